Background: an optimization exercise with open tools, aiming at small area, a short achievable clock period and few clock cycles per item. Do not read the settings as production practice.
At most, simulation tests tie the RTL to the original design; equivalence was not proved.
Order is by start time. A run may have started before the one above it ended, and the first run may already hold edits.
Some runs may be left out. An edit can pass the tests and still lose a function that they never use.
No functional check of the RTL was part of runs 1 and 2.

$ cat design/flow/design.v
module abacus_conv (
    input  wire signed [75:0] acc,
    input  wire signed [3:0]  sh,
    output reg         [31:0] q,
    output reg                sat
);
    wire [5:0] e = 6'd31 - {{2{sh[3]}}, sh};
    wire signed [76:0] half    = 77'sd1 <<< (e - 6'd1);
    wire signed [76:0] rounded = {acc[75], acc} + half;
    wire signed [76:0] shifted = rounded >>> e;
    always @* begin
        if (shifted > 77'sh0_7FFF_FFFF) begin
            q   = 32'h7FFF_FFFF;
            sat = 1'b1;
        end else if (shifted < -77'sh0_8000_0000) begin
            q   = 32'h8000_0000;
            sat = 1'b1;
        end else begin
            q   = shifted[31:0];
            sat = 1'b0;
        end
    end
endmodule
module abacus_section (
    input  wire        clk,
    input  wire        rst,
    input  wire        start,
    output wire        ready,
    input  wire [2:0]  opc,
    input  wire [3:0]  shift,
    input  wire [1:0]  sub,
    input  wire [1:0]  aw,
    input  wire        limen,
    input  wire [31:0] opa,
    input  wire [31:0] opb,
    input  wire [31:0] gaina,
    input  wire [31:0] gainb,
    input  wire [31:0] b0,
    input  wire [31:0] b1,
    input  wire [31:0] b2,
    input  wire [31:0] a1,
    input  wire [31:0] a2,
    input  wire [31:0] limhi,
    input  wire [31:0] limlo,
    input  wire [31:0] aux,
    input  wire [31:0] st0,
    input  wire [31:0] st1,
    output reg         done,
    output reg  [31:0] y,
    output reg  [31:0] ns0,
    output reg  [31:0] ns1,
    output reg  [1:0]  ns_we,
    output reg  [2:0]  sat_cnt,
    output reg         divg
);
    localparam [2:0] OP_BQ = 3'd0, OP_SUM = 3'd1, OP_MUL = 3'd2, OP_DIVR = 3'd3,
                     OP_LIM = 3'd4, OP_SEL = 3'd5, OP_MINMAX = 3'd6, OP_HOLD = 3'd7;
    reg        [2:0]  r_opc;
    reg signed [3:0]  r_sh;
    reg        [1:0]  r_sub, r_aw;
    reg               r_limen;
    reg signed [31:0] r_a, r_b, r_ga, r_gb;
    reg signed [31:0] r_b0, r_b1, r_b2, r_a1, r_a2;
    reg signed [31:0] r_hi, r_lo, r_aux, r_s1, r_s2;
    reg               busy;
    reg        [6:0]  step;
    reg signed [75:0] acc;
    reg signed [31:0] xa;       
    reg signed [31:0] xb;       
    reg signed [31:0] w_r, vv, n1;
    reg        [2:0]  satc;
    reg               dg;
    reg        [32:0] aabs;
    reg        [32:0] dsor;
    reg        [33:0] rem;
    reg        [70:0] quo;
    reg        [11:0] dbits;
    reg               qneg, qovf;
    assign ready = !busy;
    wire cond = (r_aux >= 32'sh4000_0000);
    reg signed [31:0] mx, my;
    always @* begin
        mx = r_ga;
        my = r_a;
        case (r_opc)
            OP_BQ: case (step)
                7'd2:    begin mx = r_gb; my = r_b; end
                7'd4:    begin mx = r_b0; my = xa;  end
                7'd6:    begin mx = r_b1; my = xa;  end
                7'd7:    begin mx = r_a1; my = vv;  end
                7'd9:    begin mx = r_b2; my = xa;  end
                7'd10:   begin mx = r_a2; my = vv;  end
                default: begin mx = r_ga; my = r_a; end
            endcase
            OP_MUL: case (step)
                7'd2:    begin mx = r_gb; my = r_b; end
                7'd4:    begin mx = xa;   my = xb;  end
                default: begin mx = r_ga; my = r_a; end
            endcase
            OP_SEL: if (cond) begin mx = r_gb; my = r_b; end
            default: if (step == 7'd2) begin mx = r_gb; my = r_b; end
        endcase
    end
    wire signed [63:0] prod  = mx * my;
    wire signed [75:0] prod0 = {{12{prod[63]}}, prod};           
    wire signed [75:0] prod3 = {{9{prod[63]}}, prod, 3'b000};    
    reg               cv_use_sh;
    always @* begin
        case (r_opc)
            OP_BQ:     cv_use_sh = (step == 7'd5);
            OP_MUL:    cv_use_sh = (step == 7'd5);
            OP_DIVR:   cv_use_sh = (step == 7'd78);
            OP_MINMAX: cv_use_sh = (r_sub == 2'd2) ? 1'b1 : (step == 7'd5);
            default:   cv_use_sh = 1'b1;
        endcase
    end
    wire signed [75:0] acc_abs = acc[75] ? -acc : acc;
    wire signed [75:0] cv_in   = (r_opc == OP_MINMAX && r_sub == 2'd2) ? acc_abs : acc;
    wire        [31:0] cv_q;
    wire               cv_sat;
    abacus_conv u_conv (
        .acc (cv_in),
        .sh  (cv_use_sh ? r_sh : 4'sd0),
        .q   (cv_q),
        .sat (cv_sat)
    );
    wire signed [31:0] cq = cv_q;
    function signed [31:0] clampv;
        input signed [31:0] v;
        input signed [31:0] lo;
        input signed [31:0] hi;
        reg   signed [31:0] t;
        begin
            t = (v < lo) ? lo : v;
            clampv = (t > hi) ? hi : t;
        end
    endfunction
    wire signed [31:0] cq_lim = r_limen ? clampv(cq, r_lo, r_hi) : cq;
    reg signed [31:0] yv_r;
    wire        bq_frozen = (r_aw == 2'd1) && (yv_r != w_r);
    wire signed [36:0] lim_d0  = {{5{cq[31]}}, cq} - {{5{r_s1[31]}}, r_s1};
    wire        [32:0] b0_abs  = r_b0[31] ? -{r_b0[31], r_b0} : {r_b0[31], r_b0};
    wire signed [36:0] lim_r   = {1'b0, b0_abs, 3'b000};    
    wire signed [36:0] lim_d   = (r_b0 == 32'sd0) ? lim_d0 :
                                 (lim_d0 >  lim_r) ?  lim_r :
                                 (lim_d0 < -lim_r) ? -lim_r : lim_d0;
    wire signed [36:0] lim_s   = {{5{r_s1[31]}}, r_s1} + lim_d;
    wire signed [36:0] lim_lo  = {{5{r_lo[31]}}, r_lo};
    wire signed [36:0] lim_hi  = {{5{r_hi[31]}}, r_hi};
    wire signed [36:0] lim_t   = (lim_s < lim_lo) ? lim_lo : lim_s;
    wire signed [36:0] lim_y   = (lim_t > lim_hi) ? lim_hi : lim_t;
    wire        [32:0] xa_abs = xa[31] ? -{xa[31], xa} : {xa[31], xa};
    wire        [32:0] xb_abs = xb[31] ? -{xb[31], xb} : {xb[31], xb};
    wire        [33:0] rem_sh = {rem[32:0], dbits[11]};
    wire               rem_ge = (rem_sh >= {1'b0, dsor});
    wire        [73:0] qmag   = qovf ? {71'h7F_FFFF_FFFF_FFFF_FFFF, 3'b000} : {quo, 3'b000};
    wire signed [75:0] qacc   = qneg ? -{2'b00, qmag} : {2'b00, qmag};
    wire signed [31:0] mm_v = (r_sub == 2'd0) ? ((xa < xb) ? xa : xb)
                                              : ((xa > xb) ? xa : xb);
    task finish;
        input signed [31:0] yo;
        input signed [31:0] s0o;
        input signed [31:0] s1o;
        input        [1:0]  weo;
        input        [2:0]  sato;
        begin
            y       <= yo;
            ns0     <= s0o;
            ns1     <= s1o;
            ns_we   <= weo;
            sat_cnt <= sato;
            divg    <= dg;
            done    <= 1'b1;
            busy    <= 1'b0;
        end
    endtask
    always @(posedge clk) begin
        if (rst) begin
            busy <= 1'b0;
            done <= 1'b0;
            step <= 7'd0;
        end else begin
            done <= 1'b0;
            if (!busy) begin
                if (start) begin
                    r_opc   <= opc;
                    r_sh    <= shift;
                    r_sub   <= sub;
                    r_aw    <= aw;
                    r_limen <= limen;
                    r_a     <= opa;
                    r_b     <= opb;
                    r_ga    <= gaina;
                    r_gb    <= gainb;
                    r_b0    <= b0;
                    r_b1    <= b1;
                    r_b2    <= b2;
                    r_a1    <= a1;
                    r_a2    <= a2;
                    r_hi    <= limhi;
                    r_lo    <= limlo;
                    r_aux   <= aux;
                    r_s1    <= st0;
                    r_s2    <= st1;
                    satc    <= 3'd0;
                    dg      <= 1'b0;
                    busy    <= 1'b1;
                    step    <= 7'd1;
                end
            end else begin
                step <= step + 7'd1;
                case (r_opc)
                    OP_BQ: case (step)
                        7'd1: acc <= prod3;
                        7'd2: acc <= acc + prod3;
                        7'd3: begin xa <= cq; satc <= satc + cv_sat; end
                        7'd4: acc <= prod3 + {{13{r_s1[31]}}, r_s1, 31'd0};
                        7'd5: begin
                            w_r  <= cq;
                            yv_r <= cq_lim;
                            vv   <= (r_aw == 2'd2) ? cq_lim : cq;
                            satc <= satc + cv_sat;
                        end
                        7'd6: acc <= prod3 + {{13{r_s2[31]}}, r_s2, 31'd0};
                        7'd7: acc <= acc - prod3;
                        7'd8: begin n1 <= cq; satc <= satc + cv_sat; end
                        7'd9: acc <= prod3;
                        7'd10: acc <= acc - prod3;
                        default: begin
                            if (bq_frozen)
                                finish(yv_r, r_s1, r_s2, 2'b11, satc + cv_sat);
                            else
                                finish(yv_r, n1, cq, 2'b11, satc + cv_sat);
                        end
                    endcase
                    OP_SUM: case (step)
                        7'd1: acc <= prod3 + {{10{r_b0[31]}}, r_b0, 34'd0};
                        7'd2: acc <= acc + prod3;
                        default: finish(cq_lim, r_s1, r_s2, 2'b00, satc + cv_sat);
                    endcase
                    OP_MUL: case (step)
                        7'd1: acc <= prod3;
                        7'd2: begin xa <= cq; satc <= satc + cv_sat; acc <= prod3; end
                        7'd3: begin xb <= cq; satc <= satc + cv_sat; end
                        7'd4: acc <= prod0;
                        default: finish(cq_lim, r_s1, r_s2, 2'b00, satc + cv_sat);
                    endcase
                    OP_DIVR: begin
                        if (step == 7'd1) begin
                            acc <= prod3;
                        end else if (step == 7'd2) begin
                            xa <= cq; satc <= satc + cv_sat; acc <= prod3;
                        end else if (step == 7'd3) begin
                            xb <= cq; satc <= satc + cv_sat;
                        end else if (step == 7'd4) begin
                            aabs <= xa_abs;
                            qneg <= xa[31] ^ xb[31];
                            if (xb_abs < {1'b0, r_aux}) begin
                                dsor <= {1'b0, r_aux};
                                dg   <= 1'b1;
                            end else begin
                                dsor <= xb_abs;
                            end
                        end else if (step == 7'd5) begin
                            qovf  <= ({12'd0, aabs} >= {dsor, 12'd0});
                            rem   <= {13'd0, aabs[32:12]};
                            dbits <= aabs[11:0];
                            quo   <= 71'd0;
                        end else if (step <= 7'd76) begin
                            rem   <= rem_ge ? (rem_sh - {1'b0, dsor}) : rem_sh;
                            quo   <= {quo[69:0], rem_ge};
                            dbits <= {dbits[10:0], 1'b0};
                        end else if (step == 7'd77) begin
                            acc <= qacc;
                        end else begin
                            finish(cq_lim, r_s1, r_s2, 2'b00, satc + cv_sat);
                        end
                    end
                    OP_LIM: case (step)
                        7'd1: acc <= prod3;
                        7'd2: acc <= acc + prod3;
                        default: finish(lim_y[31:0], lim_y[31:0], r_s2, 2'b01, satc + cv_sat);
                    endcase
                    OP_SEL: case (step)
                        7'd1: acc <= prod3;
                        default: finish(cq_lim, r_s1, r_s2, 2'b00, satc + cv_sat);
                    endcase
                    OP_MINMAX: begin
                        if (r_sub == 2'd2) begin
                            case (step)
                                7'd1: acc <= prod3;
                                7'd2: acc <= acc + prod3;
                                default: finish(cq_lim, r_s1, r_s2, 2'b00, satc + cv_sat);
                            endcase
                        end else begin
                            case (step)
                                7'd1: acc <= prod3;
                                7'd2: begin xa <= cq; satc <= satc + cv_sat; acc <= prod3; end
                                7'd3: begin xb <= cq; satc <= satc + cv_sat; end
                                7'd4: acc <= {{13{mm_v[31]}}, mm_v, 31'd0};
                                default: finish(cq_lim, r_s1, r_s2, 2'b00, satc + cv_sat);
                            endcase
                        end
                    end
                    OP_HOLD: begin
                        if (!cond) begin
                            finish(r_limen ? clampv(r_s1, r_lo, r_hi) : r_s1, r_s1, r_s2, 2'b01, 3'd0);
                        end else begin
                            case (step)
                                7'd1: acc <= prod3;
                                7'd2: acc <= acc + prod3;
                                default: finish(cq_lim, cq_lim, r_s2, 2'b01, satc + cv_sat);
                            endcase
                        end
                    end
                endcase
            end
        end
    end
endmodule
$ cat design/flow/run.sh
#!/bin/bash
# synth_recipe.tcl (not shown) runs the flow's synth.tcl, then flattens the netlist and writes it again
# the make line also repeats each setting of config.mk as NAME=value (left out here)
make -C /OpenROAD-flow-scripts/flow DESIGN_CONFIG=/design/flow/config.mk WORK_HOME=/design/flow/orfs CLKGATE_MAP_FILE= SYNTH_SCRIPT=/design/flow/synth_recipe.tcl finish
$ cat design/flow/config.mk
export PLATFORM = sky130hd
export DESIGN_NAME = abacus_section
export DESIGN_NICKNAME = abacus_section
export VERILOG_FILES = /design/flow/design.v
export SDC_FILE = /design/flow/constraint.sdc
export NUM_CORES = 4
export LEC_CHECK = 0
export CAP_MARGIN = 20
export CORE_MARGIN = 2
export CORE_UTILIZATION = 20
export PLACE_DENSITY = 0.45
export SLEW_MARGIN = 20
$ cat design/flow/constraint.sdc
create_clock -name core_clock -period 30.0 [get_ports {clk}]
set_input_delay 6.0000 -clock core_clock [delete_from_list [all_inputs] [get_ports {clk}]]
set_output_delay 6.0000 -clock core_clock [all_outputs]
set_load 0.01 [all_outputs]
==> flow_metrics.env, run 1 <==
export IMPL_status="finished clean"
export IMPL_crit_top_cell="a21oi_1"
export IMPL_fillCellCount=67500
export IMPL_cts_htree_levels=4
export IMPL_hp_class="reg -> reg"
export IMPL_fin_setup_tns_ns=0
export IMPL_place_worst_setup_slack_ns=2.44
export IMPL_post_cts_buffers=0
export IMPL_core_region_area_um2=619000
export IMPL_ys_warn_count=2
export IMPL_hp_start="dbits[9]"
export IMPL_nets=17200
export IMPL_overflow=0
export IMPL_max_freq_mhz=35.4
export IMPL_synth_edff_count=1018
export IMPL_ant_nets=0
export IMPL_dp_hpwl_um=551000
export IMPL_start_kind="flip-flop"
export IMPL_worst_pin_slew_ns=1.32
export IMPL_hold_violations=0
export IMPL_reg2reg_from="r_opc[2]"
export IMPL_num_vias=116000
export IMPL_slowest_delay_ns=0.80
export IMPL_slew_headroom_pct=11.4
export IMPL_wl_per_cell_um=29.7
export IMPL_cp_required_ns=30.60
export IMPL_hold_path_cell_count=2
export IMPL_synthToLayoutAreaGrowth_pct=18.2
export IMPL_path_clk_slew_ns=0.06
export IMPL_max_cap_violations=0
export IMPL_clockRootBuffer="clkbuf_16"
export IMPL_drive_gt1_share_pct=6.78
export IMPL_synthFlopType="edfxtp_1"
export IMPL_grtUsageTotal_pct=21.1
export IMPL_r2r_slack_ns=1.77
export IMPL_synth_largest_area_cell="edfxtp_1"
export IMPL_place_gp_congestion=0.979
export IMPL_dr_pass1_iters=7
export IMPL_dieHeight_um=792
export IMPL_dieArea_um2=628000
export IMPL_finalCritPeriodShare_pct=94.1
export IMPL_setup_violations=0
export IMPL_fin_skew_ns=0.0905
export IMPL_period_minus_slack_ns=28.23
export IMPL_hold_end="dbits[10]"
export IMPL_yosysUniqueCellTypes=109
export IMPL_clock_sinks=1027
export IMPL_cts_buffer_depth=4
export IMPL_cts_tree="done"
export IMPL_grt_pass1_vias=111000
export IMPL_worst_r2r_cell_count=102
export IMPL_synth_area_um2=124000
export IMPL_portBuffers=566
export IMPL_ys_seq_elements=1027
export IMPL_num_rows=289
export IMPL_criticalPathCategory="reg -> reg"
export IMPL_timing_rr_end="y[5]"
export IMPL_fp_dieW_um=792
export IMPL_ys_seq_area_share_pct=24.7
export IMPL_yosysMostFrequentCell="nand2_1"
export IMPL_cts_resized=0
export IMPL_drt_total_wl_um=689000
export IMPL_slowest_stage="and2_1"
export IMPL_drt_initial_drc_count=13900
export IMPL_rsz0062_at_grt="no"
export IMPL_end_kind="flip-flop"
export IMPL_num_io_pins=567
export IMPL_maxSlewViolCount=0
export IMPL_post_drt_via_cell_ratio=5.02
export IMPL_setup_ws_ns=1.77
export IMPL_clk_insertion_delay_late_ns=0.93
export IMPL_ys_top_cells_by_area="edfxtp_1 25%, fa_1 18%, ha_1 9.6%"
export IMPL_initial_core_util_pct=20.1
export IMPL_worst_endpoint_arrival_ns=28.83
export IMPL_drc=0
export IMPL_grt_pass1_wl_um=933000
export IMPL_postSynthCellCount=14300
export IMPL_synthArstFlopShare_pct=0
export IMPL_synth_top_cells_by_count="1,942 x nand2_1, 1,695 x inv_1, 1,093 x nor2_1, 1,090 x fa_1, 1,018 x edfxtp_1"
export IMPL_grt_max_degree=150
export IMPL_synth_top_area_share_pct=24.6
export IMPL_antenna_found_initial=112
export IMPL_crit_fanout=60
export IMPL_cts_buffers=144
export IMPL_utilization_pct=23.7
export IMPL_cts_hold_buf=0
export IMPL_syn_area_per_cell_um2=8.71
[how the worst max path moves through the flow]
stage | from | endpoint | slack, ns | cells after the start
3_5_place_dp | r_opc[2] | y[5] | 2.44 | 102
6_report | r_opc[2] | y[5] | 1.77 | 102
3_3_place_gp | r_opc[2] | y[5] | 2.73 | 102
2_1_floorplan | rst | r_a1[0] | 3.44 | 2
4_1_cts | r_opc[2] | y[5] | 2.31 | 102
5_1_grt | r_opc[2] | y[5] | 0.18 | 104
[state kept, by name (all words and copies together), names as in the netlist, 33 cells and up]
signal,count
rem,33
quo,71
acc,76
aabs,33
dsor,33
[metal layers]
metal | part of all wire (%) | track usage (%) | vias up | routed length (um)
met1 | 41 | 27.2 | 58700 | 280000
met2 | 43 | 31.7 | 5812 | 294000
met4 | 8.1 | 14.1 | 54 | 55700
met5 | 0.050 | 0 | - | 344
met3 | 8.5 | 4.59 | 1262 | 58400
li1 | - | - | 50500 | -
[worst max-delay path: cells and delay by family (launching register included)]
family,cells,cell delay (ns)
buf+inv,6,1.70
mux,1,0.28
flops,1,0.76
fa+ha+maj,6,2.03
simple gates,29,7.50
compound gates,57,14.86
xor+xnor,3,0.64
[cells in the final DEF (no fill, tap or decap), types with 93 or more instances in the layout]
cell	count
a221oi_1	122
o21a_1	96
clkdlybuf4s50_1	566
inv_1	1693
mux2i_1	163
a21oi_1	971
o21ai_0	577
a22oi_1	113
nand3_1	228
fa_1	1090
nand2_1	1932
nor2b_1	203
xnor2_1	389
nor3_1	302
mux2_2	93
ha_1	956
edfxtp_1	1018
buf_4	398
clkbuf_16	149
nand2b_1	127
a21o_1	213
nor2_1	1074
nand4_1	117
xor2_1	239
a31oi_1	240
[metrics by stage]
step           hold slack, ns  area (um^2)  instances
3_5_place_dp            0.499       142000      22900
4_1_cts                 0.513       147000      23100
2_1_floorplan           0.458       125000      14300
3_3_place_gp            0.499       142000      22900
5_1_grt                 0.531       147000      23100
6_report                0.516       147000      23200
[area by class of cell]
type | instances | area, um^2 | area share (%)
sequential | 1027 | 30700 | 20.9
antenna | 49 | 123 | 0.0835
inverter | 1704 | 6400 | 4.35
tap | 8293 | 10400 | 7.06
multi-input combinational | 10900 | 85900 | 58.5
clock buffer | 168 | 3800 | 2.59
timing repair buffer | 968 | 8730 | 5.95
clock inverter | 89 | 832 | 0.566
[logic make-up (layout without fill, tap and decap cells)]
family	count (synthesis)	after routing	synth area share (%)
AO/OA/AOI/OAI	3360	3360	17.6
XOR/XNOR	649	649	4.58
adder cells (fa/ha/maj)	2046	2046	27.2
buffers and inverters	2417	2929	7.34
flip-flops	1027	1027	24.7
multiplexers	259	259	2.20
other	2	100	0.00604
AND/OR/NAND/NOR	4513	4513	16.3
Power of run 1 is left out: the tool's default activity adds up to more than one toggle a clock period on the data nets, which glitch-free logic cannot reach.
--- run 2: outline of the changes from run 1 ---
design/flow/design.v: 320 -> 2631 lines; modules unchanged: 0
  abacus_mac: new, 2315 lines, shown in part
  abacus_conv: edited, 23 -> 18 lines
  abacus_section: edited, 297 -> 298 lines
==> module abacus_mac as of run 2, first 37 of 2315 lines <==
module abacus_mac (
    input  wire [31:0] x1,
    input  wire [31:0] y1,
    input  wire        en1,
    input  wire        neg1,
    input  wire [31:0] x2,
    input  wire [31:0] y2,
    input  wire        en2,
    input  wire        neg2,
    input  wire [43:0] ad,
    input  wire [19:0] ex,
    output wire [64:0] z
);
    wire [32:0] xe1 = {x1[31], x1};
    wire [33:0] xs1 = {xe1, 1'b0};
    wire [32:0] yb1 = {y1, 1'b0};
    wire one1_0 = en1 & (yb1[1] ^ yb1[0]);
    wire two1_0 = en1 & ((yb1[2] & ~yb1[1] & ~yb1[0]) | (~yb1[2] & yb1[1] & yb1[0]));
    wire ng1_0 = en1 & (yb1[2] ^ neg1);
    wire [32:0] pp1_0 = (({33{one1_0}} & xe1) | ({33{two1_0}} & xs1[32:0])) ^ {33{ng1_0}};
    wire one1_1 = en1 & (yb1[3] ^ yb1[2]);
    wire two1_1 = en1 & ((yb1[4] & ~yb1[3] & ~yb1[2]) | (~yb1[4] & yb1[3] & yb1[2]));
    wire ng1_1 = en1 & (yb1[4] ^ neg1);
    wire [32:0] pp1_1 = (({33{one1_1}} & xe1) | ({33{two1_1}} & xs1[32:0])) ^ {33{ng1_1}};
    wire one1_2 = en1 & (yb1[5] ^ yb1[4]);
    wire two1_2 = en1 & ((yb1[6] & ~yb1[5] & ~yb1[4]) | (~yb1[6] & yb1[5] & yb1[4]));
    wire ng1_2 = en1 & (yb1[6] ^ neg1);
    wire [32:0] pp1_2 = (({33{one1_2}} & xe1) | ({33{two1_2}} & xs1[32:0])) ^ {33{ng1_2}};
    wire one1_3 = en1 & (yb1[7] ^ yb1[6]);
    wire two1_3 = en1 & ((yb1[8] & ~yb1[7] & ~yb1[6]) | (~yb1[8] & yb1[7] & yb1[6]));
    wire ng1_3 = en1 & (yb1[8] ^ neg1);
    wire [32:0] pp1_3 = (({33{one1_3}} & xe1) | ({33{two1_3}} & xs1[32:0])) ^ {33{ng1_3}};
    wire one1_4 = en1 & (yb1[9] ^ yb1[8]);
    wire two1_4 = en1 & ((yb1[10] & ~yb1[9] & ~yb1[8]) | (~yb1[10] & yb1[9] & yb1[8]));
    wire ng1_4 = en1 & (yb1[10] ^ neg1);
    wire [32:0] pp1_4 = (({33{one1_4}} & xe1) | ({33{two1_4}} & xs1[32:0])) ^ {33{ng1_4}};
    wire one1_5 = en1 & (yb1[11] ^ yb1[10]);
==> module abacus_conv as of run 2 <==
module abacus_conv (
    input  wire [64:0] z,
    input  wire [4:0]  rs,       
    output wire [31:0] q,
    output wire        sat
);
    wire [49:0] zs = {{6{z[64]}}, z[64:21]};
    wire [49:0] sh = zs >> rs;
    wire [11:0] diff = z[63:52] ^ {12{z[64]}};
    reg  [11:0] msk;
    integer i;
    always @* begin
        for (i = 0; i < 12; i = i + 1)
            msk[i] = (i >= rs);
    end
    assign sat = |(diff & msk);
    assign q   = sat ? {z[64], {31{~z[64]}}} : sh[31:0];
endmodule
==> module abacus_section as of run 2 <==
module abacus_section (
    input  wire        clk,
    input  wire        rst,
    input  wire        start,
    output wire        ready,
    input  wire [2:0]  opc,
    input  wire [3:0]  shift,
    input  wire [1:0]  sub,
    input  wire [1:0]  aw,
    input  wire        limen,
    input  wire [31:0] opa,
    input  wire [31:0] opb,
    input  wire [31:0] gaina,
    input  wire [31:0] gainb,
    input  wire [31:0] b0,
    input  wire [31:0] b1,
    input  wire [31:0] b2,
    input  wire [31:0] a1,
    input  wire [31:0] a2,
    input  wire [31:0] limhi,
    input  wire [31:0] limlo,
    input  wire [31:0] aux,
    input  wire [31:0] st0,
    input  wire [31:0] st1,
    output reg         done,
    output reg  [31:0] y,
    output reg  [31:0] ns0,
    output reg  [31:0] ns1,
    output reg  [1:0]  ns_we,
    output reg  [2:0]  sat_cnt,
    output reg         divg
);
    localparam [2:0] OP_BQ = 3'd0, OP_SUM = 3'd1, OP_MUL = 3'd2, OP_DIVR = 3'd3,
                     OP_LIM = 3'd4, OP_SEL = 3'd5, OP_MINMAX = 3'd6, OP_HOLD = 3'd7;
    reg        [2:0]  r_opc;
    reg signed [3:0]  r_sh;
    reg        [1:0]  r_sub, r_aw;
    reg               r_limen, r_cond;
    reg        [31:0] r_a, r_b, r_ga, r_gb;
    reg        [31:0] r_b0, r_b1, r_b2, r_a1, r_a2;
    reg        [31:0] r_hi, r_lo, r_s1, r_s2;
    reg               busy;
    reg        [3:0]  step;
    reg               frz;       
    reg               mmneg;     
    reg               qneg, dovf;
    wire is_bq  = (r_opc == OP_BQ);
    wire is_sum = (r_opc == OP_SUM);
    wire is_mul = (r_opc == OP_MUL);
    wire is_div = (r_opc == OP_DIVR);
    wire is_lim = (r_opc == OP_LIM);
    wire is_sel = (r_opc == OP_SEL);
    wire is_mm  = (r_opc == OP_MINMAX);
    wire is_hld = (r_opc == OP_HOLD);
    wire mm_abs = is_mm && (r_sub == 2'd2);
    wire s1 = (step == 4'd1);
    wire s2 = (step == 4'd2);
    wire s3 = (step == 4'd3);
    wire s4 = (step == 4'd4);
    reg [3:0] nsteps;
    always @* begin
        case (r_opc)
            OP_BQ:     nsteps = 4'd4;
            OP_MUL:    nsteps = 4'd3;
            OP_DIVR:   nsteps = 4'd14;
            OP_LIM:    nsteps = 4'd2;
            OP_MINMAX: nsteps = (r_sub == 2'd2) ? 4'd2 : 4'd3;
            default:   nsteps = 4'd1;
        endcase
    end
    wire last = busy && (step == nsteps);
    assign ready = !busy || last;
    wire accept = start && ready;
    wire [3:0] shp8 = r_sh + 4'd8;                         
    wire [31:0] p2s = 32'd1 << shp8;
    wire [31:0] divk = r_a[31] ? (~p2s + 32'd1) : p2s;     
    reg [31:0] x1, x2;
    reg        en1, en2, ng1, ng2;
    reg [43:0] ad;
    reg        rnd, cnt;
    reg [4:0]  rs;
    reg        dneg_bit;
    wire [4:0] rs_s = 5'd7 - {r_sh[3], r_sh};              
    wire [4:0] rs_0 = 5'd7;
    wire [4:0] rs_m = 5'd10 - {r_sh[3], r_sh};             
    wire [31:0] mm_v = (r_sub == 2'd0) ? (($signed(r_a) < $signed(r_ga)) ? r_a : r_ga)
                                       : (($signed(r_a) > $signed(r_ga)) ? r_a : r_ga);
    wire [33:0] qx = {r_a2[1:0], r_a1};
    always @* begin
        x1 = r_ga; x2 = r_gb;
        en1 = 1'b0; en2 = 1'b0; ng1 = 1'b0; ng2 = 1'b0;
        ad = 44'd0; rnd = 1'b1; cnt = 1'b1; rs = rs_s; dneg_bit = 1'b0;
        case (r_opc)
            OP_BQ: begin
                rs = rs_0;
                if (s1) begin en1 = 1'b1; en2 = 1'b1; end
                else if (s2) begin en1 = 1'b1; x1 = r_b0; ad = {{3{r_s1[31]}}, r_s1, 9'd0}; rs = rs_s; end
                else if (s3) begin en1 = 1'b1; x1 = r_b1; en2 = 1'b1; ng2 = 1'b1; x2 = r_a1;
                                   ad = {{3{r_s2[31]}}, r_s2, 9'd0}; end
                else begin en1 = 1'b1; x1 = r_b2; en2 = 1'b1; ng2 = 1'b1; x2 = r_a2; end
            end
            OP_SUM: begin
                en1 = 1'b1; en2 = 1'b1; ad = {r_b0, 12'd0};
            end
            OP_MUL, OP_DIVR: begin
                rs = rs_0;
                if (s1) en1 = 1'b1;
                else if (s2) en2 = 1'b1;
                else if (s3) begin
                    en1 = 1'b1;
                    if (is_mul) begin x1 = r_ga; rs = rs_m; end
                    else begin x1 = divk; rnd = 1'b0; cnt = 1'b0; end
                end else begin
                    cnt = (step == 4'd14);
                    ad = qneg ? ~{10'd0, qx} : {10'd0, qx};
                    dneg_bit = qneg;
                    rs = 5'd0;
                end
            end
            OP_LIM: begin
                en1 = 1'b1; en2 = 1'b1; cnt = s1;
            end
            OP_SEL: begin
                en1 = !r_cond; en2 = r_cond;
            end
            OP_MINMAX: begin
                if (r_sub == 2'd2) begin
                    en1 = 1'b1; en2 = 1'b1; ng1 = mmneg && !s1; ng2 = mmneg && !s1;
                    if (s1) begin rnd = 1'b0; cnt = 1'b0; end
                end else begin
                    if (s1) begin en1 = 1'b1; rs = rs_0; end
                    else if (s2) begin en2 = 1'b1; rs = rs_0; end
                    else ad = {{3{mm_v[31]}}, mm_v, 9'd0};
                end
            end
            default: begin  
                if (r_cond) begin en1 = 1'b1; en2 = 1'b1; end
                else begin ad = {{3{r_s1[31]}}, r_s1, 9'd0}; rs = rs_0; end
            end
        endcase
    end
    wire [19:0] ex = ({19'd0, rnd} << (rs + 5'd1)) | {19'd0, dneg_bit};
    wire [64:0] z;
    abacus_mac u_mac (
        .x1(x1), .y1(r_a), .en1(en1), .neg1(ng1),
        .x2(x2), .y2(r_b), .en2(en2), .neg2(ng2),
        .ad(ad), .ex(ex), .z(z)
    );
    wire [31:0] cq;
    wire        cv_sat;
    abacus_conv u_conv (.z(z), .rs(rs), .q(cq), .sat(cv_sat));
    wire lohi   = ($signed(r_lo) > $signed(r_hi));
    wire [31:0] cq_clamp = lohi ? r_hi :
                           ($signed(cq) < $signed(r_lo)) ? r_lo :
                           ($signed(cq) > $signed(r_hi)) ? r_hi : cq;
    wire [31:0] cq_lim = (r_limen || is_lim) ? cq_clamp : cq;
    wire signed [36:0] lim_d0  = {{5{r_a[31]}}, r_a} - {{5{r_s1[31]}}, r_s1};
    wire        [32:0] b0_abs  = r_b0[31] ? -{r_b0[31], r_b0} : {r_b0[31], r_b0};
    wire signed [36:0] lim_r   = {1'b0, b0_abs, 3'b000};
    wire signed [36:0] lim_d   = (r_b0 == 32'd0) ? lim_d0 :
                                 (lim_d0 >  lim_r) ?  lim_r :
                                 (lim_d0 < -lim_r) ? -lim_r : lim_d0;
    wire signed [36:0] lim_s   = {{5{r_s1[31]}}, r_s1} + lim_d;
    wire signed [36:0] lim_lo  = {{5{r_lo[31]}}, r_lo};
    wire signed [36:0] lim_hi  = {{5{r_hi[31]}}, r_hi};
    wire signed [36:0] lim_t   = (lim_s < lim_lo) ? lim_lo : lim_s;
    wire signed [36:0] lim_y   = (lim_t > lim_hi) ? lim_hi : lim_t;
    wire [32:0] b_abs  = r_ga[31] ? -{1'b1, r_ga} : {1'b0, r_ga};
    wire        d_grd  = (b_abs < {1'b0, r_b1});
    wire [31:0] d_v    = d_grd ? r_b1 : b_abs[31:0];
    wire        d_ovf  = (z[46:9] >= {6'd0, d_v});
    wire [31:0] dv = r_b0;
    wire [8:0]  nb = r_a2[12:4];
    wire [30:0] rm0 = r_b2[30:0];
    wire [31:0] t0 = {rm0, nb[8]};
    wire        g0 = (t0 >= dv);
    wire [30:0] rm1 = g0 ? (t0 - dv) : t0[30:0];
    wire [31:0] t1 = {rm1, nb[7]};
    wire        g1 = (t1 >= dv);
    wire [30:0] rm2 = g1 ? (t1 - dv) : t1[30:0];
    wire [31:0] t2 = {rm2, nb[6]};
    wire        g2 = (t2 >= dv);
    wire [30:0] rm3 = g2 ? (t2 - dv) : t2[30:0];
    wire [31:0] t3 = {rm3, nb[5]};
    wire        g3 = (t3 >= dv);
    wire [30:0] rm4 = g3 ? (t3 - dv) : t3[30:0];
    wire [35:0] qq = {r_a2[3:0], r_a1};
    wire [5:0]  sk   = 6'd24 - {{2{r_sh[3]}}, r_sh};            
    wire [31:0] vtr  = (dv - 32'd1) >> sk;
    wire        stk  = (qq[2:0] != 3'd0) || ({1'b0, r_b2[30:0]} > vtr);
    wire [33:0] qxn  = dovf ? {34{1'b1}} : {qq[35:3], stk};
    always @(posedge clk) begin
        if (rst) begin
            busy <= 1'b0;
            done <= 1'b0;
            step <= 4'd0;
        end else begin
            done <= last;
            if (last) begin
                ns_we <= is_bq ? 2'b11 : (is_lim || is_hld) ? 2'b01 : 2'b00;
            end
            if (busy) begin
                if (s1) sat_cnt <= {2'b00, cnt & cv_sat};
                else    sat_cnt <= sat_cnt + {2'b00, cnt & cv_sat};
                if (s1) divg <= 1'b0;
                case (r_opc)
                    OP_BQ: begin
                        if (s1) r_a <= cq;
                        else if (s2) begin
                            y   <= cq_lim;
                            r_b <= (r_aw == 2'd2) ? cq_lim : cq;
                            frz <= (r_aw == 2'd1) && (cq_lim != cq);
                        end else if (s3) ns0 <= frz ? r_s1 : cq;
                        else ns1 <= frz ? r_s2 : cq;
                    end
                    OP_LIM: begin
                        if (s1) r_a <= cq;
                        else begin
                            y   <= lim_y[31:0];
                            ns0 <= lim_y[31:0];
                        end
                    end
                    OP_HOLD: begin
                        y   <= cq_lim;
                        ns0 <= r_cond ? cq_lim : cq;
                    end
                    OP_MINMAX: begin
                        if (r_sub == 2'd2) begin
                            if (s1) mmneg <= z[64];
                            else y <= cq_lim;
                        end else begin
                            if (s1) r_a <= cq;
                            else if (s2) r_ga <= cq;
                            else y <= cq_lim;
                        end
                    end
                    OP_MUL: begin
                        if (s1) r_a <= cq;
                        else if (s2) r_ga <= cq;
                        else y <= cq_lim;
                    end
                    OP_DIVR: begin
                        if (s1) r_a <= cq;
                        else if (s2) r_ga <= cq;
                        else if (s3) begin
                            r_b0  <= d_v;
                            r_b2  <= {1'b0, z[39:9]};
                            r_a1  <= 32'd0;
                            r_a2  <= {19'd0, z[8:0], 4'd0};
                            qneg  <= r_a[31] ^ r_ga[31];
                            divg  <= d_grd;
                            dovf  <= d_ovf;
                        end else if (step <= 4'd12) begin
                            r_b2  <= {1'b0, rm4};
                            r_a1  <= {qq[27:0], g0, g1, g2, g3};
                            r_a2  <= {19'd0, nb[4:0], 4'd0, qq[31:28]};
                        end else if (step == 4'd13) begin
                            r_a1  <= qxn[31:0];
                            r_a2  <= {30'd0, qxn[33:32]};
                        end else begin
                            y <= cq_lim;
                        end
                    end
                    default: begin  
                        y <= cq_lim;
                    end
                endcase
            end
            if (accept) begin
                r_opc   <= opc;
                r_sh    <= shift;
                r_sub   <= sub;
                r_aw    <= aw;
                r_limen <= limen;
                r_cond  <= !aux[31] && aux[30];
                r_a     <= opa;
                r_b     <= opb;
                r_ga    <= gaina;
                r_gb    <= gainb;
                r_b0    <= b0;
                r_b1    <= (opc == OP_DIVR) ? aux : b1;
                r_b2    <= b2;
                r_a1    <= a1;
                r_a2    <= a2;
                r_hi    <= limhi;
                r_lo    <= limlo;
                r_s1    <= st0;
                r_s2    <= st1;
                busy    <= 1'b1;
                step    <= 4'd1;
            end else if (last) begin
                busy <= 1'b0;
            end else if (busy) begin
                step <= step + 4'd1;
            end
        end
    end
endmodule
==> run 2 against run 1 <==
Synthesized area down 14%. Count of clock-buffer cells in the layout down 90. Critical path type unchanged. Non-clock buffer count up 22. Core utilization down 0.30 points. Clock skew up 0.016 ns. Sequential cell count down 486. Still clean. First-iteration DRC count up 10%. Sequential share of layout area down 8.0 points. Final cell count down 14%. Fmax up 36%. Worst setup slack better by 7.4 ns.
==> flow_metrics.env, run 2 <==
export IMPL_status="finished clean"
export IMPL_synthArstFlopShare_pct=0
export IMPL_clock_sinks=541
export IMPL_clockRootBuffer="clkbuf_16"
export IMPL_layout_common_cells="1,358 x inv_1, 1,032 x fa_1, 981 x a22oi_1, 869 x xnor2_1, 864 x nand2_1"
export IMPL_start_kind="flip-flop"
export IMPL_synthFlopType="edfxtp_1"
export IMPL_synth_area_um2=107000
export IMPL_slowest_stage="o21ai_0"
export IMPL_cts_tree="done"
export IMPL_num_io_pins=567
export IMPL_dieHeight_um=736
export IMPL_postSynthCellCount=12600
export IMPL_finalCritPeriodShare_pct=69.4
export IMPL_worst_endpoint_arrival_ns=21.26
export IMPL_cts_resized=0
export IMPL_rsz0062_at_grt="no"
export IMPL_path_clk_slew_ns=0.07
export IMPL_clk_insertion_delay_late_ns=0.79
export IMPL_maxSlewViolCount=0
export IMPL_yosysMostFrequentCell="inv_1"
export IMPL_mostFrequentLayoutCell="inv_1"
export IMPL_dp_hpwl_um=560000
export IMPL_hold_violations=0
export IMPL_wl_per_cell_um=35.7
export IMPL_synthToLayoutAreaGrowth_pct=16.5
export IMPL_syn_area_per_cell_um2=8.53
export IMPL_grt_pass1_vias=105000
export IMPL_crit_top_cell="o21a_1"
export IMPL_portBuffers=566
export IMPL_hp_class="reg -> reg"
export IMPL_initial_core_util_pct=20.1
export IMPL_cts_htree_levels=3
export IMPL_place_gp_congestion=1.05
export IMPL_yosysUniqueCellTypes=108
export IMPL_crit_fanout=47
export IMPL_drt_initial_drc_count=15300
export IMPL_fin_skew_ns=0.107
export IMPL_cts_buffer_depth=3
export IMPL_criticalPathCategory="reg -> reg"
export IMPL_synth_top_area_share_pct=19.3
export IMPL_slew_headroom_pct=15.9
export IMPL_period_minus_slack_ns=20.81
export IMPL_fin_setup_tns_ns=0
export IMPL_core_region_area_um2=533000
export IMPL_cp_required_ns=30.45
export IMPL_dr_pass1_iters=9
export IMPL_setup_violations=0
export IMPL_grt_max_degree=77
export IMPL_grt_pass1_wl_um=948000
export IMPL_max_cap_violations=0
export IMPL_drc=0
export IMPL_num_vias=108000
export IMPL_synth_edff_count=535
export IMPL_post_cts_buffers=0
export IMPL_nets=14900
export IMPL_worst_pin_slew_ns=1.26
export IMPL_dieArea_um2=542000
export IMPL_fp_dieW_um=736
export IMPL_antenna_found_initial=48
export IMPL_drt_total_wl_um=711000
export IMPL_end_kind="flip-flop"
export IMPL_ant_nets=0
export IMPL_cts_buffers=66
export IMPL_ys_top_cells_by_area="fa_1 19%, edfxtp_1 15%, ha_1 8.1%"
export IMPL_synth_top_cells_by_count="1,359 x inv_1, 1,032 x fa_1, 981 x a22oi_1, 875 x xnor2_1, 873 x nand2_1"
export IMPL_grtUsageTotal_pct=25.3
export IMPL_overflow=0
export IMPL_max_freq_mhz=48.1
export IMPL_drive_gt1_share_pct=7.94
export IMPL_ys_warn_count=2
export IMPL_synth_largest_area_cell="fa_1"
export IMPL_ys_seq_area_share_pct=15.1
export IMPL_num_rows=268
export IMPL_post_drt_via_cell_ratio=5.44
export IMPL_slowest_delay_ns=0.91
export IMPL_ys_seq_elements=541
export IMPL_cts_hold_buf=0
## run 2: metrics by stage
step | utilization, % | cells | hold WS (ns) | cell area [um^2] | setup slack [ns]
floorplan | - | 12600 | 0.518 | 107000 | 13.99
global placement | 23.0 | 19800 | 0.606 | 123000 | 9.68
detailed placement | 23.0 | 19800 | 0.598 | 123000 | 9.71
CTS | 23.4 | 19900 | 0.615 | 125000 | 9.61
global route | 23.4 | 19900 | 0.656 | 125000 | 8.50
finish | 23.4 | 19900 | 0.608 | 125000 | 9.19
## run 2: critical path: cells and delay by family, from the launching register on
family	cells	cell delay, ns
AO/OA/AOI/OAI	26	7.39
XOR/XNOR	1	0.25
adder cells (fa/ha/maj)	11	5.68
buffers and inverters	12	3.40
flip-flops	1	0.33
multiplexers	1	0.27
AND/OR/NAND/NOR	10	3.07
## run 2: path summary, 6_finish.rpt
path | end | slack (ns) | startpoint | cells after the start
min reg2reg | ns1[12] | 0.61 | r_s2[12] | 2
max | frz | 9.19 | r_sh[0] | 61
min | ns1[12] | 0.61 | r_s2[12] | 2
max reg2reg | frz | 9.19 | r_sh[0] | 61
## run 2: layout make-up
cell class,instances,area [um^2]
timing repair buffer,990,8850
sequential,541,16200
multi-input combinational,9737,83600
antenna,19,47.5
clock buffer,78,1730
fill,58700,409000
clock inverter,38,419
tap,7155,8950
inverter,1373,5150
## run 2: metal layers
| layer | routed length (um) | track usage, % | vias to the layer above |
|---|---|---|---|
| li1 | - | - | 44500 |
| met3 | 74200 | 6.61 | 1743 |
| met4 | 63300 | 18.1 | 22 |
| met5 | 122 | 0 | - |
| met1 | 272000 | 31.4 | 54800 |
| met2 | 301000 | 37.8 | 7287 |
## run 2: cells by family after synthesis
| family | share of synthesized area (%) |
|---|---|
| flops | 15.1 |
| buf+inv | 8.17 |
| compound gates | 22.0 |
| fa+ha+maj | 27.4 |
| mux | 3.22 |
| simple gates | 12.1 |
| xor+xnor | 12.1 |
| other cells | 0.00350 |
Power of run 2 is left out for the same reason.
## Run 3: large edit since run 2, in outline
design/flow/design.v: 2631 -> 3767 lines; modules unchanged: 0
  abacus_mac: edited, 2315 -> 3352 lines, shown in part
  abacus_conv: edited, 18 -> 21 lines
  abacus_section: edited, 298 -> 394 lines
==> module abacus_mac, changes in run 3, first 38 of 5575 lines <==
@@ -1,11 +1,9 @@
 module abacus_mac (
     input  wire [31:0] x1,
     input  wire [31:0] y1,
-    input  wire        en1,
     input  wire        neg1,
     input  wire [31:0] x2,
     input  wire [31:0] y2,
-    input  wire        en2,
     input  wire        neg2,
     input  wire [43:0] ad,
     input  wire [19:0] ex,
@@ -14,2301 +12,3340 @@
     wire [32:0] xe1 = {x1[31], x1};
     wire [33:0] xs1 = {xe1, 1'b0};
     wire [32:0] yb1 = {y1, 1'b0};
-    wire one1_0 = en1 & (yb1[1] ^ yb1[0]);
-    wire two1_0 = en1 & ((yb1[2] & ~yb1[1] & ~yb1[0]) | (~yb1[2] & yb1[1] & yb1[0]));
-    wire ng1_0 = en1 & (yb1[2] ^ neg1);
+    wire one1_0 = yb1[1] ^ yb1[0];
+    wire two1_0 = (yb1[2] & ~yb1[1] & ~yb1[0]) | (~yb1[2] & yb1[1] & yb1[0]);
+    wire ng1_0 = yb1[2] ^ neg1;
     wire [32:0] pp1_0 = (({33{one1_0}} & xe1) | ({33{two1_0}} & xs1[32:0])) ^ {33{ng1_0}};
-    wire one1_1 = en1 & (yb1[3] ^ yb1[2]);
-    wire two1_1 = en1 & ((yb1[4] & ~yb1[3] & ~yb1[2]) | (~yb1[4] & yb1[3] & yb1[2]));
-    wire ng1_1 = en1 & (yb1[4] ^ neg1);
+    wire one1_1 = yb1[3] ^ yb1[2];
+    wire two1_1 = (yb1[4] & ~yb1[3] & ~yb1[2]) | (~yb1[4] & yb1[3] & yb1[2]);
+    wire ng1_1 = yb1[4] ^ neg1;
     wire [32:0] pp1_1 = (({33{one1_1}} & xe1) | ({33{two1_1}} & xs1[32:0])) ^ {33{ng1_1}};
-    wire one1_2 = en1 & (yb1[5] ^ yb1[4]);
-    wire two1_2 = en1 & ((yb1[6] & ~yb1[5] & ~yb1[4]) | (~yb1[6] & yb1[5] & yb1[4]));
-    wire ng1_2 = en1 & (yb1[6] ^ neg1);
+    wire one1_2 = yb1[5] ^ yb1[4];
+    wire two1_2 = (yb1[6] & ~yb1[5] & ~yb1[4]) | (~yb1[6] & yb1[5] & yb1[4]);
+    wire ng1_2 = yb1[6] ^ neg1;
     wire [32:0] pp1_2 = (({33{one1_2}} & xe1) | ({33{two1_2}} & xs1[32:0])) ^ {33{ng1_2}};
-    wire one1_3 = en1 & (yb1[7] ^ yb1[6]);
==> module abacus_conv as of run 3 <==
module abacus_conv (
    input  wire [64:0] z,
    input  wire [4:0]  rs,       
    output wire [31:0] qs,
    output wire        satp,
    output wire        satn
);
    wire [49:0] zs = {{6{z[64]}}, z[64:21]};
    wire [49:0] sh = zs >> rs;
    wire [11:0] diff = z[63:52] ^ {12{z[64]}};
    reg  [11:0] msk;
    integer i;
    always @* begin
        for (i = 0; i < 12; i = i + 1)
            msk[i] = (i >= rs);
    end
    wire sat = |(diff & msk);
    assign qs   = sh[31:0];
    assign satp = sat & ~z[64];
    assign satn = sat & z[64];
endmodule
==> module abacus_section as of run 3 <==
module abacus_section (
    input  wire        clk,
    input  wire        rst,
    input  wire        start,
    output wire        ready,
    input  wire [2:0]  opc,
    input  wire [3:0]  shift,
    input  wire [1:0]  sub,
    input  wire [1:0]  aw,
    input  wire        limen,
    input  wire [31:0] opa,
    input  wire [31:0] opb,
    input  wire [31:0] gaina,
    input  wire [31:0] gainb,
    input  wire [31:0] b0,
    input  wire [31:0] b1,
    input  wire [31:0] b2,
    input  wire [31:0] a1,
    input  wire [31:0] a2,
    input  wire [31:0] limhi,
    input  wire [31:0] limlo,
    input  wire [31:0] aux,
    input  wire [31:0] st0,
    input  wire [31:0] st1,
    output reg         done,
    output reg  [31:0] y,
    output reg  [31:0] ns0,
    output reg  [31:0] ns1,
    output reg  [1:0]  ns_we,
    output reg  [2:0]  sat_cnt,
    output reg         divg
);
    localparam [2:0] OP_BQ = 3'd0, OP_SUM = 3'd1, OP_MUL = 3'd2, OP_DIVR = 3'd3,
                     OP_LIM = 3'd4, OP_SEL = 3'd5, OP_MINMAX = 3'd6, OP_HOLD = 3'd7;
    localparam X1_ZERO = 3'd0, X1_IN = 3'd1, X1_HOLD = 3'd2, X1_B0 = 3'd3,
               X1_B1 = 3'd4, X1_B2 = 3'd5, X1_CQ = 3'd6, X1_DK = 3'd7;
    localparam X2_ZERO = 3'd0, X2_IN = 3'd1, X2_HOLD = 3'd2, X2_GB = 3'd3,
               X2_A1 = 3'd4, X2_A2 = 3'd5, X2_S1 = 3'd6;
    localparam AD_S1 = 0, AD_S2 = 1, AD_B0 = 2, AD_A = 3, AD_QX = 4, AD_B = 5;
    reg        [2:0]  r_opc;
    reg        [3:0]  r_sh;
    reg        [1:0]  r_sub, r_aw;
    reg               r_limen, r_cond;
    reg        [31:0] r_a, r_b, r_gb, x1_r, x2_r;
    reg        [31:0] r_b0, r_b1, r_b2, r_a1, r_a2;
    reg        [31:0] r_hi, r_lo, r_s1, r_s2;
    reg               busy;
    reg        [4:0]  step;
    reg               lastr;
    reg               frz;       
    reg               qneg, dovf;
    reg        [2:0]  satc;      
    reg               dg;        
    wire       [33:0] qxn;       
    reg               c_ng1, c_ng2;
    reg        [5:0]  c_ad;
    reg               c_lng;     
    reg        [4:0]  c_rs;
    reg        [19:0] c_ex;
    reg               c_cnt;
    reg        [31:0] q2, lo2, hi2;
    reg               p2, n2, le2, hc2, lov2;
    reg               k_y, k_hold, k_frz, k_fa, k_v, k_limc, k_limf, last2;
    reg        [1:0]  m_we;
    reg        [2:0]  m_sat;
    reg               m_dg;
    wire is_bq  = (r_opc == OP_BQ);
    wire is_lim = (r_opc == OP_LIM);
    wire s1 = (step == 5'd1);
    wire s2 = (step == 5'd2);
    wire s3 = (step == 5'd3);
    wire s4 = (step == 5'd4);
    wire signed [31:0] sg_a  = r_a;
    wire signed [31:0] sg_b  = r_b;
    wire signed [31:0] sg_s1 = r_s1;
    wire        mm_ok  = (r_sub == 2'd0) ? !(sg_a > sg_b) : !(sg_a < sg_b);
    wire        lim_up = (sg_a > sg_s1);
    wire        mm3    = (r_opc == OP_MINMAX) && (r_sub != 2'd2) && s3;
    wire        dyn    = busy && ((mm3 && mm_ok) || (is_lim && s2 && lim_up));
    wire last = busy && (lastr || dyn);
    assign ready = !busy || lastr || dyn;
    wire accept = start && ready;
    wire [3:0]  shp8 = {~r_sh[3], r_sh[2:0]};               
    reg  [31:0] divk;
    integer k;
    always @* begin
        for (k = 0; k < 32; k = k + 1)
            divk[k] = r_a[31] ? (k >= shp8) : (k == shp8);
    end
    wire [43:0] ad = ({44{c_ad[AD_S1]}} & {{3{r_s1[31]}}, r_s1, 9'd0}) |
                     ({44{c_ad[AD_S2]}} & {{3{r_s2[31]}}, r_s2, 9'd0}) |
                     ({44{c_ad[AD_B0]}} & ({r_b0, 12'd0} ^ {44{c_lng}})) |
                     ({44{c_ad[AD_A]}}  & {{3{r_a[31]}}, r_a, 9'd0}) |
                     ({44{c_ad[AD_B]}}  & {{3{r_b[31]}}, r_b, 9'd0}) |
                     ({44{c_ad[AD_QX]}} & ({10'd0, qxn} ^ {44{qneg}}));
    wire [19:0] ex = c_ex;
    wire [64:0] z;
    abacus_mac u_mac (
        .x1(x1_r), .y1(r_a), .neg1(c_ng1),
        .x2(x2_r), .y2(r_b), .neg2(c_ng2),
        .ad(ad), .ex(ex), .z(z)
    );
    wire [31:0] qs;
    wire        satp, satn;
    abacus_conv u_conv (.z(z), .rs(c_rs), .qs(qs), .satp(satp), .satn(satn));
    wire        cv_sat = satp | satn;
    wire        cnt_eff = c_cnt && !(mm3 && !mm_ok);
    wire [31:0] cq = satp ? 32'h7FFF_FFFF : satn ? 32'h8000_0000 : qs;
    wire signed [31:0] sg_q2  = q2;
    wire signed [31:0] sg_lo2 = lo2;
    wire signed [31:0] sg_hi2 = hi2;
    wire lohi   = (sg_lo2 > sg_hi2);
    wire hi_max = (hi2 == 32'h7FFF_FFFF);
    wire hi_min = (hi2 == 32'h8000_0000);
    wire lo_min = (lo2 == 32'h8000_0000);
    wire lt_lo  = (sg_q2 < sg_lo2);
    wire gt_hi  = (sg_q2 > sg_hi2);
    wire        cl_hi = lohi || p2 || (!n2 && !lt_lo && gt_hi);
    wire        cl_lo = !lohi && !p2 && (n2 || lt_lo);
    wire [31:0] cq2    = p2 ? 32'h7FFF_FFFF : n2 ? 32'h8000_0000 : q2;
    wire [31:0] clamp2 = ({32{cl_hi}} & hi2) | ({32{cl_lo}} & lo2) |
                         ({32{!cl_hi && !cl_lo}} & q2);
    wire [31:0] lim2   = le2 ? clamp2 : cq2;
    wire        ne_hi  = p2 ? !hi_max : n2 ? !hi_min : (q2 != hi2);
    wire        acted  = le2 && (lohi ? ne_hi :
                                 p2   ? !hi_max :
                                 n2   ? !lo_min : (lt_lo || gt_hi));
    wire        frz_now = k_frz ? (k_fa && acted) : frz;
    wire signed [36:0] sg_e  = z[64:28];
    wire signed [36:0] sg_ce = {{5{r_a[31]}}, r_a};
    wire        lim_ov = (r_b0 != 32'd0) && (lim_up ? (sg_ce > sg_e) : (sg_ce < sg_e));
    wire [32:0] b_abs  = r_b[31] ? -{1'b1, r_b} : {1'b0, r_b};
    wire        d_grd  = (b_abs < {1'b0, r_b1});
    wire [31:0] d_v    = d_grd ? r_b1 : b_abs[31:0];
    wire        d_ovf  = (z[46:9] >= {6'd0, d_v});
    wire [31:0] dv  = r_b0;
    wire [8:0]  nb  = r_a2[12:4];
    wire [31:0] t0  = {r_b2[30:0], nb[8]};
    wire [32:0] e0  = {1'b0, t0} - {1'b0, dv};
    wire [30:0] rm1 = e0[32] ? t0[30:0] : e0[30:0];
    wire [31:0] t1  = {rm1, nb[7]};
    wire [32:0] e1  = {1'b0, t1} - {1'b0, dv};
    wire [30:0] rm2 = e1[32] ? t1[30:0] : e1[30:0];
    wire [31:0] t2  = {rm2, nb[6]};
    wire [32:0] e2  = {1'b0, t2} - {1'b0, dv};
    wire [30:0] rm3 = e2[32] ? t2[30:0] : e2[30:0];
    wire [35:0] qq  = {r_a2[3:0], r_a1};
    wire [5:0]  sk   = 6'd24 - {{2{r_sh[3]}}, r_sh};       
    wire [31:0] vtr  = (dv - 32'd1) >> sk;
    wire        stk  = (qq[2:0] != 3'd0) || ({1'b0, r_b2[30:0]} > {18'd0, r_a2[31:18]});
    assign      qxn  = dovf ? {34{1'b1}} : {qq[35:3], stk};
    wire [2:0] n_op  = accept ? opc : r_opc;
    wire [1:0] n_sub = accept ? sub : r_sub;
    wire       n_cnd = accept ? (!aux[31] && aux[30]) : r_cond;
    wire [3:0] n_sh  = accept ? shift : r_sh;
    wire       replay = k_v && acted;
    wire [4:0] n_st  = accept ? 5'd1 :
                       (is_bq && s2) ? 5'd4 :
                       replay ? 5'd4 : step + 5'd1;
    wire [4:0] n_rss = 5'd7 - {n_sh[3], n_sh};             
    wire [4:0] n_rsm = 5'd10 - {n_sh[3], n_sh};            
    reg [2:0] n_x1, n_x2;
    reg [5:0] n_ad;
    reg [4:0] n_rs, n_ns;
    reg       n_ng1, n_ng2, n_rnd, n_cnt, n_dng, n_lng;
    always @* begin
        n_x1 = X1_ZERO; n_x2 = X2_ZERO; n_ad = 6'd0;
        n_ng1 = 1'b0; n_ng2 = 1'b0; n_rnd = 1'b1; n_cnt = 1'b1; n_dng = 1'b0;
        n_lng = 1'b0;
        n_rs = n_rss; n_ns = 5'd1;
        case (n_op)
            OP_BQ: begin
                n_ns = 5'd5; n_rs = 5'd7;
                case (n_st)
                    5'd1: begin n_x1 = X1_IN; n_x2 = X2_IN; end
                    5'd2: begin n_x1 = X1_B0; n_ad[AD_S1] = 1'b1; n_rs = n_rss; end
                    5'd3: begin n_rnd = 1'b0; n_cnt = 1'b0; end
                    5'd4: begin n_x1 = X1_B1; n_x2 = X2_A1; n_ng2 = 1'b1;
                                n_ad[AD_S2] = 1'b1; end
                    default: begin n_x1 = X1_B2; n_x2 = X2_A2; n_ng2 = 1'b1; end
                endcase
            end
            OP_SUM: begin
                n_x1 = X1_IN; n_x2 = X2_IN; n_ad[AD_B0] = 1'b1;
            end
            OP_MUL: begin
                n_ns = 5'd3;
                case (n_st)
                    5'd1: begin n_x1 = X1_IN; n_rs = 5'd7; end
                    5'd2: begin n_x2 = X2_GB; n_rs = 5'd7; end
                    default: begin n_x1 = X1_CQ; n_rs = n_rsm; end    
                endcase
            end
            OP_DIVR: begin
                n_ns = 5'd16;
                case (n_st)
                    5'd1: begin n_x1 = X1_IN; n_rs = 5'd7; end
                    5'd2: begin n_x2 = X2_GB; n_rs = 5'd7; end
                    5'd3: begin n_x1 = X1_DK; n_rnd = 1'b0; n_cnt = 1'b0; end
                    5'd16: begin n_ad[AD_QX] = 1'b1; n_rs = 5'd0; n_dng = qneg; end
                    default: begin n_rnd = 1'b0; n_cnt = 1'b0; end
                endcase
            end
            OP_LIM: begin
                n_ns = 5'd3;
                if (n_st == 5'd1) begin
                    n_x1 = X1_IN; n_x2 = X2_IN;
                end else begin
                    n_x2 = X2_S1; n_ad[AD_B0] = 1'b1; n_rs = 5'd7; n_cnt = 1'b0;
                    n_lng = (n_st == 5'd2) ? r_b0[31] : !r_b0[31];
                end
            end
            OP_SEL: begin
                if (n_cnd) n_x2 = X2_IN;
                else       n_x1 = X1_IN;
            end
            OP_MINMAX: begin
                if (n_sub == 2'd2) begin
                    n_ns = 5'd2;
                    if (n_st == 5'd1) begin
                        n_x1 = X1_IN; n_x2 = X2_IN; n_rnd = 1'b0; n_cnt = 1'b0;
                    end else begin
                        n_x1 = X1_HOLD; n_x2 = X2_HOLD; n_ng1 = z[64]; n_ng2 = z[64];
                    end
                end else begin
                    n_ns = 5'd4;
                    case (n_st)
                        5'd1: begin n_x1 = X1_IN; n_rs = 5'd7; end
                        5'd2: begin n_x2 = X2_GB; n_rs = 5'd7; end
                        5'd3: n_ad[AD_A] = 1'b1;
                        default: n_ad[AD_B] = 1'b1;
                    endcase
                end
            end
            default: begin  
                if (n_cnd) begin n_x1 = X1_IN; n_x2 = X2_IN; end
                else begin n_ad[AD_S1] = 1'b1; n_rs = 5'd7; end
            end
        endcase
    end
    wire [19:0] n_ex = ({19'd0, n_rnd} << (n_rs + 5'd1)) | {19'd0, n_dng || n_lng};
    reg [31:0] x1_n, x2_n;
    always @* begin
        case (n_x1)
            X1_IN:   x1_n = gaina;
            X1_HOLD: x1_n = x1_r;
            X1_B0:   x1_n = r_b0;
            X1_B1:   x1_n = r_b1;
            X1_B2:   x1_n = r_b2;
            X1_CQ:   x1_n = cq;
            X1_DK:   x1_n = divk;
            default: x1_n = 32'd0;
        endcase
        case (n_x2)
            X2_IN:   x2_n = gainb;
            X2_HOLD: x2_n = x2_r;
            X2_GB:   x2_n = r_gb;
            X2_A1:   x2_n = r_a1;
            X2_A2:   x2_n = r_a2;
            X2_S1:   x2_n = r_s1;
            default: x2_n = 32'd0;
        endcase
    end
    wire d_skip = busy && !accept && (r_opc == OP_DIVR) && s3 && d_ovf;
    always @(posedge clk) begin
        if (rst) begin
            busy  <= 1'b0;
            done  <= 1'b0;
            last2 <= 1'b0;
        end else begin
            last2 <= last;
            done  <= last2;
            if (accept) begin
                busy <= 1'b1;
            end else if (last) begin
                busy <= 1'b0;
            end
        end
    end
    always @(posedge clk) begin
        step  <= d_skip ? 5'd16 : n_st;
        lastr <= d_skip || (n_st == n_ns);
        x1_r  <= x1_n;
        x2_r  <= x2_n;
        c_ng1 <= n_ng1;
        c_ng2 <= n_ng2;
        c_ad  <= n_ad | {1'b0, d_skip, 4'd0};
        c_lng <= n_lng;
        c_rs  <= d_skip ? 5'd0 : n_rs;
        c_ex  <= d_skip ? {18'd0, 1'b1, r_a[31] ^ r_b[31]} : n_ex;
        c_cnt <= n_cnt || d_skip;
        q2   <= qs;
        p2   <= satp;
        n2   <= satn;
        lo2  <= r_lo;
        hi2  <= r_hi;
        le2  <= r_limen || is_lim;
        hc2  <= r_cond;
        lov2 <= lim_ov;
        k_y    <= busy && (r_opc != OP_LIM) && (!is_bq || s2) &&
                  (r_opc != OP_MUL && r_opc != OP_DIVR && !(r_opc == OP_MINMAX && r_sub != 2'd2) || last) &&
                  !(r_opc == OP_MINMAX && r_sub == 2'd2 && s1);
        k_hold <= busy && (r_opc == OP_HOLD);
        k_frz  <= busy && is_bq && s2;
        k_fa   <= (r_aw == 2'd1);
        k_v    <= busy && is_bq && s2 && (r_aw == 2'd2);
        k_limc <= busy && is_lim && s1;
        k_limf <= is_lim && last;
        m_we   <= is_bq ? 2'b11 : (is_lim || r_opc == OP_HOLD) ? 2'b01 : 2'b00;
        m_sat  <= (s1 ? 3'd0 : satc) + {2'b00, cnt_eff & cv_sat};
        m_dg   <= (r_opc == OP_DIVR) && dg;
        if (k_y)    y   <= lim2;
        if (k_hold) ns0 <= hc2 ? lim2 : cq2;
        if (k_frz)  frz <= k_fa && acted;
        if (k_v)    r_b <= lim2;
        if (k_limc) y   <= clamp2;
        if (k_limf) begin
            if (lov2) y <= clamp2;
            ns0 <= lov2 ? clamp2 : y;
        end
        if (last2) begin
            ns_we   <= m_we;
            sat_cnt <= m_sat;
            divg    <= m_dg;
        end
        if (busy) begin
            if (s1) satc <= {2'b00, cnt_eff & cv_sat};
            else    satc <= satc + {2'b00, cnt_eff & cv_sat & !replay};
            if (s1) dg <= 1'b0;
            case (r_opc)
                OP_BQ: begin
                    if (s1) r_a <= cq;
                    else if (s2) r_b <= cq;
                    else if (s4) ns0 <= frz_now ? r_s1 : cq;
                    else if (!s3) ns1 <= frz ? r_s2 : cq;
                end
                OP_LIM: begin
                    if (s1) begin
                        r_a <= cq;
                        r_b <= 32'h1000_0000;
                    end
                end
                OP_MINMAX: begin
                    if (r_sub != 2'd2) begin
                        if (s1) r_a <= cq;
                        else if (s2) r_b <= cq;
                    end
                end
                OP_MUL: begin
                    if (s1) r_a <= cq;
                end
                OP_DIVR: begin
                    if (s1) r_a <= cq;
                    else if (s2) r_b <= cq;
                    else if (s3) begin
                        r_b0  <= d_v;
                        r_b2  <= {1'b0, z[39:9]};
                        r_a1  <= 32'd0;
                        r_a2  <= {19'd0, z[8:0], 4'd0};
                        qneg  <= r_a[31] ^ r_b[31];
                        dg    <= d_grd;
                        dovf  <= d_ovf;
                    end else if (step <= 5'd15) begin
                        r_b2  <= {1'b0, rm3};
                        r_a1  <= {qq[28:0], !e0[32], !e1[32], !e2[32]};
                        r_a2  <= {(step == 5'd4) ? vtr[13:0] : r_a2[31:18], 5'd0,
                                  nb[5:0], 3'd0, qq[32:29]};
                    end
                end
                default: ;
            endcase
        end
        if (accept) begin
            r_opc   <= opc;
            r_sh    <= shift;
            r_sub   <= sub;
            r_aw    <= aw;
            r_limen <= limen;
            r_cond  <= !aux[31] && aux[30];
            r_a     <= opa;
            r_b     <= opb;
            r_gb    <= gainb;
            r_b0    <= b0;
            r_b1    <= (opc == OP_DIVR) ? aux : b1;
            r_b2    <= b2;
            r_a1    <= a1;
            r_a2    <= a2;
            r_hi    <= limhi;
            r_lo    <= limlo;
            r_s1    <= st0;
            r_s2    <= st1;
        end
    end
endmodule
--- a/design/flow/config.mk
+++ b/design/flow/config.mk
@@ -5,8 +5,9 @@
 export SDC_FILE = /design/flow/constraint.sdc
 export NUM_CORES = 4
 export LEC_CHECK = 0
+export ABC_AREA = 1
 export CAP_MARGIN = 20
 export CORE_MARGIN = 2
-export CORE_UTILIZATION = 20
-export PLACE_DENSITY = 0.45
+export CORE_UTILIZATION = 30
+export PLACE_DENSITY = 0.5
 export SLEW_MARGIN = 20
==> run 3 against run 2 <==
Still clean on timing, DRC and antenna. Hold slack got worse by 0.29 ns. Worst setup slack better by 7.5 ns. Register-to-register slack better by 7.5 ns. Design area fell by 10%. Non-clock buffer count shrank 61. Final cell count decreased by 15%. Clock skew decreased by 0.021 ns. Sequential cell count up 187. Wire length shrank 16%. Fmax grew 56%. Largest cell class unchanged.
==> flow_metrics.env, run 3 <==
export IMPL_status="finished clean"
export IMPL_clockRootBuffer="clkbuf_16"
export IMPL_cts_hold_buf=0
export IMPL_dieArea_um2=331000
export IMPL_cts_tree="done"
export IMPL_rsz0062_at_grt="no"
export IMPL_synth_top_area_share_pct=21.1
export IMPL_place_gp_congestion=1.06
export IMPL_cts_buffers=83
export IMPL_num_vias=99500
export IMPL_synthArstFlopShare_pct=0
export IMPL_path_buf_inv=7
export IMPL_overflow=0
export IMPL_worst_endpoint_arrival_ns=13.79
export IMPL_slowest_stage="clkinv_1"
export IMPL_ys_warn_count=2
export IMPL_path_clk_slew_ns=0.07
export IMPL_drc=0
export IMPL_ant_nets=0
export IMPL_fin_skew_ns=0.0863
export IMPL_worst_r2r_cell_count=37
export IMPL_setup_violations=0
export IMPL_grt_pass1_vias=94900
export IMPL_num_io_pins=567
export IMPL_ys_seq_area_share_pct=19.6
export IMPL_fp_dieW_um=575
export IMPL_core_region_area_um2=324000
export IMPL_max_cap_violations=0
export IMPL_cts_htree_levels=3
export IMPL_post_cts_buffers=0
export IMPL_criticalPathCategory="reg -> reg"
export IMPL_dr_pass1_iters=8
export IMPL_synth_comb_area_leader="adder cells"
export IMPL_end_kind="flip-flop"
export IMPL_worst_pin_slew_ns=1.21
export IMPL_nets=14400
export IMPL_mostFrequentLayoutCell="nand2_1"
export IMPL_ys_top_cells_by_area="fa_1 21%, edfxtp_1 14%, xor2_1 10%"
export IMPL_drt_total_wl_um=599000
export IMPL_max_freq_mhz=74.9
export IMPL_fin_setup_tns_ns=0
export IMPL_post_drt_via_cell_ratio=5.90
export IMPL_dp_hpwl_um=457000
export IMPL_synthXorXnorAreaFrac_pct=11.4
export IMPL_synth_simple_gate_area_share_pct=14.6
export IMPL_synth_top_cells_by_count="2,057 x nand2_1, 1,384 x inv_1, 1,167 x xor2_1, 1,115 x o22ai_1, 1,029 x fa_1"
export IMPL_yosysUniqueCellTypes=69
export IMPL_synth_area_um2=97800
export IMPL_fillCellCount=34600
export IMPL_portBuffers=566
export IMPL_period_minus_slack_ns=13.35
export IMPL_finalCritPeriodShare_pct=44.5
export IMPL_maxSlewViolCount=0
export IMPL_crit_cells=37
export IMPL_synthToLayoutAreaGrowth_pct=14.6
export IMPL_ys_seq_elements=728
export IMPL_slowest_delay_ns=0.81
export IMPL_grt_max_degree=155
export IMPL_crit_fanout=65
export IMPL_cts_resized=0
export IMPL_synthAdderAreaFrac_pct=27.7
export IMPL_synth_largest_area_cell="fa_1"
export IMPL_grt_pass1_wl_um=811000
export IMPL_hold_violations=0
export IMPL_initial_core_util_pct=30.2
export IMPL_synthFlopType="edfxtp_1"
export IMPL_cts_buffer_depth=3
export IMPL_start_kind="flip-flop"
export IMPL_synth_compound_area_share_pct=17.5
export IMPL_grtUsageTotal_pct=35.3
export IMPL_drt_initial_drc_count=14300
export IMPL_synthMuxAreaShare_pct=0.490
export IMPL_layout_common_cells="2,054 x nand2_1, 1,363 x inv_1, 1,159 x xor2_1, 1,115 x o22ai_1, 1,029 x fa_1"
export IMPL_wl_per_cell_um=35.6
export IMPL_postSynthCellCount=12200
export IMPL_cp_top_family="adder cells"
export IMPL_antenna_found_initial=42
export IMPL_num_rows=209
export IMPL_yosysMostFrequentCell="nand2_1"
export IMPL_clock_sinks=728
export IMPL_syn_area_per_cell_um2=8.00
export IMPL_hold_path_cell_count=0
export IMPL_crit_top_cell="fa_1"
export IMPL_hp_class="reg -> reg"
export IMPL_slew_headroom_pct=18.3
export IMPL_cp_required_ns=30.45
export IMPL_clk_insertion_delay_late_ns=0.76
export IMPL_synth_edff_count=463
export IMPL_dieHeight_um=575
export IMPL_drive_gt1_share_pct=6.00
run 3: cell types whose count changed after synthesis, moves of 103 or more:
cell | before | now
xor2_1 | 602 | 1167
nand2_1 | 873 | 2057
ha_1 | 697 | 521
nor3_1 | 195 | 77
a22oi_1 | 981 | 1
a21o_1 | 210 | 26
mux2i_1 | 176 | 13
xnor2_1 | 875 | 101
o21ai_0 | 539 | 819
mux2_2 | 134 | 31
clkbuf_1 | 798 | 693
nand3_1 | 195 | 461
dfxtp_1 | 6 | 265
o22ai_1 | 184 | 1115
run 3: logic make-up (layout without fill, tap and decap cells):
group,Yosys count,after routing
buf+inv,2240,2513
mux,44,44
flops,728,728
fa+ha+maj,1550,1550
simple gates,3442,3442
compound gates,2953,2953
xor+xnor,1268,1268
other cells,0,37
run 3: final cells by class:
| class | instances | area, um^2 | share of cell area [%] |
|---|---|---|---|
| antenna | 37 | 92.6 | 0.0826 |
| clock buffer | 96 | 2150 | 1.91 |
| clock inverter | 57 | 841 | 0.750 |
| inverter | 1431 | 5380 | 4.80 |
| multi-input combinational | 9257 | 70600 | 63.0 |
| sequential | 728 | 19200 | 17.1 |
| tap | 4325 | 5410 | 4.83 |
| timing repair buffer | 929 | 8420 | 7.51 |
run 3: path summary, 6_finish.rpt:
kind | startpoint | endpoint | slack [ns]
worst max register to register | c_ng1 | x1_r[3] | 16.65
worst min-delay path | r_hi[15] | hi2[15] | 0.32
worst min register to register | r_hi[15] | hi2[15] | 0.32
worst max-delay path | c_ng1 | x1_r[3] | 16.65
run 3: routing by layer:
layer  vias to the layer above  wire (um)  share of wire [%]  GRT usage, %
met4                        26      45200                7.5          22.0
met3                      1543      74400                 12          10.9
met2                      7418     250000                 42          51.8
met1                     49100     230000                 38          45.0
met5                         -        198              0.033             0
li1                      41400          -                  -             -
run 3: through the flow:
stage | utilization, % | area (um^2) | worst slack [ns] | hold slack (ns) | std cells
after global placement | 33.6 | 109000 | 16.72 | 0.325 | 16700
after detailed placement | 33.6 | 109000 | 16.99 | 0.327 | 16700
after floorplan | - | 97800 | 17.06 | 0.323 | 12200
final | 34.6 | 112000 | 16.65 | 0.322 | 16900
after CTS | 34.5 | 112000 | 16.93 | 0.325 | 16800
after global routing | 34.6 | 112000 | 16.15 | 0.330 | 16800
Testbench counts for the RTL of run 3, summed over its fixed seeds: cycles 27,723, sections 8,000.
Power of run 3 is left out for the same reason.
==> run 4: changes to the inputs <==
==> design/flow/flow/run.sh (new file) <==
#!/bin/bash
# The standard layout (standard.sh: the standard synthesis and the ORFS
# steps to finish), with one change: the port buffers that buffer_ports puts
# on every input and output are buf_2 cells rather than the larger
# clkdlybuf4s50_1 delay cells it picks by default. The layout's full output
# goes to standard.log in the work folder; ORFS keeps each step's own log
# under orfs/logs/.
set -euo pipefail
export BUFFER_PORTS_ARGS="-buffer_cell sky130_fd_sc_hd__buf_2"
bash standard.sh > standard.log 2>&1
==> design/flow/standard.sh (new file) <==
#!/bin/bash
# synth_recipe.tcl (not shown) runs the flow's synth.tcl, then flattens the netlist and writes it again
# the make line also repeats each setting of config.mk as NAME=value (left out here)
make -C /OpenROAD-flow-scripts/flow DESIGN_CONFIG=/design/flow/config.mk WORK_HOME=/design/flow/orfs CLKGATE_MAP_FILE= SYNTH_SCRIPT=/design/flow/synth_recipe.tcl "${@:-finish}"
removed: design/flow/run.sh
==> run 4 against run 3 <==
Synthesized cell count unchanged. Non-clock buffer count increased by 5. Design area shrank 2.4%. Highest routed layer unchanged.
==> flow_metrics.env, run 4 <==
export IMPL_status="finished clean"
export IMPL_crit_fanout=40
export IMPL_worst_pin_slew_ns=1.33
export IMPL_core_region_area_um2=324000
export IMPL_hold_violations=0
export IMPL_setup_violations=0
export IMPL_crit_top_cell="nand2_1"
export IMPL_slew_headroom_pct=11.5
export IMPL_post_drt_via_cell_ratio=5.88
export IMPL_clock_sinks=728
export IMPL_drt_total_wl_um=581000
export IMPL_synth_area_um2=97800
export IMPL_yosysMostFrequentCell="nand2_1"
export IMPL_post_cts_buffers=0
export IMPL_drc=0
export IMPL_dieHeight_um=575
export IMPL_fp_dieW_um=575
export IMPL_grt_pass1_vias=94200
export IMPL_num_io_pins=567
export IMPL_ys_seq_area_share_pct=19.6
export IMPL_synthFlopType="edfxtp_1"
export IMPL_ant_nets=0
export IMPL_worst_endpoint_arrival_ns=13.81
export IMPL_nets=14400
export IMPL_cts_buffers=81
export IMPL_clk_insertion_delay_late_ns=0.78
export IMPL_clockRootBuffer="clkbuf_16"
export IMPL_period_minus_slack_ns=13.32
export IMPL_seqCellArea_um2=19200
export IMPL_maxSlewViolCount=0
export IMPL_wl_per_cell_um=34.5
export IMPL_dp_hpwl_um=449000
export IMPL_cts_hold_buf=0
export IMPL_start_kind="flip-flop"
export IMPL_num_vias=99100
export IMPL_path_clk_slew_ns=0.07
export IMPL_layout_common_cells="2,054 x nand2_1, 1,359 x inv_1, 1,158 x xor2_1, 1,115 x o22ai_1, 1,029 x fa_1"
export IMPL_dieArea_um2=331000
export IMPL_grt_max_degree=162
export IMPL_place_gp_congestion=1.07
export IMPL_grt_pass1_wl_um=787000
export IMPL_rsz0062_at_grt="no"
export IMPL_ys_top_cells_by_area="fa_1 21%, edfxtp_1 14%, xor2_1 10%"
export IMPL_cts_tree="done"
export IMPL_antenna_found_initial=68
export IMPL_synthArstFlopShare_pct=0
export IMPL_initial_core_util_pct=30.2
export IMPL_criticalPathCategory="reg -> reg"
export IMPL_synth_largest_area_cell="fa_1"
export IMPL_ys_seq_elements=728
export IMPL_drive_gt1_share_pct=10.6
export IMPL_dr_pass1_iters=6
export IMPL_num_rows=209
export IMPL_drt_initial_drc_count=14500
export IMPL_cts_resized=0
export IMPL_postSynthCellCount=12200
export IMPL_portBuffers=566
export IMPL_synth_edff_count=463
export IMPL_hp_class="reg -> reg"
export IMPL_slowest_stage="a21boi_0"
export IMPL_cts_buffer_depth=3
export IMPL_syn_area_per_cell_um2=8.00
export IMPL_multiInputGateArea_um2=70700
export IMPL_synth_top_cells_by_count="2,057 x nand2_1, 1,384 x inv_1, 1,167 x xor2_1, 1,115 x o22ai_1, 1,029 x fa_1"
export IMPL_max_cap_violations=0
export IMPL_finalCritPeriodShare_pct=44.4
export IMPL_overflow=0
export IMPL_cts_htree_levels=3
export IMPL_fin_skew_ns=0.0789
export IMPL_fin_setup_tns_ns=0
export IMPL_yosysUniqueCellTypes=69
export IMPL_grtUsageTotal_pct=34.1
export IMPL_slowest_delay_ns=0.75
export IMPL_ys_warn_count=2
export IMPL_mostFrequentLayoutCell="nand2_1"
export IMPL_end_kind="flip-flop"
export IMPL_fillCellCount=34800
export IMPL_r2r_slack_ns=16.68
export IMPL_cp_required_ns=30.49
export IMPL_max_freq_mhz=75.1
export IMPL_synthToLayoutAreaGrowth_pct=11.9
export IMPL_synth_top_area_share_pct=21.1
run 4: final timing paths:
check,startpoint,to,depth (start not counted)
min,r_hi[17],hi2[17],0
max reg2reg,r_b0[2],r_b2[21],57
min reg2reg,r_hi[17],hi2[17],0
max,r_b0[2],r_b2[21],57
run 4: logic make-up after synthesis:
group                      Yosys count  synth area share, %
muxes                               44                0.490
AOI/OAI and AO/OA                 2953                 17.5
and+or+nand+nor                   3442                 14.6
DFF                                728                 19.6
xor gates and xnor gates          1268                 11.4
buffers and inverters             2240                 8.68
adders and majority gates         1550                 27.7
run 4: worst max-delay path: cells and delay by family (launching register included):
family / cells / cell delay [ns]
compound gates: 18 / 5.63
fa+ha+maj: 3 / 0.98
buf+inv: 11 / 3.04
flops: 1 / 0.43
simple gates: 25 / 2.81
run 4: layout make-up:
| class | instances | share of cell area (%) |
|---|---|---|
| antenna | 42 | 0.0960 |
| clock buffer | 99 | 2.03 |
| clock inverter | 53 | 0.713 |
| inverter | 1431 | 4.92 |
| multi-input combinational | 9257 | 64.6 |
| sequential | 728 | 17.6 |
| tap | 4325 | 4.95 |
| timing repair buffer | 934 | 5.17 |
run 4: per-stage QoR:
step / utilization, % / cells / hold WS [ns] / setup WS, ns / instance area [um^2]
after floorplan: - / 12200 / 0.323 / 17.06 / 97800
after global placement: 32.7 / 16700 / 0.326 / 17.05 / 106000
after detailed placement: 32.8 / 16700 / 0.327 / 17.13 / 106000
after CTS: 33.7 / 16800 / 0.338 / 17.05 / 109000
after global routing: 33.7 / 16800 / 0.339 / 15.93 / 109000
final: 33.7 / 16900 / 0.337 / 16.68 / 109000
run 4: layer usage:
layer / global-route usage (%) / up-vias / wire (um)
li1: - / 41400 / -
met1: 42.9 / 48500 / 221000
met2: 49.1 / 7480 / 240000
met3: 11.2 / 1681 / 72900
met4: 23.6 / 38 / 47300
met5: 0.0574 / - / 278
Power of run 4 is left out for the same reason.
==> run 5: changes to the inputs <==
==> design/flow/flow/run.sh (replaced) <==
#!/bin/bash
# The standard layout (standard.sh: the standard synthesis and the ORFS
# steps to finish) at the design's clock and constraints, with two changes
# to how ORFS optimises it:
#  - the port buffers that buffer_ports puts on every input and output are
#    buf_2 cells rather than the larger clkdlybuf4s50_1 delay cells it picks
#    by default;
#  - ORFS's timing repair (repair_timing after floorplan, CTS and global
#    route) works on every path with less than 19 ns of setup slack, so the
#    resizer also speeds up the paths that set the achieved period.
# The layout's full output goes to standard.log in the work folder; ORFS
# keeps each step's own log under orfs/logs/.
set -euo pipefail
export BUFFER_PORTS_ARGS="-buffer_cell sky130_fd_sc_hd__buf_2"
export SETUP_SLACK_MARGIN=19
export TNS_END_PERCENT=20
bash standard.sh > standard.log 2>&1
==> run 5 against run 4 <==
Still clean. Sequential share of layout area is 0.42 points lower. Synthesized cell count unchanged. Core utilization is 0.87 points higher. Clock skew down 0.022 ns. Fmax rose by 20%. Critical path depth shrank 40. Synthesized area is the same. Wire length grew 2.6%. Global-route usage increased by 0.70 points. Sequential cell count unchanged. Non-clock buffer count up 144. Count of clock-buffer cells in the layout is 7 lower. Critical endpoint is now c_ex[1].
==> flow_metrics.env, run 5 <==
export IMPL_num_io_pins=567
export IMPL_crit_fanout=96
export IMPL_path_buf_inv=4
export IMPL_ys_seq_area_share_pct=19.6
export IMPL_cp_cell_sequence="buf_2 > nand2_8 > buf_4 > nand2_1 > nand2_1 > inv_2 > nand2_2 > nand2_2 > nand2_1 > nor2_1 > a21oi_2 > ha_1 > inv_1 > nand3_1 > nor2_1 > nand3_1 > nand2_1"
export IMPL_rsz0062_at_grt="yes"
export IMPL_drt_initial_drc_count=15600
export IMPL_ys_top_cells_by_area="fa_1 21%, edfxtp_1 14%, xor2_1 10%"
export IMPL_grt_pass1_wl_um=802000
export IMPL_criticalPathCategory="in -> reg"
export IMPL_synth_top_area_share_pct=21.1
export IMPL_yosysUniqueCellTypes=69
export IMPL_maxSlewViolCount=0
export IMPL_dr_pass1_iters=7
export IMPL_fillCellCount=34800
export IMPL_cts_tree="done"
export IMPL_synth_area_um2=97800
export IMPL_synth_compound_area_share_pct=17.5
export IMPL_finalCritPeriodShare_pct=37.0
export IMPL_yosysMostFrequentCell="nand2_1"
export IMPL_ys_seq_elements=728
export IMPL_nets=14600
export IMPL_portBuffers=566
export IMPL_stdcell_count=17000
export IMPL_postSynthCellCount=12200
export IMPL_synthFlopType="edfxtp_1"
export IMPL_crit_top_cell="nand2_1"
export IMPL_ys_warn_count=2
export IMPL_cts_hold_buf=0
export IMPL_hp_class="reg -> reg"
export IMPL_antenna_found_initial=73
export IMPL_mostFrequentLayoutCell="nand2_1"
export IMPL_synth_top_cells_by_count="2,057 x nand2_1, 1,384 x inv_1, 1,167 x xor2_1, 1,115 x o22ai_1, 1,029 x fa_1"
export IMPL_clk_insertion_delay_late_ns=0.78
export IMPL_overflow=0
export IMPL_layout_common_cells="2,041 x nand2_1, 1,348 x inv_1, 1,142 x xor2_1, 1,114 x o22ai_1, 1,025 x fa_1"
export IMPL_synthAdderAreaFrac_pct=27.7
export IMPL_start_kind="input pin"
export IMPL_synthXorXnorAreaFrac_pct=11.4
export IMPL_wl_per_cell_um=35.0
export IMPL_max_freq_mhz=90.2
export IMPL_synth_edff_count=463
export IMPL_place_inst=16700
export IMPL_period_minus_slack_ns=11.09
export IMPL_synth_comb_area_leader="adder cells"
export IMPL_clock_sinks=728
export IMPL_utilization_pct=34.6
export IMPL_drive_gt1_share_pct=12.8
export IMPL_path_clk_slew_ns=0.07
export IMPL_grtUsageTotal_pct=34.8
export IMPL_dp_hpwl_um=448000
export IMPL_status="finished clean"
export IMPL_slew_headroom_pct=14.6
export IMPL_cp_top_family="simple AND/OR/NAND/NOR gates"
export IMPL_synthMuxAreaShare_pct=0.490
export IMPL_num_vias=101000
export IMPL_synthToLayoutAreaGrowth_pct=14.7
export IMPL_post_drt_via_cell_ratio=5.96
export IMPL_fin_skew_ns=0.0567
export IMPL_slowest_stage="buf_4"
export IMPL_synth_largest_area_cell="fa_1"
export IMPL_worst_pin_slew_ns=1.27
export IMPL_hold_violations=0
export IMPL_end_kind="flip-flop"
export IMPL_dieArea_um2=331000
export IMPL_synth_simple_gate_area_share_pct=14.6
export IMPL_fp_dieW_um=575
export IMPL_max_cap_violations=0
export IMPL_drt_total_wl_um=597000
export IMPL_setup_violations=0
export IMPL_synthArstFlopShare_pct=0
export IMPL_slowest_delay_ns=0.84
export IMPL_clockRootBuffer="clkbuf_16"
export IMPL_cts_buffers=81
export IMPL_cts_buffer_depth=3
export IMPL_ant_nets=0
export IMPL_dieHeight_um=575
export IMPL_place_gp_congestion=1.09
export IMPL_fin_setup_tns_ns=0
export IMPL_cp_required_ns=30.67
export IMPL_cts_htree_levels=3
export IMPL_initial_core_util_pct=30.2
export IMPL_worst_endpoint_arrival_ns=11.76
export IMPL_grt_pass1_vias=95600
export IMPL_num_rows=209
export IMPL_syn_area_per_cell_um2=8.00
export IMPL_core_region_area_um2=324000
export IMPL_drc=0
export IMPL_grt_max_degree=143
==> run 5: path summary, 6_finish.rpt <==
kind / from / end / slack [ns] / cells after the start
setup / recovery: start / c_ex[1] / 18.91 / 17
hold / removal: r_lo[1] / lo2[1] / 0.33 / 0
setup reg to reg: r_b[3] / x1_r[2] / 18.95 / 40
hold reg to reg: r_lo[1] / lo2[1] / 0.33 / 0
==> run 5: what timing repair did <==
item	in CTS	in global routing
cloned	2	6
pin swaps	9	20
gates resized for setup	189	230
setup endpoints to repair	245	215
setup buffers	64	76
==> run 5: kinds of logic after synthesis <==
logic type                 after synthesis
adders and majority gates             1550
DFF                                    728
and+or+nand+nor                       3442
xor gates and xnor gates              1268
muxes                                   44
buffers and inverters                 2240
AOI/OAI and AO/OA                     2953
==> run 5: layout make-up <==
type,count,area [um^2],area share (%)
Inverter,1431,5480,4.89
Antenna cell,55,138,0.123
Tap cell,4325,5410,4.82
Clock inverter,60,659,0.587
Multi-Input combinational cell,9258,71500,63.7
Clock buffer,92,2170,1.93
Sequential cell,728,19200,17.1
Timing Repair inverter,1,5.00,0.00446
Timing Repair Buffer,1078,7610,6.78
==> run 5: stage by stage <==
step	hold slack, ns	setup slack (ns)	area, um^2
floorplan	0.323	20.10	97800
detailed placement	0.327	16.68	106000
global placement	0.325	16.65	106000
CTS	0.320	18.91	110000
finish	0.329	18.91	112000
global route	0.342	18.92	112000
==> run 5: layer usage <==
| layer | vias to the layer above | track usage [%] | wire length [um] |
|---|---|---|---|
| met2 | 8259 | 49.5 | 241000 |
| met3 | 1992 | 12.5 | 81000 |
| met1 | 49400 | 43.3 | 221000 |
| met5 | - | 0.158 | 384 |
| met4 | 42 | 24.8 | 53100 |
| li1 | 41800 | - | - |
Power of run 5 is left out for the same reason.
==> run 6: changes to the inputs <==
--- a/design/flow/flow/run.sh
+++ b/design/flow/flow/run.sh
@@ -6,12 +6,12 @@
 #    buf_2 cells rather than the larger clkdlybuf4s50_1 delay cells it picks
 #    by default;
 #  - ORFS's timing repair (repair_timing after floorplan, CTS and global
-#    route) works on every path with less than 19 ns of setup slack, so the
+#    route) works on every path with less than 20.5 ns of setup slack, so the
 #    resizer also speeds up the paths that set the achieved period.
 # The layout's full output goes to standard.log in the work folder; ORFS
 # keeps each step's own log under orfs/logs/.
 set -euo pipefail
 export BUFFER_PORTS_ARGS="-buffer_cell sky130_fd_sc_hd__buf_2"
-export SETUP_SLACK_MARGIN=19
-export TNS_END_PERCENT=20
+export SETUP_SLACK_MARGIN=20.5
+export TNS_END_PERCENT=30
 bash standard.sh > standard.log 2>&1
==> run 6 against run 5 <==
Synthesized cell count is the same. Critical path depth grew 32. Worst setup slack gained 1.0 ns. First-iteration DRC count shrank 0.59%. Non-clock buffer count grew 214. Die area is the same. Global-route usage grew 1.2 points. Core utilization grew 1.9 points. Clock skew grew 0.0095 ns. Wire length grew 3.2%. Register-to-register slack gained 1.0 ns. Critical path type is now reg -> reg. Critical endpoint is now c_ex[14].
==> flow_metrics.env, run 6 <==
export IMPL_criticalPathCategory="reg -> reg"
export IMPL_dr_pass1_iters=9
export IMPL_path_buf_inv=10
export IMPL_postSynthCellCount=12200
export IMPL_fin_skew_ns=0.0661
export IMPL_cts_hold_buf=0
export IMPL_startpoint="r_a2[19]"
export IMPL_synth_largest_area_cell="fa_1"
export IMPL_drt_total_wl_um=616000
export IMPL_dieArea_um2=331000
export IMPL_synth_simple_gate_area_share_pct=14.6
export IMPL_post_drt_via_cell_ratio=5.99
export IMPL_hp_start="r_hi[20]"
export IMPL_wl_per_cell_um=35.7
export IMPL_ys_top_cells_by_area="fa_1 21%, edfxtp_1 14%, xor2_1 10%"
export IMPL_place_gp_congestion=1.11
export IMPL_worst_endpoint_arrival_ns=10.70
export IMPL_layout_common_cells="1,943 x nand2_1, 1,315 x inv_1, 1,117 x xor2_1, 1,108 x o22ai_1, 988 x fa_1"
export IMPL_nets=14800
export IMPL_ys_seq_elements=728
export IMPL_initial_core_util_pct=30.2
export IMPL_portBuffers=566
export IMPL_core_region_area_um2=324000
export IMPL_fillCellCount=34100
export IMPL_max_cap_violations=0
export IMPL_cp_required_ns=30.65
export IMPL_num_io_pins=567
export IMPL_drive_gt1_share_pct=17.5
export IMPL_cts_buffers=78
export IMPL_worst_pin_slew_ns=1.31
export IMPL_cp_top_family="adder cells"
export IMPL_path_clk_slew_ns=0.07
export IMPL_cts_tree="done"
export IMPL_crit_top_cell="fa_2"
export IMPL_num_rows=209
export IMPL_clk_insertion_delay_late_ns=0.74
export IMPL_setup_violations=0
export IMPL_cts_buffer_depth=3
export IMPL_syn_area_per_cell_um2=8.00
export IMPL_synth_area_um2=97800
export IMPL_seqCellArea_um2=19300
export IMPL_synthFlopType="edfxtp_1"
export IMPL_hp_class="reg -> reg"
export IMPL_synthMuxAreaShare_pct=0.490
export IMPL_crit_fanout=8
export IMPL_grtUsageTotal_pct=36.0
export IMPL_dp_hpwl_um=449000
export IMPL_synth_top_area_share_pct=21.1
export IMPL_synthAdderAreaFrac_pct=27.7
export IMPL_synth_comb_area_leader="adder cells"
export IMPL_ys_warn_count=2
export IMPL_period_minus_slack_ns=10.05
export IMPL_slew_headroom_pct=11.9
export IMPL_drc=0
export IMPL_finalCritPeriodShare_pct=33.5
export IMPL_mostFrequentLayoutCell="nand2_1"
export IMPL_ys_seq_area_share_pct=19.6
export IMPL_cts_htree_levels=3
export IMPL_overflow=0
export IMPL_synthToLayoutAreaGrowth_pct=21.1
export IMPL_grt_pass1_vias=98000
export IMPL_yosysUniqueCellTypes=69
export IMPL_grt_max_degree=88
export IMPL_hold_violations=0
export IMPL_maxSlewViolCount=0
export IMPL_num_vias=103000
export IMPL_slowest_delay_ns=0.65
export IMPL_max_freq_mhz=99.5
export IMPL_synthArstFlopShare_pct=0
export IMPL_clock_sinks=728
export IMPL_reg2reg_from="r_a2[19]"
export IMPL_status="finished clean"
export IMPL_ant_nets=0
export IMPL_fp_dieW_um=575
export IMPL_drt_initial_drc_count=15600
export IMPL_fin_setup_tns_ns=0
export IMPL_slowest_stage="fa_2"
export IMPL_dieHeight_um=575
export IMPL_grt_pass1_wl_um=828000
export IMPL_yosysMostFrequentCell="nand2_1"
export IMPL_antenna_found_initial=71
export IMPL_synth_compound_area_share_pct=17.5
export IMPL_clockRootBuffer="clkbuf_16"
export IMPL_rsz0062_at_grt="yes"
export IMPL_synth_top_cells_by_count="2,057 x nand2_1, 1,384 x inv_1, 1,167 x xor2_1, 1,115 x o22ai_1, 1,029 x fa_1"
export IMPL_end_kind="flip-flop"
export IMPL_start_kind="flip-flop"
export IMPL_synth_edff_count=463
export IMPL_synthXorXnorAreaFrac_pct=11.4
export IMPL_multiInputGateArea_um2=74200
==> run 6: cell counts after synthesis <==
No cell type changed its count.
==> run 6: worst reg2reg max path: cells and delay by family, from the launching register on <==
kind | cells | cell delay [ns]
buffers and inverters | 10 | 1.21
AND/OR/NAND/NOR | 15 | 2.05
adder cells (fa/ha/maj) | 8 | 3.44
AO/OA/AOI/OAI | 15 | 2.55
XOR/XNOR | 1 | 0.19
flip-flops | 1 | 0.53
==> run 6: through the flow <==
stage          instance area, um^2  setup WS, ns  hold WS, ns  cells  util [%]
2_1_floorplan                97800         20.22        0.323  12200         -
6_report                    118000         19.95        0.330  17200      36.5
5_1_grt                     118000         19.75        0.340  17200      36.5
3_5_place_dp                106000         16.34        0.327  16700      32.7
4_1_cts                     117000         20.23        0.336  17100      36.1
3_3_place_gp                106000         16.23        0.324  16700      32.7
==> run 6: worst paths after layout <==
check                   to  slack (ns)  depth (start not counted)
hold reg to reg    hi2[20]        0.33                          0
setup reg to reg  c_ex[14]       19.95                         49
hold / removal     hi2[20]        0.33                          0
setup / recovery  c_ex[14]       19.95                         49
==> run 6: layer usage <==
metal	wire, um	track usage (%)	part of all wire, %
met3	82400	12.9	13
met4	57700	26.7	9.4
met1	227000	44.5	37
met2	248000	51.3	40
met5	579	0.316	0.094
==> run 6: cells by family after synthesis <==
logic type,count (synthesis)
multiplexers,44
adder cells (fa/ha/maj),1550
buffers and inverters,2240
AND/OR/NAND/NOR,3442
flip-flops,728
XOR/XNOR,1268
AO/OA/AOI/OAI,2953
==> run 6: timing repair <==
item                       in CTS  in global routing
setup buffers                 274                 53
pin swaps                     170                108
gates resized for setup      1032                185
cloned                         45                  4
setup endpoints to repair     298                247
==> run 6: layout make-up <==
| type | count | area share [%] |
|---|---|---|
| diodes | 52 | 0.110 |
| clock buffers | 95 | 1.76 |
| clock inverters | 48 | 0.553 |
| inverters | 1431 | 4.71 |
| multi-input cells | 9260 | 62.6 |
| flip-flops and latches | 728 | 16.3 |
| well taps | 4325 | 4.57 |
| repair buffers | 1292 | 9.41 |
| repair inverters | 1 | 0.00634 |
Power of run 6 is left out for the same reason.
==> run 7: changes to the inputs <==
--- a/design/flow/flow/run.sh
+++ b/design/flow/flow/run.sh
@@ -6,12 +6,12 @@
 #    buf_2 cells rather than the larger clkdlybuf4s50_1 delay cells it picks
 #    by default;
 #  - ORFS's timing repair (repair_timing after floorplan, CTS and global
-#    route) works on every path with less than 20.5 ns of setup slack, so the
+#    route) works on every path with less than 22 ns of setup slack, so the
 #    resizer also speeds up the paths that set the achieved period.
 # The layout's full output goes to standard.log in the work folder; ORFS
 # keeps each step's own log under orfs/logs/.
 set -euo pipefail
 export BUFFER_PORTS_ARGS="-buffer_cell sky130_fd_sc_hd__buf_2"
-export SETUP_SLACK_MARGIN=20.5
-export TNS_END_PERCENT=30
+export SETUP_SLACK_MARGIN=22
+export TNS_END_PERCENT=40
 bash standard.sh > standard.log 2>&1
==> run 7 against run 6 <==
Now fails the layout checks on antenna violations. Fmax about the same. Hold slack better by 0.0029 ns. Sequential share of layout area down 0.71 points. Global-route usage about the same. Wire length up 1.6%. Final cell count up 1.4%. Die area unchanged. Highest routed layer unchanged. Via count up 1.2%. Count of clock-buffer cells in the layout up 3. Sequential cell count unchanged.
==> flow_metrics.env, run 7 <==
export IMPL_status="complete, but fails checks"
export IMPL_violations="antenna violations"
export IMPL_maxSlewViolCount=0
export IMPL_synthXorXnorAreaFrac_pct=11.4
export IMPL_cts_hold_buf=0
export IMPL_fin_skew_ns=0.0513
export IMPL_synth_area_um2=97800
export IMPL_path_clk_slew_ns=0.07
export IMPL_initial_core_util_pct=30.2
export IMPL_core_region_area_um2=324000
export IMPL_fp_dieW_um=575
export IMPL_post_drt_via_cell_ratio=5.98
export IMPL_synth_simple_gate_area_share_pct=14.6
export IMPL_clock_sinks=728
export IMPL_drive_gt1_share_pct=22.2
export IMPL_synth_comb_area_leader="adder cells"
export IMPL_setup_ws_ns=19.94
export IMPL_path_buf_inv=7
export IMPL_layout_common_cells="1,827 x nand2_1, 1,295 x inv_1, 1,116 x xor2_1, 1,094 x o22ai_1, 926 x fa_1"
export IMPL_synthArstFlopShare_pct=0
export IMPL_wl_per_cell_um=35.8
export IMPL_grtUsageTotal_pct=36.0
export IMPL_crit_fanout=32
export IMPL_dp_hpwl_um=451000
export IMPL_num_vias=105000
export IMPL_dr_pass1_iters=8
export IMPL_cts_buffers=83
export IMPL_yosysMostFrequentCell="nand2_1"
export IMPL_setup_violations=0
export IMPL_end_kind="flip-flop"
export IMPL_crit_top_cell="fa_1"
export IMPL_drt_total_wl_um=625000
export IMPL_start_kind="flip-flop"
export IMPL_yosysUniqueCellTypes=69
export IMPL_clk_insertion_delay_late_ns=0.75
export IMPL_cp_required_ns=30.55
export IMPL_hp_class="reg -> reg"
export IMPL_mostFrequentLayoutCell="nand2_1"
export IMPL_worst_pin_slew_ns=1.37
export IMPL_synthMuxAreaShare_pct=0.490
export IMPL_overflow=0
export IMPL_slowest_delay_ns=0.60
export IMPL_ant_nets=1
export IMPL_cts_htree_levels=3
export IMPL_grt_pass1_wl_um=827000
export IMPL_fin_setup_tns_ns=0
export IMPL_place_worst_setup_slack_ns=17.16
export IMPL_synth_largest_area_cell="fa_1"
export IMPL_criticalPathCategory="reg -> reg"
export IMPL_clockRootBuffer="clkbuf_16"
export IMPL_period_minus_slack_ns=10.06
export IMPL_postSynthCellCount=12200
export IMPL_place_inst=16700
export IMPL_synthFlopType="edfxtp_1"
export IMPL_synthToLayoutAreaGrowth_pct=26.8
export IMPL_cp_top_family="adder cells"
export IMPL_synth_top_cells_by_count="2,057 x nand2_1, 1,384 x inv_1, 1,167 x xor2_1, 1,115 x o22ai_1, 1,029 x fa_1"
export IMPL_num_rows=209
export IMPL_syn_area_per_cell_um2=8.00
export IMPL_finalCritPeriodShare_pct=33.5
export IMPL_dieHeight_um=575
export IMPL_drt_initial_drc_count=15700
export IMPL_ys_seq_area_share_pct=19.6
export IMPL_grt_pass1_vias=98100
export IMPL_max_cap_violations=0
export IMPL_synth_compound_area_share_pct=17.5
export IMPL_cts_buffer_depth=3
export IMPL_grt_max_degree=98
export IMPL_slew_headroom_pct=8.42
export IMPL_ys_top_cells_by_area="fa_1 21%, edfxtp_1 14%, xor2_1 10%"
export IMPL_hold_worst_slack_ns=0.333
export IMPL_worst_endpoint_arrival_ns=10.62
export IMPL_synth_top_area_share_pct=21.1
export IMPL_max_freq_mhz=99.4
export IMPL_dieArea_um2=331000
export IMPL_place_gp_congestion=1.06
export IMPL_ys_warn_count=2
export IMPL_antenna_found_initial=55
export IMPL_hold_violations=0
export IMPL_ys_seq_elements=728
export IMPL_synth_edff_count=463
export IMPL_drc=0
export IMPL_portBuffers=566
export IMPL_slowest_stage="fa_2"
export IMPL_synthAdderAreaFrac_pct=27.7
export IMPL_rsz0062_at_grt="yes"
export IMPL_nets=15000
export IMPL_num_io_pins=567
export IMPL_stdcell_count=17500
export IMPL_cts_tree="done"
[run 7: routing by layer]
layer | share of wire (%) | wire (um) | track usage, % | vias up
met4 | 8.7 | 54200 | 24.7 | 24
met1 | 37 | 232000 | 45.2 | 51300
li1 | - | - | - | 42700
met5 | 0.066 | 412 | 0.516 | -
met3 | 14 | 85400 | 12.8 | 1988
met2 | 41 | 254000 | 51.5 | 8497
[run 7: repair_timing]
action / 4_1_cts / 5_1_grt
pin swaps: 251 / 250
cloned: 46 / 23
setup endpoints to repair: 572 / 558
resized for setup: 1274 / 622
setup buffers: 342 / 202
[run 7: worst paths after layout]
kind                                from       to  slack [ns]  cells past startpoint
worst min register to register  r_lo[17]  lo2[17]        0.33                      0
worst max register to register  x1_r[21]     lov2       19.94                     37
worst max-delay path            x1_r[21]     lov2       19.94                     37
worst min-delay path            r_lo[17]  lo2[17]        0.33                      0
[run 7: cell families after synthesis]
group | after synthesis
flip-flops | 728
XOR/XNOR | 1268
buffers and inverters | 2240
AND/OR/NAND/NOR | 3442
adder cells (fa/ha/maj) | 1550
multiplexers | 44
AO/OA/AOI/OAI | 2953
[run 7: area by class of cell]
| type | count | area (um^2) |
|---|---|---|
| fill | 33800 | 200000 |
| multi-input combinational | 9265 | 77100 |
| timing repair buffer | 1517 | 13700 |
| inverter | 1431 | 5660 |
| antenna | 49 | 123 |
| clock inverter | 56 | 641 |
| tap | 4325 | 5410 |
| timing repair inverter | 5 | 38.8 |
| clock buffer | 98 | 2170 |
| sequential | 728 | 19300 |
[run 7: stage by stage]
| step | cell area, um^2 | utilization [%] |
|---|---|---|
| finish | 124000 | 38.3 |
| global placement | 107000 | 33.0 |
| CTS | 119000 | 36.7 |
| global route | 124000 | 38.2 |
| floorplan | 99600 | - |
| detailed placement | 107000 | 33.1 |
[run 7: worst register-to-register path: cells and delay by family, from the launching register on]
kind,cells,cell delay (ns)
AOI/OAI and AO/OA,11,1.75
and+or+nand+nor,6,0.73
xor gates and xnor gates,3,0.76
buffers and inverters,7,1.49
adders and majority gates,10,4.62
DFF,1,0.53
Power of run 7 is left out for the same reason.
==> run 8: changes to the inputs <==
--- a/design/flow/flow/run.sh
+++ b/design/flow/flow/run.sh
@@ -6,12 +6,12 @@
 #    buf_2 cells rather than the larger clkdlybuf4s50_1 delay cells it picks
 #    by default;
 #  - ORFS's timing repair (repair_timing after floorplan, CTS and global
-#    route) works on every path with less than 22 ns of setup slack, so the
+#    route) works on every path with less than 20.5 ns of setup slack, so the
 #    resizer also speeds up the paths that set the achieved period.
 # The layout's full output goes to standard.log in the work folder; ORFS
 # keeps each step's own log under orfs/logs/.
 set -euo pipefail
 export BUFFER_PORTS_ARGS="-buffer_cell sky130_fd_sc_hd__buf_2"
-export SETUP_SLACK_MARGIN=22
-export TNS_END_PERCENT=40
+export SETUP_SLACK_MARGIN=20.5
+export TNS_END_PERCENT=10
 bash standard.sh > standard.log 2>&1
==> run 8 against run 7 <==
Now clean on timing, DRC and antenna. Final cell count decreased by 1.3%. Clock skew increased by 0.018 ns. First-iteration DRC count increased by 4.6%. Global-route usage about the same. Sequential share of layout area increased by 0.71 points. Critical path depth rose by 3. Synthesized cell count stayed put. Non-clock buffer count down 219. Largest cell class unchanged.
==> flow_metrics.env, run 8 <==
export IMPL_ys_warn_count=2
export IMPL_timing_rr_end="c_ex[10]"
export IMPL_hold_path_cell_count=0
export IMPL_wl_met1_um=226000
export IMPL_place_inst=16700
export IMPL_slowest_delay_ns=0.68
export IMPL_setup_violations=0
export IMPL_cts_buffers=78
export IMPL_post_drt_via_cell_ratio=6.01
export IMPL_antenna_found_initial=72
export IMPL_yosysMostFrequentCell="nand2_1"
export IMPL_end_kind="flip-flop"
export IMPL_overflow=0
export IMPL_r2r_slack_ns=19.84
export IMPL_postSynthCellCount=12200
export IMPL_cp_required_ns=30.63
export IMPL_path_buf_inv=10
export IMPL_ys_top_cells_by_area="fa_1 21%, edfxtp_1 14%, xor2_1 10%"
export IMPL_synth_top_cells_by_count="2,057 x nand2_1, 1,384 x inv_1, 1,167 x xor2_1, 1,115 x o22ai_1, 1,029 x fa_1"
export IMPL_cts_tree="done"
export IMPL_layout_common_cells="1,947 x nand2_1, 1,311 x inv_1, 1,116 x xor2_1, 1,105 x o22ai_1, 989 x fa_1"
export IMPL_num_vias=104000
export IMPL_worst_r2r_cell_count=40
export IMPL_cts_hold_buf=0
export IMPL_hold_violations=0
export IMPL_drt_total_wl_um=617000
export IMPL_dieArea_um2=331000
export IMPL_fp_dieW_um=575
export IMPL_synth_edff_count=463
export IMPL_max_cap_violations=0
export IMPL_finalCritPeriodShare_pct=33.9
export IMPL_period_minus_slack_ns=10.16
export IMPL_cp_top_family="adder cells"
export IMPL_worst_pin_slew_ns=1.33
export IMPL_synthFlopType="edfxtp_1"
export IMPL_cts_buffer_depth=3
export IMPL_dieHeight_um=575
export IMPL_stdcell_count=17200
export IMPL_max_freq_mhz=98.4
export IMPL_fin_setup_tns_ns=0
export IMPL_num_io_pins=567
export IMPL_rsz0062_at_grt="yes"
export IMPL_synth_area_um2=97800
export IMPL_hold_end="hi2[20]"
export IMPL_reg2reg_from="r_b[1]"
export IMPL_synthArstFlopShare_pct=0
export IMPL_top_layer="met5"
export IMPL_hp_start="r_hi[20]"
export IMPL_drt_initial_drc_count=16400
export IMPL_path_clk_slew_ns=0.07
export IMPL_grt_pass1_wl_um=829000
export IMPL_seqCellArea_um2=19300
export IMPL_wl_per_cell_um=35.8
export IMPL_synth_top_area_share_pct=21.1
export IMPL_start_kind="flip-flop"
export IMPL_drive_gt1_share_pct=17.5
export IMPL_fin_skew_ns=0.0692
export IMPL_wl_met3_um=84700
export IMPL_clock_sinks=728
export IMPL_mostFrequentLayoutCell="nand2_1"
export IMPL_crit_fanout=17
export IMPL_nets=14800
export IMPL_grt_max_degree=88
export IMPL_slowest_stage="fa_1"
export IMPL_status="finished clean"
export IMPL_core_region_area_um2=324000
export IMPL_maxSlewViolCount=0
export IMPL_ys_seq_elements=728
export IMPL_grtUsageTotal_pct=36.1
export IMPL_cts_htree_levels=3
export IMPL_fillCellCount=34100
export IMPL_criticalPathCategory="reg -> reg"
export IMPL_portBuffers=566
export IMPL_dp_hpwl_um=449000
export IMPL_ys_seq_area_share_pct=19.6
export IMPL_place_gp_congestion=1.11
export IMPL_synth_largest_area_cell="fa_1"
export IMPL_grt_pass1_vias=97900
export IMPL_yosysUniqueCellTypes=69
export IMPL_worst_endpoint_arrival_ns=10.79
export IMPL_startpoint="r_b[1]"
export IMPL_synthToLayoutAreaGrowth_pct=21.1
export IMPL_initial_core_util_pct=30.2
export IMPL_slew_headroom_pct=10.5
export IMPL_wl_met2_um=250000
export IMPL_drc=0
export IMPL_num_rows=209
export IMPL_multiInputGateArea_um2=74100
export IMPL_crit_top_cell="fa_1"
export IMPL_hp_class="reg -> reg"
export IMPL_dr_pass1_iters=9
export IMPL_syn_area_per_cell_um2=8.00
export IMPL_clk_insertion_delay_late_ns=0.73
export IMPL_clockRootBuffer="clkbuf_16"
export IMPL_ant_nets=0
run 8: metal layers:
metal  global-route usage [%]  up-vias
met3                     13.0     2183
met5                    0.588        -
met1                     44.5    50600
met4                     26.4       42
li1                         -    42200
met2                     51.5     8541
run 8: worst reg2reg max path, delay by kind of cell, from the launching register on:
kind	cells	cell delay [ns]
AND/OR/NAND/NOR	13	2.29
adder cells (fa/ha/maj)	9	4.36
XOR/XNOR	2	0.49
flip-flops	1	0.31
buffers and inverters	10	1.73
AO/OA/AOI/OAI	6	0.88
run 8: cell families after synthesis:
family,Yosys count,share of synthesized area [%]
and+or+nand+nor,3442,14.6
AOI/OAI and AO/OA,2953,17.5
buffers and inverters,2240,8.68
adders and majority gates,1550,27.7
xor gates and xnor gates,1268,11.4
DFF,728,19.6
muxes,44,0.490
run 8: worst max path at each step:
stage,end,slack (ns),cells past startpoint
6_report,c_ex[10],19.84,40
5_1_grt,lov2,19.71,50
4_1_cts,lov2,20.23,49
3_5_place_dp,x1_r[14],16.34,37
3_3_place_gp,x1_r[14],16.23,37
2_1_floorplan,c_ex[10],20.22,40
run 8: final cells by class:
| type | count | area share [%] |
|---|---|---|
| clock inverter | 48 | 0.553 |
| timing repair buffer | 1298 | 9.49 |
| timing repair inverter | 1 | 0.00634 |
| antenna | 60 | 0.127 |
| tap | 4325 | 4.57 |
| clock buffer | 95 | 1.76 |
| inverter | 1431 | 4.72 |
| multi-input combinational | 9260 | 62.5 |
| sequential | 728 | 16.3 |
run 8: metrics by stage:
stage / setup slack (ns) / instance area [um^2] / hold WS (ns) / utilization, %
floorplan: 20.22 / 97800 / 0.323 / -
global placement: 16.23 / 106000 / 0.324 / 32.7
detailed placement: 16.34 / 106000 / 0.327 / 32.7
CTS: 20.23 / 117000 / 0.336 / 36.1
global route: 19.71 / 118000 / 0.340 / 36.5
finish: 19.84 / 118000 / 0.332 / 36.5
run 8: repair_timing:
action / CTS / global route
endpoints found under the setup margin: 298 / 249
resized for setup: 1007 / 182
pin swaps: 166 / 104
setup buffers: 272 / 58
cloned: 45 / 7
Power of run 8 is left out for the same reason.

static timing again, ports no longer ideal:
The flow's constraints put no driver on any port. The routed layouts listed below were extracted and timed again, unchanged, in two steps. Step 1 sets driving cells, clkbuf_16 on the clock port and buf_2 on the other inputs (assumed; they add their load-dependent delay and slew). Step 2 times the ports against the registers' clock, not the clock port: input delays grow and output delays shrink by t, the midpoint of the rising clock arrivals with the driver on. a / b / c = ideal / step 1 / step 2; a / b = the first two.
run	t, ns	slack for setup (ns)	pins driven straight from the clock port
run 1	0.986	1.766 / 1.766 / 1.766	1
run 2	0.826	9.192 / 9.192 / 9.192	1
run 3	0.816	16.651 / 16.651 / 16.651	1
run 4	0.834	16.681 / 16.681 / 16.681	1
run 5	0.842	18.915 / 18.949 / 18.145	1
run 6	0.810	19.947 / 19.947 / 19.259	1
run 7	0.830	19.938 / 19.938 / 19.938	1
run 8	0.800	19.840 / 19.840 / 19.165	1
The setup slack of run 5, which loses most, moves by +0.034 ns with the drivers and by -0.770 ns with both steps.
